This is an optimization exercise on Yosys and OpenROAD, whose aim is small area, a short achievable clock period and few clock cycles per item, not a production implementation. The RTL was checked by simulation tests, not by an equivalence proof against the original design. Order is by start time. A run may have started before the one above it ended, and the first run may already hold edits. Some runs may be left out. An edit can pass the tests and still lose a function that they never use.

$ cat flow/run.sh
#!/bin/bash
# synth_recipe.tcl (not shown) runs the flow's synth.tcl, then flattens the netlist and writes it again
# the make line also repeats each setting of config.mk as NAME=value (left out here)
make -C /OpenROAD-flow-scripts/flow DESIGN_CONFIG=/design/flow/config.mk WORK_HOME=/design/flow/orfs CLKGATE_MAP_FILE= SYNTH_SCRIPT=/design/flow/synth_recipe.tcl finish
$ cat flow/config.mk
export PLATFORM = sky130hd
export DESIGN_NAME = sha256_core
export DESIGN_NICKNAME = sha256_core
export VERILOG_FILES = /design/flow/design.v
export SDC_FILE = /design/flow/constraint.sdc
export NUM_CORES = 4
export LEC_CHECK = 0
export CAP_MARGIN = 20
export CORE_MARGIN = 2
export CORE_UTILIZATION = 40
export PLACE_DENSITY = 0.6
export SLEW_MARGIN = 20
$ cat flow/constraint.sdc
create_clock -name core_clock -period 15.0 [get_ports {clk}]
set_input_delay 3.0000 -clock core_clock [delete_from_list [all_inputs] [get_ports {clk}]]
set_output_delay 3.0000 -clock core_clock [all_outputs]
set_load 0.01 [all_outputs]
$ cat flow/design.v
module sha256_core (
    input  wire         clk,
    input  wire         rst,         
    input  wire         start,
    input  wire         init,
    input  wire [511:0] block,       
    output wire         ready,
    output reg          done,
    output wire [255:0] digest       
);
    localparam [255:0] IV = {32'h6a09e667, 32'hbb67ae85, 32'h3c6ef372, 32'ha54ff53a,
                             32'h510e527f, 32'h9b05688c, 32'h1f83d9ab, 32'h5be0cd19};
    reg [31:0] h_reg [0:7];
    reg [31:0] a, b, c, d, e, f, g, h;
    reg [31:0] w [0:15];             
    reg [5:0]  t;
    reg        busy;
    reg        fin;                  
    assign ready  = !busy;
    assign digest = {h_reg[0], h_reg[1], h_reg[2], h_reg[3],
                     h_reg[4], h_reg[5], h_reg[6], h_reg[7]};
    wire [5:0] k_idx = t;
    reg [31:0] k_t;
    always @(*) begin
        case (k_idx)
            6'd0:  k_t = 32'h428a2f98; 6'd1:  k_t = 32'h71374491; 6'd2:  k_t = 32'hb5c0fbcf; 6'd3:  k_t = 32'he9b5dba5;
            6'd4:  k_t = 32'h3956c25b; 6'd5:  k_t = 32'h59f111f1; 6'd6:  k_t = 32'h923f82a4; 6'd7:  k_t = 32'hab1c5ed5;
            6'd8:  k_t = 32'hd807aa98; 6'd9:  k_t = 32'h12835b01; 6'd10: k_t = 32'h243185be; 6'd11: k_t = 32'h550c7dc3;
            6'd12: k_t = 32'h72be5d74; 6'd13: k_t = 32'h80deb1fe; 6'd14: k_t = 32'h9bdc06a7; 6'd15: k_t = 32'hc19bf174;
            6'd16: k_t = 32'he49b69c1; 6'd17: k_t = 32'hefbe4786; 6'd18: k_t = 32'h0fc19dc6; 6'd19: k_t = 32'h240ca1cc;
            6'd20: k_t = 32'h2de92c6f; 6'd21: k_t = 32'h4a7484aa; 6'd22: k_t = 32'h5cb0a9dc; 6'd23: k_t = 32'h76f988da;
            6'd24: k_t = 32'h983e5152; 6'd25: k_t = 32'ha831c66d; 6'd26: k_t = 32'hb00327c8; 6'd27: k_t = 32'hbf597fc7;
            6'd28: k_t = 32'hc6e00bf3; 6'd29: k_t = 32'hd5a79147; 6'd30: k_t = 32'h06ca6351; 6'd31: k_t = 32'h14292967;
            6'd32: k_t = 32'h27b70a85; 6'd33: k_t = 32'h2e1b2138; 6'd34: k_t = 32'h4d2c6dfc; 6'd35: k_t = 32'h53380d13;
            6'd36: k_t = 32'h650a7354; 6'd37: k_t = 32'h766a0abb; 6'd38: k_t = 32'h81c2c92e; 6'd39: k_t = 32'h92722c85;
            6'd40: k_t = 32'ha2bfe8a1; 6'd41: k_t = 32'ha81a664b; 6'd42: k_t = 32'hc24b8b70; 6'd43: k_t = 32'hc76c51a3;
            6'd44: k_t = 32'hd192e819; 6'd45: k_t = 32'hd6990624; 6'd46: k_t = 32'hf40e3585; 6'd47: k_t = 32'h106aa070;
            6'd48: k_t = 32'h19a4c116; 6'd49: k_t = 32'h1e376c08; 6'd50: k_t = 32'h2748774c; 6'd51: k_t = 32'h34b0bcb5;
            6'd52: k_t = 32'h391c0cb3; 6'd53: k_t = 32'h4ed8aa4a; 6'd54: k_t = 32'h5b9cca4f; 6'd55: k_t = 32'h682e6ff3;
            6'd56: k_t = 32'h748f82ee; 6'd57: k_t = 32'h78a5636f; 6'd58: k_t = 32'h84c87814; 6'd59: k_t = 32'h8cc70208;
            6'd60: k_t = 32'h90befffa; 6'd61: k_t = 32'ha4506ceb; 6'd62: k_t = 32'hbef9a3f7; default: k_t = 32'hc67178f2;
        endcase
    end
    wire [31:0] s1   = {e[5:0], e[31:6]} ^ {e[10:0], e[31:11]} ^ {e[24:0], e[31:25]};
    wire [31:0] ch   = (e & f) ^ (~e & g);
    wire [31:0] s0   = {a[1:0], a[31:2]} ^ {a[12:0], a[31:13]} ^ {a[21:0], a[31:22]};
    wire [31:0] maj  = (a & b) ^ (a & c) ^ (b & c);
    wire [31:0] t1   = h + s1 + ch + k_t + w[0];
    wire [31:0] t2   = s0 + maj;
    wire [31:0] ws0  = {w[1][6:0], w[1][31:7]} ^ {w[1][17:0], w[1][31:18]} ^ (w[1] >> 3);
    wire [31:0] ws1  = {w[14][16:0], w[14][31:17]} ^ {w[14][18:0], w[14][31:19]} ^ (w[14] >> 10);
    wire [31:0] wnew = ws1 + w[9] + ws0 + w[0];
    integer i;
    always @(posedge clk) begin
        if (rst) begin
            busy <= 1'b0;
            fin  <= 1'b0;
            done <= 1'b0;
            t    <= 6'd0;
            for (i = 0; i < 8; i = i + 1)
                h_reg[i] <= IV[255 - 32*i -: 32];
        end else begin
            done <= 1'b0;
            if (!busy) begin
                if (start) begin
                    busy <= 1'b1;
                    t    <= 6'd0;
                    if (init)
                        for (i = 0; i < 8; i = i + 1)
                            h_reg[i] <= IV[255 - 32*i -: 32];
                    a <= init ? IV[255:224] : h_reg[0];
                    b <= init ? IV[223:192] : h_reg[1];
                    c <= init ? IV[191:160] : h_reg[2];
                    d <= init ? IV[159:128] : h_reg[3];
                    e <= init ? IV[127:96]  : h_reg[4];
                    f <= init ? IV[95:64]   : h_reg[5];
                    g <= init ? IV[63:32]   : h_reg[6];
                    h <= init ? IV[31:0]    : h_reg[7];
                    for (i = 0; i < 16; i = i + 1)
                        w[i] <= block[511 - 32*i -: 32];
                end
            end else if (fin) begin
                h_reg[0] <= h_reg[0] + a;
                h_reg[1] <= h_reg[1] + b;
                h_reg[2] <= h_reg[2] + c;
                h_reg[3] <= h_reg[3] + d;
                h_reg[4] <= h_reg[4] + e;
                h_reg[5] <= h_reg[5] + f;
                h_reg[6] <= h_reg[6] + g;
                h_reg[7] <= h_reg[7] + h;
                fin  <= 1'b0;
                busy <= 1'b0;
                done <= 1'b1;
            end else begin
                h <= g;
                g <= f;
                f <= e;
                e <= d + t1;
                d <= c;
                c <= b;
                b <= a;
                a <= t1 + t2;
                for (i = 0; i < 15; i = i + 1)
                    w[i] <= w[i + 1];
                w[15] <= wnew;
                t <= t + 6'd1;
                if (t == 6'd63)
                    fin <= 1'b1;
            end
        end
    end
endmodule
==> impl_metrics.env, run 1 <==
export IMPL_path_clk_slew_ps=60
export IMPL_synth_top_area_share=0.329
export IMPL_cts_hold_fix_buffers=0
export IMPL_slew_headroom=0.244
export IMPL_reg2reg_from="e[26]"
export IMPL_largest_reg_flops=512
export IMPL_dp_slack_ps=6510
export IMPL_fin_hold_ws_ps=510
export IMPL_cts_resized=0
export IMPL_fp_coreArea_um2=174000
export IMPL_yosysTopAreaCell="edfxtp_1"
export IMPL_fin_util=0.485
export IMPL_max_stage_delay_ps=550
export IMPL_period_needed_ps=8600
export IMPL_hpwl_um=227000
export IMPL_fmax_mhz=116
export IMPL_drt_first_pass_iters=9
export IMPL_grt_max_degree=186
export IMPL_synth_area_leaders="edfxtp_1, mux2_2, dfxtp_1, ha_1, fa_1"
export IMPL_syn_cell_area_um2=70200
export IMPL_postCtsSetupRepairBufs=0
export IMPL_hp_class="reg2reg"
export IMPL_cts_buffers=130
export IMPL_cp_slowest_cell="edfxtp_1"
export IMPL_worstPathMaxFanout=7
export IMPL_root_buffer="clkbuf_16"
export IMPL_wirelength_um=296000
export IMPL_hold_viol=0
export IMPL_ios=774
export IMPL_min_from="h_reg[3][6]"
export IMPL_drtAntennaViolNets=0
export IMPL_clockBufferDepth=3
export IMPL_ys_seq_area_frac=0.413
export IMPL_clk_latency_ps=830
export IMPL_ys_types=92
export IMPL_tightest_slew_ps=1130
export IMPL_antenna_found_initial=41
export IMPL_synthSimpleGateAreaFrac=0.101
export IMPL_synth_edff_count=768
export IMPL_yosysMostFrequentCell="edfxtp_1"
export IMPL_synth_xor_area_frac=0.0705
export IMPL_worst_slack_ps=6400
export IMPL_fin_worst_skew_ps=41.1
export IMPL_areaGrowthSynthToFinish_pct=20.3
export IMPL_drcViolationCount=0
export IMPL_ys_flop_type="edfxtp_1"
export IMPL_critPathCaptureType="flop"
export IMPL_synth_comb_area_leader="compound AO/OA/AOI/OAI gates"
export IMPL_maxCapViolCount=0
export IMPL_start_kind="flop"
export IMPL_syn_area_per_cell_um2=10.1
export IMPL_io_buffers=773
export IMPL_fp_dieW_um=423
export IMPL_crit_path_start="e[26]"
export IMPL_synth_fa_ha_area_frac=0.128
export IMPL_vias=57400
export IMPL_dieArea_um2=179000
export IMPL_ys_ff_latch=1065
export IMPL_setup_viol=0
export IMPL_synth_compound_gate_area_share=0.160
export IMPL_avgRoutedWirePerCell_um=29.7
export IMPL_fin_nets=8621
export IMPL_grt_usage=0.322
export IMPL_slew_violations=0
export IMPL_grt_pass1_wl_um=413000
export IMPL_status="timing/DRC/antenna clean"
export IMPL_drive_gt1_frac=0.112
export IMPL_cpMostUsedCell="a21oi_1"
export IMPL_synth_mux_area_frac=0.0871
export IMPL_cts_tree="done"
export IMPL_rows=153
export IMPL_required_ps=15540
export IMPL_initial_core_util=0.403
export IMPL_drt_initial_drc_count=5967
export IMPL_rsz0062_at_grt="false"
export IMPL_clock_sinks=1065
export IMPL_syn_inst=6920
export IMPL_htreeDepth=4
export IMPL_viasPerCell=5.76
export IMPL_grt_overflow=0
export IMPL_synth_top_cells_by_count="edfxtp_1, nand2_1, mux2_2"
export IMPL_critPathKind="reg2reg"
export IMPL_crit_arrival_ps=9140
export IMPL_die_h_um=423
export IMPL_gp_congestion=0.982
export IMPL_grt_pass1_vias=55700
export IMPL_async_flop_share=0
export IMPL_period_share=0.573
export IMPL_syn_nets=8020
export IMPL_yosys_warnings=3
-- logic make-up after synthesis --
group,after synthesis
AO/OA/AOI/OAI,1798
flip-flops,1065
buffers and inverters,750
multiplexers,544
AND/OR/NAND/NOR,1593
XOR/XNOR,563
adder cells (fa/ha/maj),607
-- through the flow --
stage,instance area (µm²),TNS (ps),instances
6_report,84400,0,9963
5_1_grt,84400,0,9957
4_1_cts,84400,0,9952
3_5_place_dp,80100,0,9714
3_3_place_gp,80100,0,9714
2_1_floorplan,70200,-1173410,6920
-- layer usage --
metal,up-vias,track usage,wire length (µm)
met5,-,0,358
met4,56,0.139,14100
met3,510,0.0680,23100
met2,2591,0.526,139000
met1,28100,0.410,120000
li1,26100,-,-
-- cells in the final DEF, fill, tap and decap left out, drive strengths merged, types with 52 or more instances in the layout --
cell type	n
clkdlybuf4s50	771
edfxtp	768
nand2	605
mux2	531
o21ai	515
nor2	473
a21oi	466
ha	389
inv	387
xnor2	373
dfxtp	297
fa	195
xor2	189
a21o	184
clkbuf	170
nand2b	143
o22ai	101
nor3	94
nand3	93
buf	66
a31oi	57
a22oi	56
o21bai	54
o21a	53
a211oi	52
-- worst max-delay path: cells and delay by family, from the launching register on --
family | cells | cell delay [ps]
simple gates | 3 | 620
fa+ha+maj | 7 | 2950
flops | 1 | 550
compound gates | 15 | 3120
mux | 1 | 210
xor+xnor | 3 | 730
buf+inv | 2 | 130
-- worst paths after layout --
path / cells after the start / slack, ps / endpoint
max: 31 / 6400 / a[30]
min: 2 / 510 / h_reg[3][6]
max reg2reg: 31 / 6400 / a[30]
min reg2reg: 2 / 510 / h_reg[3][6]
-- final cells by class --
| cell class | count | area (µm²) |
|---|---|---|
| Sequential cell | 1065 | 29000 |
| Inverter | 382 | 1440 |
| Tap cell | 2325 | 2910 |
| Multi-Input combinational cell | 5105 | 38400 |
| Antenna cell | 11 | 27.5 |
| Clock inverter | 68 | 786 |
| Fill cell | 16200 | 89600 |
| Clock buffer | 170 | 3540 |
| Timing Repair Buffer | 837 | 8280 |
Testbench counts, summed over its fixed seeds: cycles 19,016, blocks 288.
Power of run 1 is left out: the tool's default activity adds up to more than one toggle a clock period on the data nets, which glitch-free logic cannot reach.
==> run 2, diff against run 1 <==
==> flow/design.v (replaced) <==
module sha256_core (
    input  wire         clk,
    input  wire         rst,         
    input  wire         start,
    input  wire         init,
    input  wire [511:0] block,       
    output wire         ready,
    output reg          done,
    output wire [255:0] digest       
);
    localparam [255:0] IV = {32'h6a09e667, 32'hbb67ae85, 32'h3c6ef372, 32'ha54ff53a,
                             32'h510e527f, 32'h9b05688c, 32'h1f83d9ab, 32'h5be0cd19};
    reg [31:0] h0, h1, h2, h3, h4, h5, h6, h7;
    reg [31:0] a, b, c, d, e, f, g, h;
    reg [31:0] w [0:15];             
    reg [31:0] kr;                   
    reg [6:0]  t;                    
    reg        busy;
    reg        rdy;                  
    reg        use_iv;               
    assign ready  = rdy;
    assign digest = {h0, h1, h2, h3, h4, h5, h6, h7};
    wire [6:0] t_next = busy ? t + 7'd1 : 7'd0;
    reg [31:0] k_n;
    always @(*) begin
        case (t_next[5:0])
            6'd0:  k_n = 32'h428a2f98; 6'd1:  k_n = 32'h71374491; 6'd2:  k_n = 32'hb5c0fbcf; 6'd3:  k_n = 32'he9b5dba5;
            6'd4:  k_n = 32'h3956c25b; 6'd5:  k_n = 32'h59f111f1; 6'd6:  k_n = 32'h923f82a4; 6'd7:  k_n = 32'hab1c5ed5;
            6'd8:  k_n = 32'hd807aa98; 6'd9:  k_n = 32'h12835b01; 6'd10: k_n = 32'h243185be; 6'd11: k_n = 32'h550c7dc3;
            6'd12: k_n = 32'h72be5d74; 6'd13: k_n = 32'h80deb1fe; 6'd14: k_n = 32'h9bdc06a7; 6'd15: k_n = 32'hc19bf174;
            6'd16: k_n = 32'he49b69c1; 6'd17: k_n = 32'hefbe4786; 6'd18: k_n = 32'h0fc19dc6; 6'd19: k_n = 32'h240ca1cc;
            6'd20: k_n = 32'h2de92c6f; 6'd21: k_n = 32'h4a7484aa; 6'd22: k_n = 32'h5cb0a9dc; 6'd23: k_n = 32'h76f988da;
            6'd24: k_n = 32'h983e5152; 6'd25: k_n = 32'ha831c66d; 6'd26: k_n = 32'hb00327c8; 6'd27: k_n = 32'hbf597fc7;
            6'd28: k_n = 32'hc6e00bf3; 6'd29: k_n = 32'hd5a79147; 6'd30: k_n = 32'h06ca6351; 6'd31: k_n = 32'h14292967;
            6'd32: k_n = 32'h27b70a85; 6'd33: k_n = 32'h2e1b2138; 6'd34: k_n = 32'h4d2c6dfc; 6'd35: k_n = 32'h53380d13;
            6'd36: k_n = 32'h650a7354; 6'd37: k_n = 32'h766a0abb; 6'd38: k_n = 32'h81c2c92e; 6'd39: k_n = 32'h92722c85;
            6'd40: k_n = 32'ha2bfe8a1; 6'd41: k_n = 32'ha81a664b; 6'd42: k_n = 32'hc24b8b70; 6'd43: k_n = 32'hc76c51a3;
            6'd44: k_n = 32'hd192e819; 6'd45: k_n = 32'hd6990624; 6'd46: k_n = 32'hf40e3585; 6'd47: k_n = 32'h106aa070;
            6'd48: k_n = 32'h19a4c116; 6'd49: k_n = 32'h1e376c08; 6'd50: k_n = 32'h2748774c; 6'd51: k_n = 32'h34b0bcb5;
            6'd52: k_n = 32'h391c0cb3; 6'd53: k_n = 32'h4ed8aa4a; 6'd54: k_n = 32'h5b9cca4f; 6'd55: k_n = 32'h682e6ff3;
            6'd56: k_n = 32'h748f82ee; 6'd57: k_n = 32'h78a5636f; 6'd58: k_n = 32'h84c87814; 6'd59: k_n = 32'h8cc70208;
            6'd60: k_n = 32'h90befffa; 6'd61: k_n = 32'ha4506ceb; 6'd62: k_n = 32'hbef9a3f7; default: k_n = 32'hc67178f2;
        endcase
    end
    function [63:0] csa(input [31:0] x, input [31:0] y, input [31:0] z);
        begin
            csa[63:32] = x ^ y ^ z;
            csa[31:0]  = {((x & y) | (x & z) | (y & z)), 1'b0} ;
        end
    endfunction
    wire [31:0] S1 = {e[5:0], e[31:6]} ^ {e[10:0], e[31:11]} ^ {e[24:0], e[31:25]};
    wire [31:0] CH = (e & f) ^ (~e & g);
    wire [31:0] S0 = {a[1:0], a[31:2]} ^ {a[12:0], a[31:13]} ^ {a[21:0], a[31:22]};
    wire [31:0] MJ = (a & b) ^ (a & c) ^ (b & c);
    wire [63:0] x   = csa(h, kr, w[0]);
    wire [63:0] a1  = csa(S1, CH, S0);
    wire [63:0] a2  = csa(x[63:32], x[31:0], MJ);
    wire [63:0] a3  = csa(a1[63:32], a1[31:0], a2[63:32]);
    wire [63:0] a4  = csa(a3[63:32], a3[31:0], a2[31:0]);
    wire [31:0] a_new = a4[63:32] + a4[31:0];
    wire [63:0] e1  = csa(S1, CH, d);
    wire [63:0] e2  = csa(e1[63:32], e1[31:0], x[63:32]);
    wire [63:0] e3  = csa(e2[63:32], e2[31:0], x[31:0]);
    wire [31:0] e_new = e3[63:32] + e3[31:0];
    wire [31:0] ws0  = {w[1][6:0], w[1][31:7]} ^ {w[1][17:0], w[1][31:18]} ^ (w[1] >> 3);
    wire [31:0] ws1  = {w[14][16:0], w[14][31:17]} ^ {w[14][18:0], w[14][31:19]} ^ (w[14] >> 10);
    wire [63:0] s1c  = csa(w[0], w[9], ws0);
    wire [63:0] s2c  = csa(s1c[63:32], s1c[31:0], ws1);
    wire [31:0] wnew = s2c[63:32] + s2c[31:0];
    wire [31:0] fa_sum = h3 + a;
    wire [31:0] fe_sum = h7 + e;
    wire ivsel = init | use_iv;
    wire rot   = busy & (t >= 7'd61);
    wire ivld  = busy & (t == 7'd0) & use_iv;
    always @(posedge clk) begin
        if (rst) begin
            busy   <= 1'b0;
            rdy    <= 1'b1;
            done   <= 1'b0;
            use_iv <= 1'b1;
        end else begin
            done <= 1'b0;
            if (!busy) begin
                if (start) begin
                    busy   <= 1'b1;
                    rdy    <= 1'b0;
                    use_iv <= ivsel;
                end
            end else begin
                if (t == 7'd0)
                    use_iv <= 1'b0;
                if (t == 7'd64) begin
                    busy <= 1'b0;
                    rdy  <= 1'b1;
                    done <= 1'b1;
                end
            end
        end
    end
    integer i;
    always @(posedge clk) begin
        t  <= t_next;
        kr <= k_n;
        if (!busy) begin
            a <= ivsel ? IV[255:224] : h0;
            b <= ivsel ? IV[223:192] : h1;
            c <= ivsel ? IV[191:160] : h2;
            d <= ivsel ? IV[159:128] : h3;
            e <= ivsel ? IV[127:96]  : h4;
            f <= ivsel ? IV[95:64]   : h5;
            g <= ivsel ? IV[63:32]   : h6;
            h <= ivsel ? IV[31:0]    : h7;
            for (i = 0; i < 16; i = i + 1)
                w[i] <= block[511 - 32*i -: 32];
        end else begin
            a <= a_new;
            b <= a;
            c <= b;
            d <= c;
            e <= e_new;
            f <= e;
            g <= f;
            h <= g;
            for (i = 0; i < 15; i = i + 1)
                w[i] <= w[i + 1];
            w[15] <= wnew;
        end
    end
    always @(posedge clk) begin
        if (ivld) begin
            h0 <= IV[255:224]; h1 <= IV[223:192]; h2 <= IV[191:160]; h3 <= IV[159:128];
            h4 <= IV[127:96];  h5 <= IV[95:64];   h6 <= IV[63:32];   h7 <= IV[31:0];
        end else if (rot) begin
            h0 <= fa_sum; h1 <= h0; h2 <= h1; h3 <= h2;
            h4 <= fe_sum; h5 <= h4; h6 <= h5; h7 <= h6;
        end
    end
endmodule
==> run 2 against run 1 <==
Against the previous run: critical path depth is 12 lower; largest cell class unchanged; worst hold slack worse by 62 ps; sequential share of layout area fell by 2.4 points; global-route usage shrank 0.97 points; wire length shrank 25%.
==> impl_metrics.env, run 2 <==
export IMPL_status="timing/DRC/antenna clean"
export IMPL_whs_path_depth=1
export IMPL_r2r_cells=19
export IMPL_initial_core_util=0.403
export IMPL_period_share=0.407
export IMPL_drive_gt1_frac=0.127
export IMPL_avgRoutedWirePerCell_um=28.1
export IMPL_grt_max_degree=182
export IMPL_htreeDepth=3
export IMPL_synth_area_leaders="dfxtp_1, mux2_2, fa_1, xnor2_1, nand2_1"
export IMPL_clock_sinks=1067
export IMPL_final_cell_area_um2=66900
export IMPL_hold_viol=0
export IMPL_period_needed_ps=6110
export IMPL_rsz0062_at_grt="false"
export IMPL_cts_resized=0
export IMPL_syn_nets=6398
export IMPL_vias=43600
export IMPL_ys_types=79
export IMPL_worst_slack_ps=8890
export IMPL_synth_edff_count=0
export IMPL_grt_pass1_vias=41500
export IMPL_max_stage_delay_ps=580
export IMPL_hp_class="reg2reg"
export IMPL_root_buffer="clkbuf_16"
export IMPL_rows=134
export IMPL_fin_nets=6991
export IMPL_dp_slack_ps=9120
export IMPL_wl_met3_um=22000
export IMPL_syn_cell_area_um2=53800
export IMPL_grt_overflow=0
export IMPL_tightest_slew_ps=1340
export IMPL_antenna_found_initial=30
export IMPL_ios=774
export IMPL_dieArea_um2=138000
export IMPL_yosysMostFrequentCell="dfxtp_1"
export IMPL_cts_tree="done"
export IMPL_setup_viol=0
export IMPL_critPathKind="reg2reg"
export IMPL_drt_first_pass_iters=6
export IMPL_gp_congestion=0.998
export IMPL_cp_slowest_cell="dfxtp_1"
export IMPL_viasPerCell=5.51
export IMPL_worstPathMaxFanout=6
export IMPL_grt_usage=0.312
export IMPL_reg2reg_from="e[25]"
export IMPL_path_clk_slew_ps=70
export IMPL_min_from="w[12][26]"
export IMPL_clockBufferDepth=3
export IMPL_place_area_um2=62900
export IMPL_clk_latency_ps=770
export IMPL_route_met2_wl_um=94400
export IMPL_largest_register="w"
export IMPL_slew_headroom=0.0988
export IMPL_synth_top_cells_by_count="dfxtp_1, nand2_1, mux2_2"
export IMPL_highest_layer="met5"
export IMPL_yosysTopAreaCell="dfxtp_1"
export IMPL_die_h_um=371
export IMPL_grt_pass1_wl_um=308000
export IMPL_drcViolationCount=0
export IMPL_async_flop_share=0
export IMPL_drtAntennaViolNets=0
export IMPL_drt_initial_drc_count=5093
export IMPL_ys_flop_type="dfxtp_1"
export IMPL_required_ps=15650
export IMPL_final_common_cell="dfxtp_1"
export IMPL_crit_path_start="e[25]"
export IMPL_wirelength_um=222000
export IMPL_postCtsSetupRepairBufs=0
export IMPL_syn_inst=5444
export IMPL_fin_tns_setup_ps=0
export IMPL_fmax_mhz=164
export IMPL_hpwl_um=175000
export IMPL_largest_reg_flops=512
export IMPL_path_cells="xor2_1 -> nor2_1 -> o21ai_0 -> a21boi_0 -> fa_1 -> fa_1 -> inv_1 -> ha_1 -> fa_1 -> a21oi_1 -> o21ai_0 -> a211oi_2 -> o211ai_1 -> a221oi_2 -> o21ai_1 -> a21o_1 -> o31a_1 -> mux2i_1 -> nor2_1"
export IMPL_fin_worst_skew_ps=42.0
export IMPL_ys_ff_latch=1067
export IMPL_start_kind="flop"
export IMPL_fp_dieW_um=371
export IMPL_slew_violations=0
export IMPL_yosys_warnings=2
export IMPL_critPathCaptureType="flop"
export IMPL_cpMostUsedCell="fa_1"
export IMPL_cts_buffers=114
export IMPL_maxCapViolCount=0
export IMPL_syn_area_per_cell_um2=9.89
export IMPL_reg2reg_slack_ps=8890
export IMPL_ys_seq_area_frac=0.397
export IMPL_areaGrowthSynthToFinish_pct=24.3
export IMPL_layout_common_cells="dfxtp_1, clkdlybuf4s50_1, nand2_1"
export IMPL_crit_arrival_ps=6760
export IMPL_fp_coreArea_um2=133000
export IMPL_cts_hold_fix_buffers=0
export IMPL_synth_top_area_share=0.397
export IMPL_io_buffers=773
export IMPL_wl_met1_um=97600
[run 2: cells by family (layout without fill, tap and decap cells)]
logic type / count (synthesis) / in the layout / synth area share
AOI/OAI and AO/OA: 1173 / 1173 / 0.145
and+or+nand+nor: 1166 / 1166 / 0.0928
DFF: 1067 / 1067 / 0.397
buffers and inverters: 629 / 1320 / 0.0439
muxes: 541 / 541 / 0.112
adders and majority gates: 440 / 440 / 0.139
xor gates and xnor gates: 428 / 428 / 0.0696
other: 0 / 13 / 0
[run 2: area by class of cell]
class	count	area, µm²
sequential	1067	21400
timing repair buffer	815	8080
antenna	13	32.5
inverter	291	1090
clock inverter	57	722
clock buffer	157	3240
multi-input combinational	3748	30200
tap	1768	2210
fill	12400	66600
[run 2: path summary, 6_finish.rpt]
check | to
worst min-delay path | w[11][26]
worst max register to register | e[30]
worst max-delay path | e[30]
worst min register to register | w[11][26]
[run 2: worst max-delay path, delay by kind of cell (launching register included)]
family / cells / cell delay [ps]
buffers and inverters: 1 / 50
and+or+nand+nor: 2 / 130
muxes: 1 / 170
adders and majority gates: 4 / 1740
DFF: 1 / 580
xor gates and xnor gates: 1 / 280
AOI/OAI and AO/OA: 10 / 3040
[run 2: through the flow]
| step | hold slack (ps) | util | std cells |
|---|---|---|---|
| floorplan | 428 | - | 5444 |
| global placement | 436 | 0.471 | 7688 |
| detailed placement | 439 | 0.471 | 7689 |
| CTS | 444 | 0.501 | 7903 |
| global route | 462 | 0.501 | 7910 |
| finish | 448 | 0.501 | 7916 |
[run 2: layer usage]
layer,vias up,track usage
met5,-,0
li1,19900,-
met4,14,0.112
met2,2045,0.454
met1,21300,0.447
met3,334,0.0757
Testbench counts for the RTL of run 2, summed over its fixed seeds: cycles 19,016, blocks 288.
Power of run 2 is not shown: the default activity estimate is doubtful for this run.
==> run 3, diff against run 2 <==
--- a/flow/config.mk
+++ b/flow/config.mk
@@ -6,4 +6,5 @@
 export NUM_CORES = 4
 export LEC_CHECK = 0
+export ABC_AREA = 1
 export CAP_MARGIN = 20
 export CORE_MARGIN = 2
==> run 3 against run 2 <==
Against the previous run: clock-buffer cell count increased by 7; register-to-register slack improved by 870 ps; non-clock buffer count decreased by 5; worst hold slack got worse by 41 ps; critical endpoint is now h[19].
==> impl_metrics.env, run 3 <==
export IMPL_status="timing/DRC/antenna clean"
export IMPL_worstPathMaxFanout=109
export IMPL_clock_sinks=1067
export IMPL_synth_mux_area_frac=0
export IMPL_fmax_mhz=186
export IMPL_synth_fa_ha_area_frac=0.129
export IMPL_setup_viol=0
export IMPL_hold_viol=0
export IMPL_ys_types=52
export IMPL_syn_area_per_cell_um2=7.24
export IMPL_root_buffer="clkbuf_16"
export IMPL_avgRoutedWirePerCell_um=25.3
export IMPL_crit_arrival_ps=5960
export IMPL_syn_inst=7974
export IMPL_crit_cells=7
export IMPL_syn_nets=8928
export IMPL_ys_flop_type="dfxtp_1"
export IMPL_synth_top_area_share=0.370
export IMPL_grt_max_degree=190
export IMPL_dieArea_um2=147000
export IMPL_wirelength_um=269000
export IMPL_vias=55300
export IMPL_slew_headroom=0.234
export IMPL_grt_overflow=0
export IMPL_synth_compound_gate_area_share=0.105
export IMPL_syn_cell_area_um2=57800
export IMPL_maxCapViolCount=0
export IMPL_cts_buffers=117
export IMPL_layout_common_cells="nand2_1, dfxtp_1, inv_1"
export IMPL_die_h_um=384
export IMPL_period_needed_ps=5370
export IMPL_path_clk_slew_ps=60
export IMPL_drive_gt1_frac=0.0369
export IMPL_critPathKind="in2reg"
export IMPL_htreeDepth=3
export IMPL_cp_slowest_cell="buf_4"
export IMPL_drt_initial_drc_count=5627
export IMPL_synthSimpleGateAreaFrac=0.261
export IMPL_grt_pass1_vias=52400
export IMPL_initial_core_util=0.403
export IMPL_cts_tree="done"
export IMPL_fp_coreArea_um2=143000
export IMPL_cts_hold_fix_buffers=0
export IMPL_postCtsSetupRepairBufs=0
export IMPL_rsz0062_at_grt="false"
export IMPL_synth_xor_area_frac=0.0479
export IMPL_synth_comb_area_leader="simple AND/OR/NAND/NOR gates"
export IMPL_yosysMostFrequentCell="nand2_1"
export IMPL_hpwl_um=217000
export IMPL_period_share=0.358
export IMPL_drt_first_pass_iters=9
export IMPL_rows=139
export IMPL_fin_nets=9552
export IMPL_drcViolationCount=0
export IMPL_clk_latency_ps=780
export IMPL_clockBufferDepth=3
export IMPL_tightest_slew_ps=1140
export IMPL_path_buf_inv=4
export IMPL_largest_reg_flops=512
export IMPL_hp_class="reg2reg"
export IMPL_synth_top_cells_by_count="nand2_1, dfxtp_1, inv_1"
export IMPL_grt_pass1_wl_um=375000
export IMPL_required_ps=15580
export IMPL_ios=774
export IMPL_async_flop_share=0
export IMPL_antenna_found_initial=22
export IMPL_start_kind="input port"
export IMPL_ys_ff_latch=1067
export IMPL_critPathCaptureType="flop"
export IMPL_r2r_cells=18
export IMPL_viasPerCell=5.21
export IMPL_final_common_cell="nand2_1"
export IMPL_fp_dieW_um=384
export IMPL_gp_congestion=1.04
export IMPL_ys_seq_area_frac=0.370
export IMPL_yosysTopAreaCell="dfxtp_1"
export IMPL_yosys_warnings=2
export IMPL_io_buffers=773
export IMPL_fin_tns_setup_ps=0
export IMPL_synth_edff_count=0
export IMPL_crit_family="buffers and inverters"
export IMPL_synth_area_leaders="dfxtp_1, nand2_1, fa_1, inv_1, o21ai_0"
export IMPL_grt_usage=0.353
export IMPL_slew_violations=0
export IMPL_max_stage_delay_ps=920
export IMPL_path_cells="clkdlybuf4s50_1 -> nor2_1 -> inv_2 -> nor2_2 -> inv_6 -> buf_4 -> o21ai_0"
export IMPL_drtAntennaViolNets=0
export IMPL_cts_resized=0
export IMPL_areaGrowthSynthToFinish_pct=23.3
export IMPL_fin_worst_skew_ps=25.8
export IMPL_largest_register="w"
export IMPL_num_fill_cells=14400
export IMPL_whs_path_depth=2
-- run 3: path summary, 6_finish.rpt --
| path | start | end | slack, ps |
|---|---|---|---|
| min reg2reg | w[5][1] | w[4][1] | 410 |
| max reg2reg | e[10] | a[31] | 9760 |
| max | init | h[19] | 9630 |
| min | w[5][1] | w[4][1] | 410 |
-- run 3: worst min-delay path, cell delays in order (launching register included) --
cell and delay [ps]:
dfxtp_1 300, nand2_1 40, nand2_1 50
-- run 3: logic make-up (layout without fill, tap and decap cells) --
group	after synthesis	in the layout
compound gates	1103	1103
xor+xnor	316	316
fa+ha+maj	439	439
buf+inv	1297	2022
flops	1067	1067
other cells	0	10
simple gates	3752	3752
-- run 3: metal layers --
metal	wire, µm	global-route usage
met4	13200	0.153
met3	20300	0.0618
met1	117000	0.487
met5	35	0
met2	119000	0.542
-- run 3: layout make-up --
cell class,count,area (µm²),area share
multi-input cells,5610,31400,0.441
flip-flops and latches,1067,21400,0.300
repair buffers,810,8040,0.113
inverters,992,3760,0.0527
clock buffers,164,3380,0.0475
well taps,1903,2380,0.0334
clock inverters,56,896,0.0126
diodes,10,25.0,0.000351
-- run 3: through the flow --
step            util  area (µm²)  std cells  hold slack, ps  worst slack (ps)
6_report       0.496       71200      10600             408              9630
5_1_grt        0.496       71200      10600             425              9490
4_1_cts        0.496       71200      10600             395              9770
3_5_place_dp   0.466       66900      10400             407              8960
3_3_place_gp   0.466       66900      10400             407              9030
2_1_floorplan      -       57800       7974             403             10860
Power of run 3 is not shown: default switching activity piles up to over one toggle a cycle in this logic, so the estimate is an artifact.
==> run 4, diff against run 3 <==
--- a/flow/config.mk
+++ b/flow/config.mk
@@ -10,4 +10,5 @@
 export CORE_MARGIN = 2
 export CORE_UTILIZATION = 40
+export CTS_BUF_LIST = sky130_fd_sc_hd__clkbuf_8
 export PLACE_DENSITY = 0.6
 export SLEW_MARGIN = 20
==> run 4 against run 3 <==
Against the previous run: design area fell by 0.51%; clock skew rose by 41 ps; critical path depth fell by 6; clock-buffer cell count rose by 61; die area did not move; global-route usage rose by 0.20 points; non-clock buffer count did not move; worst setup slack improved by 76 ps.
==> impl_metrics.env, run 4 <==
export IMPL_status="timing/DRC/antenna clean"
export IMPL_final_common_cell="nand2_1"
export IMPL_yosys_warnings=2
export IMPL_die_h_um=384
export IMPL_period_share=0.353
export IMPL_fp_coreArea_um2=143000
export IMPL_viasPerCell=5.19
export IMPL_avgRoutedWirePerCell_um=25.2
export IMPL_path_cells="clkdlybuf4s50_1"
export IMPL_path_buf_inv=1
export IMPL_start_kind="flop"
export IMPL_ys_flop_type="dfxtp_1"
export IMPL_yosysTopAreaCell="dfxtp_1"
export IMPL_htreeDepth=4
export IMPL_rsz0062_at_grt="false"
export IMPL_dieArea_um2=147000
export IMPL_io_buffers=773
export IMPL_areaGrowthSynthToFinish_pct=22.7
export IMPL_grt_pass1_vias=52800
export IMPL_fmax_mhz=189
export IMPL_initial_core_util=0.403
export IMPL_synth_top_area_share=0.370
export IMPL_hp_class="reg2reg"
export IMPL_grtUsageMet3=0.0677
export IMPL_fin_tns_setup_ps=0
export IMPL_clock_sinks=1067
export IMPL_final_cell_area_um2=70900
export IMPL_critPathKind="reg2out"
export IMPL_required_ps=12000
export IMPL_period_needed_ps=5300
export IMPL_drt_initial_drc_count=5771
export IMPL_place_area_um2=66900
export IMPL_synth_area_leaders="dfxtp_1, nand2_1, fa_1, inv_1, o21ai_0"
export IMPL_syn_cell_area_um2=57800
export IMPL_regArea_um2=21400
export IMPL_cts_buffers=184
export IMPL_cts_resized=0
export IMPL_antenna_found_initial=19
export IMPL_fin_hold_ws_ps=401
export IMPL_crit_family="flip-flops"
export IMPL_syn_area_per_cell_um2=7.24
export IMPL_largest_register="w"
export IMPL_root_buffer="clkbuf_8"
export IMPL_num_fill_cells=14500
export IMPL_drive_gt1_frac=0.0447
export IMPL_hold_viol=0
export IMPL_syn_nets=8928
export IMPL_slew_violations=0
export IMPL_grt_max_degree=190
export IMPL_fin_worst_skew_ps=67.0
export IMPL_gp_congestion=1.04
export IMPL_tightest_slew_ps=1250
export IMPL_cts_hold_fix_buffers=0
export IMPL_hpwl_um=217000
export IMPL_layout_common_cells="nand2_1, dfxtp_1, inv_1"
export IMPL_ys_types=52
export IMPL_fin_nets=9619
export IMPL_largest_reg_flops=512
export IMPL_rows=139
export IMPL_wirelength_um=270000
export IMPL_drt_first_pass_iters=6
export IMPL_synth_edff_count=0
export IMPL_busiest_layer="met2"
export IMPL_cts_tree="done"
export IMPL_grt_pass1_wl_um=377000
export IMPL_drcViolationCount=0
export IMPL_path_clk_slew_ps=60
export IMPL_drtAntennaViolNets=0
export IMPL_grt_use_met1=0.487
export IMPL_worstPathMaxFanout=4
export IMPL_yosysMostFrequentCell="nand2_1"
export IMPL_fin_util=0.494
export IMPL_async_flop_share=0
export IMPL_fp_dieW_um=384
export IMPL_syn_inst=7974
export IMPL_max_stage_delay_ps=720
export IMPL_slew_headroom=0.158
export IMPL_multiInputGateArea_um2=31400
export IMPL_cp_slowest_cell="dfxtp_1"
export IMPL_postCtsSetupRepairBufs=0
export IMPL_crit_arrival_ps=2300
export IMPL_ios=774
export IMPL_critPathCaptureType="primary output"
export IMPL_grt_usage=0.355
export IMPL_use_met2=0.544
export IMPL_synth_top_cells_by_count="nand2_1, dfxtp_1, inv_1"
export IMPL_ys_ff_latch=1067
export IMPL_maxCapViolCount=0
export IMPL_ys_seq_area_frac=0.370
export IMPL_grt_overflow=0
export IMPL_clk_latency_ps=930
export IMPL_clockBufferDepth=3
export IMPL_vias=55700
export IMPL_setup_viol=0
run 4: logic make-up (layout without fill, tap and decap cells):
logic type	after synthesis	count (layout)	synth area share
and+or+nand+nor	3752	3752	0.261
buffers and inverters	1297	2133	0.0871
AOI/OAI and AO/OA	1103	1103	0.105
DFF	1067	1067	0.370
adders and majority gates	439	439	0.129
xor gates and xnor gates	316	316	0.0479
other	0	10	0
run 4: worst reg2reg max path: cells and delay by family (launching register included):
| family | cells | cell delay (ps) |
|---|---|---|
| simple gates | 9 | 1370 |
| flops | 1 | 460 |
| compound gates | 3 | 1760 |
| fa+ha+maj | 3 | 1250 |
| xor+xnor | 1 | 190 |
| buf+inv | 2 | 150 |
run 4: worst paths after layout:
check / slack (ps) / depth (start not counted) / end / from
setup / recovery: 9700 / 1 / digest[123] / h4[27]
hold / removal: 400 / 2 / w[4][22] / w[5][22]
setup reg to reg: 9760 / 18 / a[31] / e[10]
hold reg to reg: 400 / 2 / w[4][22] / w[5][22]
run 4: cell type report:
| type | count | area share |
|---|---|---|
| Multi-Input combinational cell | 5610 | 0.443 |
| Sequential cell | 1067 | 0.301 |
| Timing Repair Buffer | 810 | 0.113 |
| Inverter | 992 | 0.0530 |
| Clock buffer | 225 | 0.0437 |
| Tap cell | 1903 | 0.0336 |
| Clock inverter | 106 | 0.0116 |
| Antenna cell | 10 | 0.000353 |
run 4: metal layers:
| metal | vias to the layer above | routed length, µm |
|---|---|---|
| met4 | 8 | 13000 |
| met1 | 26500 | 116000 |
| met2 | 2338 | 119000 |
| met5 | - | 40 |
| met3 | 451 | 21400 |
| li1 | 26300 | - |
run 4: through the flow:
| step | setup slack, ps | cells |
|---|---|---|
| after floorplan | 10860 | 7974 |
| after global placement | 9030 | 10400 |
| after detailed placement | 8960 | 10400 |
| after CTS | 9660 | 10700 |
| after global routing | 9630 | 10700 |
| final | 9700 | 10700 |
Power of run 4 is left out for the same reason.
==> run 5, diff against run 4 <==
==> flow/flow/run.sh (new file) <==
#!/bin/bash
# The standard layout, with each port buffered by a buf_1 instead of the
# flow's default port buffer, and timing repair asked to leave 11 ns of setup
# slack so that it sizes the critical paths. The make output is kept in
# flow_make.log.
set -euo pipefail
bash standard.sh "BUFFER_PORTS_ARGS=-buffer_cell sky130_fd_sc_hd__buf_1" SETUP_SLACK_MARGIN=11 finish > flow_make.log 2>&1
==> flow/standard.sh (new file) <==
#!/bin/bash
# synth_recipe.tcl (not shown) runs the flow's synth.tcl, then flattens the netlist and writes it again
# the make line also repeats each setting of config.mk as NAME=value (left out here)
make -C /OpenROAD-flow-scripts/flow DESIGN_CONFIG=/design/flow/config.mk WORK_HOME=/design/flow/orfs CLKGATE_MAP_FILE= SYNTH_SCRIPT=/design/flow/synth_recipe.tcl "${@:-finish}"
--- a/flow/config.mk
+++ b/flow/config.mk
@@ -10,5 +10,4 @@
 export CORE_MARGIN = 2
 export CORE_UTILIZATION = 40
-export CTS_BUF_LIST = sky130_fd_sc_hd__clkbuf_8
 export PLACE_DENSITY = 0.6
 export SLEW_MARGIN = 20
removed: flow/run.sh
==> run 5 against run 4 <==
Against the previous run: synthesized cell count unchanged; critical path depth did not move; global-route usage up 0.29 points; non-clock buffer count is 436 higher; utilization is 4.2 points higher; sequential share of layout area decreased by 0.90 points; die area is the same; clock skew shrank 27 ps; critical path type unchanged.
==> impl_metrics.env, run 5 <==
export IMPL_reg2reg_slack_ps=10870
export IMPL_rsz0062_at_grt="true"
export IMPL_grtUsageMet3=0.0753
export IMPL_largest_register="w"
export IMPL_antenna_found_initial=19
export IMPL_synth_top_cells_by_count="nand2_1, dfxtp_1, inv_1"
export IMPL_period_share=0.287
export IMPL_drt_first_pass_iters=8
export IMPL_cp_slowest_cell="dfxtp_4"
export IMPL_syn_inst=7974
export IMPL_grt_pass1_vias=54900
export IMPL_dieArea_um2=147000
export IMPL_path_clk_slew_ps=60
export IMPL_drcViolationCount=0
export IMPL_die_h_um=384
export IMPL_tightest_slew_ps=1370
export IMPL_root_buffer="clkbuf_16"
export IMPL_slew_headroom=0.0900
export IMPL_wirelength_um=276000
export IMPL_htreeDepth=3
export IMPL_initial_core_util=0.403
export IMPL_syn_cell_area_um2=57800
export IMPL_min_from="w[4][28]"
export IMPL_required_ps=12000
export IMPL_synth_edff_count=0
export IMPL_rows=139
export IMPL_clock_sinks=1067
export IMPL_cts_hold_fix_buffers=0
export IMPL_r2r_cells=19
export IMPL_clockBufferDepth=3
export IMPL_whs_path_depth=2
export IMPL_path_cells="buf_6"
export IMPL_vias=58400
export IMPL_path_buf_inv=1
export IMPL_busiest_layer="met2"
export IMPL_setup_viol=0
export IMPL_ys_ff_latch=1067
export IMPL_fin_tns_setup_ps=0
export IMPL_placed_cells=10400
export IMPL_hp_class="reg2reg"
export IMPL_max_stage_delay_ps=430
export IMPL_maxCapViolCount=0
export IMPL_fin_worst_skew_ps=40.4
export IMPL_ys_types=52
export IMPL_cts_tree="done"
export IMPL_drive_gt1_frac=0.224
export IMPL_min_to="w[3][28]"
export IMPL_fin_cells=11000
export IMPL_gp_congestion=1.01
export IMPL_status="timing/DRC/antenna clean"
export IMPL_grt_pass1_wl_um=382000
export IMPL_grt_max_degree=226
export IMPL_viasPerCell=5.29
export IMPL_ys_flop_type="dfxtp_1"
export IMPL_reg2reg_from="e[7]"
export IMPL_grt_use_met1=0.480
export IMPL_fp_dieW_um=384
export IMPL_async_flop_share=0
export IMPL_areaGrowthSynthToFinish_pct=33.1
export IMPL_yosysTopAreaCell="dfxtp_1"
export IMPL_avgRoutedWirePerCell_um=25.0
export IMPL_period_needed_ps=4310
export IMPL_drtAntennaViolNets=0
export IMPL_grt_overflow=0
export IMPL_reg2reg_to="a[29]"
export IMPL_fmax_mhz=232
export IMPL_layout_common_cells="nand2_1, inv_1, dfxtp_1"
export IMPL_fin_nets=9986
export IMPL_syn_area_per_cell_um2=7.24
export IMPL_cts_buffers=115
export IMPL_critPathKind="reg2out"
export IMPL_ios=774
export IMPL_start_kind="flop"
export IMPL_syn_nets=8928
export IMPL_synth_area_leaders="dfxtp_1, nand2_1, fa_1, inv_1, o21ai_0"
export IMPL_io_buffers=773
export IMPL_hold_viol=0
export IMPL_grt_usage=0.358
export IMPL_hpwl_um=209000
export IMPL_yosysMostFrequentCell="nand2_1"
export IMPL_crit_family="flip-flops"
export IMPL_clk_latency_ps=780
export IMPL_num_fill_cells=13600
export IMPL_worstPathMaxFanout=2
export IMPL_fp_coreArea_um2=143000
export IMPL_use_met2=0.540
export IMPL_crit_arrival_ps=1310
export IMPL_ys_seq_area_frac=0.370
export IMPL_largest_reg_flops=512
export IMPL_synth_top_area_share=0.370
export IMPL_critPathCaptureType="primary output"
export IMPL_drt_initial_drc_count=6135
export IMPL_final_common_cell="nand2_1"
export IMPL_slew_violations=0
export IMPL_yosys_warnings=2
## run 5: timing repair
action,CTS,global route
pin swaps,135,320
endpoints found under the setup margin,505,477
resized for setup,1674,628
setup buffers,294,143
gates cloned,0,1
## run 5: cells by family after synthesis
kind of cell / synth area share
XOR/XNOR: 0.0479
flip-flops: 0.370
buffers and inverters: 0.0871
AND/OR/NAND/NOR: 0.261
AO/OA/AOI/OAI: 0.105
adder cells (fa/ha/maj): 0.129
## run 5: worst reg2reg max path: stages (launching register included)
cell and delay [ps]:
dfxtp_4 410, xnor2_2 220, xor2_2 250, buf_4 160
buf_4 100, fa_1 480, fa_1 510, inv_1 50
fa_1 490, ha_4 320, buf_4 110, nand2_2 80
nor2_2 100, inv_2 60, nor4_4 320, nand2_4 90
nand2_2 70, nand2_2 50, nand3_2 80, nand2_1 60
## run 5: per-layer routing
metal	up-vias	share of wire
met3	713	0.089
met5	-	0.00025
met2	2729	0.43
li1	27000	-
met1	27900	0.41
met4	10	0.065
## run 5: cell type report
class                   instances  area [µm²]  share of cell area
diodes                         11        27.5            0.000358
clock buffers                 166        3280              0.0426
clock inverters                41         475             0.00618
inverters                     992        3830              0.0498
multi-input cells            5610       35700               0.464
flip-flops and latches       1067       22500               0.292
well taps                    1903        2380              0.0310
repair buffers               1246        8770               0.114
## run 5: how the worst max path moves through the flow
stage,depth (start not counted),from,to
after detailed placement,7,init,c[7]
after floorplan,7,init,b[1]
after global routing,1,h3[17],digest[145]
final,1,h3[17],digest[145]
after CTS,1,h4[30],digest[126]
after global placement,8,init,c[18]
## run 5: per-stage QoR
step                      hold WS, ps  setup slack, ps  instance area [µm²]  utilization
after CTS                         401            10650                73400        0.511
after detailed placement          408             9340                62100        0.433
after global routing              433            10640                76900        0.536
final                             395            10690                76900        0.536
after global placement            407             9420                62100        0.433
after floorplan                   403            10950                57800            -
Power of run 5 is left out for the same reason.
==> run 6, diff against run 5 <==
==> flow/flow/run.sh (replaced) <==
#!/bin/bash
# The standard layout, with each port buffered by a buf_1 instead of the
# flow's default port buffer. The make output is kept in flow_make.log.
set -euo pipefail
bash standard.sh "BUFFER_PORTS_ARGS=-buffer_cell sky130_fd_sc_hd__buf_1" finish > flow_make.log 2>&1
--- a/flow/config.mk
+++ b/flow/config.mk
@@ -10,4 +10,5 @@
 export CORE_MARGIN = 2
 export CORE_UTILIZATION = 40
+export CTS_BUF_LIST = sky130_fd_sc_hd__clkbuf_8
 export PLACE_DENSITY = 0.6
 export SLEW_MARGIN = 20
==> run 6 against run 5 <==
Against the previous run: cell count fell by 2.9%; synthesized area stayed put; worst hold slack improved by 15 ps; maximum frequency is 19% lower; die area unchanged; non-clock buffer count down 439; register-to-register slack worse by 1000 ps; critical path depth up 7; synthesized cell count unchanged; still clean.
==> impl_metrics.env, run 6 <==
export IMPL_drt_first_pass_iters=7
export IMPL_syn_nets=8928
export IMPL_largest_register="w"
export IMPL_synth_top_area_share=0.370
export IMPL_viasPerCell=5.21
export IMPL_areaGrowthSynthToFinish_pct=14.3
export IMPL_rsz0062_at_grt="false"
export IMPL_num_fill_cells=15000
export IMPL_fin_worst_skew_ps=62.8
export IMPL_io_buffers=773
export IMPL_rows=139
export IMPL_drive_gt1_frac=0.0445
export IMPL_drt_initial_drc_count=5432
export IMPL_fin_nets=9614
export IMPL_synth_edff_count=0
export IMPL_ys_seq_area_frac=0.370
export IMPL_drcViolationCount=0
export IMPL_period_share=0.356
export IMPL_hold_viol=0
export IMPL_largest_reg_flops=512
export IMPL_async_flop_share=0
export IMPL_required_ps=15710
export IMPL_worstPathMaxFanout=121
export IMPL_ys_types=52
export IMPL_cts_hold_fix_buffers=0
export IMPL_htreeDepth=4
export IMPL_fp_dieW_um=384
export IMPL_fin_tns_setup_ps=0
export IMPL_clockBufferDepth=3
export IMPL_syn_area_per_cell_um2=7.24
export IMPL_synth_area_leaders="dfxtp_1, nand2_1, fa_1, inv_1, o21ai_0"
export IMPL_clock_sinks=1067
export IMPL_grt_usage=0.347
export IMPL_crit_arrival_ps=6050
export IMPL_tightest_slew_ps=1200
export IMPL_grt_pass1_vias=52400
export IMPL_slew_headroom=0.193
export IMPL_grt_max_degree=215
export IMPL_start_kind="input port"
export IMPL_fmax_mhz=187
export IMPL_clk_latency_ps=940
export IMPL_yosysTopAreaCell="dfxtp_1"
export IMPL_fp_coreArea_um2=143000
export IMPL_final_common_cell="nand2_1"
export IMPL_layout_common_cells="nand2_1, dfxtp_1, inv_1"
export IMPL_setup_viol=0
export IMPL_postCtsSetupRepairBufs=0
export IMPL_status="timing/DRC/antenna clean"
export IMPL_path_clk_slew_ps=80
export IMPL_cts_buffers=182
export IMPL_cts_resized=0
export IMPL_ys_flop_type="dfxtp_1"
export IMPL_dieArea_um2=147000
export IMPL_critPathCaptureType="flop"
export IMPL_cts_tree="done"
export IMPL_yosys_warnings=2
export IMPL_yosysMostFrequentCell="nand2_1"
export IMPL_grt_pass1_wl_um=368000
export IMPL_gp_congestion=1.03
export IMPL_critPathKind="in2reg"
export IMPL_syn_inst=7974
export IMPL_syn_cell_area_um2=57800
export IMPL_avgRoutedWirePerCell_um=24.7
export IMPL_antenna_found_initial=17
export IMPL_grt_overflow=0
export IMPL_slew_violations=0
export IMPL_wirelength_um=265000
export IMPL_maxCapViolCount=0
export IMPL_synth_top_cells_by_count="nand2_1, dfxtp_1, inv_1"
export IMPL_ios=774
export IMPL_initial_core_util=0.403
export IMPL_hpwl_um=213000
export IMPL_period_needed_ps=5350
export IMPL_root_buffer="clkbuf_8"
export IMPL_drtAntennaViolNets=0
export IMPL_vias=55900
export IMPL_hp_class="reg2reg"
export IMPL_ys_ff_latch=1067
export IMPL_die_h_um=384
==> run 6: final timing paths <==
kind,endpoint,from,slack (ps),cells after the start
hold / removal,w[9][31],w[10][31],410,2
setup / recovery,h[12],init,9650,8
hold reg to reg,w[9][31],w[10][31],410,2
setup reg to reg,e[16],e[26],9850,17
==> run 6: cell families (layout without fill, tap and decap cells) <==
family | count (synthesis) | after routing | share of synthesized area
compound gates | 1103 | 1103 | 0.105
xor+xnor | 316 | 316 | 0.0479
fa+ha+maj | 439 | 439 | 0.129
buf+inv | 1297 | 2127 | 0.0871
flops | 1067 | 1067 | 0.370
other cells | 0 | 13 | 0
simple gates | 3752 | 3752 | 0.261
==> run 6: metrics by stage <==
stage               utilization  setup slack [ps]  area [µm²]  hold slack (ps)  std cells
global route              0.460              9650       66000              411      10700
finish                    0.460              9650       66000              409      10700
detailed placement        0.433              8910       62100              407      10400
global placement          0.433              9020       62100              406      10400
CTS                       0.460              9860       66000              399      10700
floorplan                     -             10860       57800              403       7974
==> run 6: routing by layer <==
layer / vias to the layer above / global-route usage / share of wire
met4: 0 / 0.159 / 0.049
met2: 2283 / 0.529 / 0.44
li1: 26400 / - / -
met5: - / 0 / 0
met1: 26800 / 0.478 / 0.44
met3: 436 / 0.0594 / 0.073
==> run 6: worst max-delay path, cell delays in order <==
cell     delay, ps
buf_1          110
nor2_1          70
inv_2          410
nor2_2         170
buf_4          290
inv_6          700
buf_4          850
o21ai_0        250
==> run 6: layout make-up <==
cell class,count,area (µm²),share of cell area
multi-input combinational,5610,31400,0.475
tap,1903,2380,0.0361
clock inverter,96,736,0.0111
inverter,992,3760,0.0569
sequential,1067,21400,0.323
timing repair buffer,807,3190,0.0484
clock buffer,232,3190,0.0483
antenna,13,32.5,0.000493
Power of run 6 is left out for the same reason.
==> run 7, diff against run 6 <==
==> flow/flow/run.sh (replaced) <==
#!/bin/bash
# The standard layout, with each port buffered by a buf_1 instead of the
# flow's default port buffer, and timing repair asked to leave 10.5 ns of setup
# slack so that it sizes the critical paths. The make output is kept in
# flow_make.log.
set -euo pipefail
bash standard.sh "BUFFER_PORTS_ARGS=-buffer_cell sky130_fd_sc_hd__buf_1" SETUP_SLACK_MARGIN=10.5 finish > flow_make.log 2>&1
--- a/flow/config.mk
+++ b/flow/config.mk
@@ -10,5 +10,4 @@
 export CORE_MARGIN = 2
 export CORE_UTILIZATION = 40
-export CTS_BUF_LIST = sky130_fd_sc_hd__clkbuf_8
 export PLACE_DENSITY = 0.6
 export SLEW_MARGIN = 20
==> run 7 against run 6 <==
Against the previous run: worst hold slack better by 4.2 ps; sequential share of layout area is 0.24 points lower; non-clock buffer count increased by 12; first-iteration DRC count is 2.2% higher; register-to-register slack improved by 720 ps.
==> impl_metrics.env, run 7 <==
export IMPL_status="timing/DRC/antenna clean"
export IMPL_ys_ff_latch=1067
export IMPL_hpwl_um=213000
export IMPL_reg2reg_slack_ps=10570
export IMPL_hp_class="reg2reg"
export IMPL_final_common_cell="nand2_1"
export IMPL_synth_top_area_share=0.370
export IMPL_path_cells="buf_1 -> nor2_1 -> inv_2 -> nor2_4 -> buf_6 -> inv_16 -> buf_12 -> o21ai_0"
export IMPL_ys_seq_area_frac=0.370
export IMPL_synth_area_leaders="dfxtp_1, nand2_1, fa_1, inv_1, o21ai_0"
export IMPL_yosysMostFrequentCell="nand2_1"
export IMPL_vias=55600
export IMPL_cts_tree="done"
export IMPL_wirelength_um=265000
export IMPL_syn_inst=7974
export IMPL_crit_arrival_ps=5110
export IMPL_worstPathMaxFanout=121
export IMPL_grt_overflow=0
export IMPL_antenna_found_initial=17
export IMPL_syn_cell_area_um2=57800
export IMPL_largest_register="w"
export IMPL_clock_sinks=1067
export IMPL_worst_slack_ps=10480
export IMPL_cts_buffers=116
export IMPL_maxCapViolCount=0
export IMPL_clk_latency_ps=790
export IMPL_ys_types=52
export IMPL_drcViolationCount=0
export IMPL_num_fill_cells=14800
export IMPL_fp_dieW_um=384
export IMPL_place_area_um2=62100
export IMPL_hold_viol=0
export IMPL_fin_nets=9560
export IMPL_path_clk_slew_ps=60
export IMPL_yosysTopAreaCell="dfxtp_1"
export IMPL_cp_slowest_cell="inv_2"
export IMPL_initial_core_util=0.403
export IMPL_drt_first_pass_iters=6
export IMPL_rows=139
export IMPL_required_ps=15590
export IMPL_start_kind="input port"
export IMPL_tightest_slew_ps=1050
export IMPL_critPathCaptureType="flop"
export IMPL_dieArea_um2=147000
export IMPL_critPathKind="in2reg"
export IMPL_cts_hold_fix_buffers=0
export IMPL_areaGrowthSynthToFinish_pct=16.7
export IMPL_period_needed_ps=4520
export IMPL_clockBufferDepth=3
export IMPL_period_share=0.301
export IMPL_fin_util=0.470
export IMPL_ios=774
export IMPL_final_cell_area_um2=67400
export IMPL_slew_violations=0
export IMPL_die_h_um=384
export IMPL_synth_edff_count=0
export IMPL_setup_viol=0
export IMPL_grt_pass1_vias=52100
export IMPL_avgRoutedWirePerCell_um=24.9
export IMPL_fin_worst_skew_ps=61.5
export IMPL_layout_common_cells="nand2_1, inv_1, dfxtp_1"
export IMPL_dp_slack_ps=8910
export IMPL_synth_top_cells_by_count="nand2_1, dfxtp_1, inv_1"
export IMPL_grt_pass1_wl_um=368000
export IMPL_htreeDepth=3
export IMPL_fmax_mhz=221
export IMPL_io_buffers=773
export IMPL_syn_nets=8928
export IMPL_slew_headroom=0.303
export IMPL_drive_gt1_frac=0.0710
export IMPL_root_buffer="clkbuf_16"
export IMPL_fin_tns_setup_ps=0
export IMPL_ys_flop_type="dfxtp_1"
export IMPL_viasPerCell=5.24
export IMPL_rsz0062_at_grt="true"
export IMPL_grt_usage=0.345
export IMPL_largest_reg_flops=512
export IMPL_gp_congestion=1.03
export IMPL_async_flop_share=0
export IMPL_grt_max_degree=215
export IMPL_fp_coreArea_um2=143000
export IMPL_max_stage_delay_ps=430
export IMPL_syn_area_per_cell_um2=7.24
export IMPL_drtAntennaViolNets=0
export IMPL_yosys_warnings=2
export IMPL_drt_initial_drc_count=5552
==> run 7: layer usage <==
metal / up-vias / part of all wire / track usage
li1: 26200 / - / -
met1: 26600 / 0.43 / 0.476
met2: 2261 / 0.44 / 0.527
met3: 486 / 0.074 / 0.0555
met4: 0 / 0.055 / 0.163
met5: - / 0 / 0
==> run 7: logic make-up after synthesis <==
group,count (synthesis),synth area share
compound gates,1103,0.105
xor+xnor,316,0.0479
fa+ha+maj,439,0.129
buf+inv,1297,0.0871
flops,1067,0.370
simple gates,3752,0.261
==> run 7: path summary, 6_finish.rpt <==
check / cells after the start / endpoint / from
setup / recovery: 8 / h[26] / init
hold / removal: 2 / w[6][31] / w[7][31]
setup reg to reg: 16 / e[28] / e[30]
hold reg to reg: 2 / w[6][31] / w[7][31]
==> run 7: timing repair <==
action                     4_1_cts  5_1_grt
setup endpoints to repair      197       65
gates resized for setup        181      227
pin swaps                        3       22
setup buffers                    0       12
hold endpoints to repair         0        0
==> run 7: per-stage QoR <==
stage          instances  hold slack, ps
2_1_floorplan       7974             403
3_3_place_gp       10400             406
3_5_place_dp       10400             407
4_1_cts            10600             400
5_1_grt            10600             431
6_report           10600             414
==> run 7: final cells by class <==
| class | count | area (µm²) | area share |
|---|---|---|---|
| multi-input combinational | 5610 | 32200 | 0.478 |
| sequential | 1067 | 21600 | 0.321 |
| inverter | 992 | 3780 | 0.0560 |
| timing repair buffer | 819 | 3310 | 0.0492 |
| clock buffer | 158 | 3230 | 0.0479 |
| tap | 1903 | 2380 | 0.0353 |
| clock inverter | 55 | 825 | 0.0122 |
| antenna | 9 | 22.5 | 0.000334 |
==> run 7: critical path, delay by kind of cell <==
family,cells,cell delay (ps)
and+or+nand+nor,2,190
buffers and inverters,5,1480
AOI/OAI and AO/OA,1,180
Power of run 7 is left out for the same reason.
==> run 8, diff against run 7 <==
==> flow/flow/run.sh (replaced) <==
#!/bin/bash
# The standard layout, with each port buffered by a buf_1 instead of the
# flow's default port buffer, and timing repair asked to leave 10.0 ns of setup
# slack so that it sizes the critical paths. The make output is kept in
# flow_make.log.
set -euo pipefail
bash standard.sh "BUFFER_PORTS_ARGS=-buffer_cell sky130_fd_sc_hd__buf_1" SETUP_SLACK_MARGIN=10.0 finish > flow_make.log 2>&1
==> run 8 against run 7 <==
Against the previous run: register-to-register slack lost 430 ps; wire length shrank 0.32%; maximum frequency shrank 8.6%; worst setup slack lost 420 ps; via count shrank 0.44%; sequential share of layout area grew 0.18 points; synthesized cell count is the same; synthesized area is the same; first-iteration DRC count shrank 2.6%; worst hold slack gained 2.9 ps; critical path depth is the same; utilization shrank 0.79 points.
==> impl_metrics.env, run 8 <==
export IMPL_status="timing/DRC/antenna clean"
export IMPL_final_common_cell="nand2_1"
export IMPL_hpwl_um=213000
export IMPL_syn_inst=7974
export IMPL_antenna_found_initial=16
export IMPL_avgRoutedWirePerCell_um=24.9
export IMPL_fin_util=0.462
export IMPL_fmax_mhz=202
export IMPL_cts_buffers=116
export IMPL_root_buffer="clkbuf_16"
export IMPL_reg2reg_slack_ps=10140
export IMPL_period_share=0.329
export IMPL_drtAntennaViolNets=0
export IMPL_syn_nets=8928
export IMPL_grt_overflow=0
export IMPL_tightest_slew_ps=1100
export IMPL_areaGrowthSynthToFinish_pct=14.7
export IMPL_ios=774
export IMPL_cts_tree="done"
export IMPL_io_buffers=773
export IMPL_yosys_warnings=2
export IMPL_slew_violations=0
export IMPL_htreeDepth=3
export IMPL_syn_area_per_cell_um2=7.24
export IMPL_grt_pass1_vias=51900
export IMPL_viasPerCell=5.22
export IMPL_synth_area_leaders="dfxtp_1, nand2_1, fa_1, inv_1, o21ai_0"
export IMPL_hold_viol=0
export IMPL_ys_types=52
export IMPL_die_h_um=384
export IMPL_synth_top_cells_by_count="nand2_1, dfxtp_1, inv_1"
export IMPL_grt_max_degree=215
export IMPL_drt_initial_drc_count=5405
export IMPL_vias=55300
export IMPL_ys_flop_type="dfxtp_1"
export IMPL_fp_coreArea_um2=143000
export IMPL_yosysMostFrequentCell="nand2_1"
export IMPL_placed_cells=10400
export IMPL_clk_latency_ps=790
export IMPL_gp_congestion=1.03
export IMPL_fp_dieW_um=384
export IMPL_synth_top_area_share=0.370
export IMPL_fin_worst_skew_ps=65.9
export IMPL_dieArea_um2=147000
export IMPL_rows=139
export IMPL_largest_reg_flops=512
export IMPL_async_flop_share=0
export IMPL_fin_cells=10600
export IMPL_fin_tns_setup_ps=0
export IMPL_critPathCaptureType="flop"
export IMPL_setup_viol=0
export IMPL_initial_core_util=0.403
export IMPL_cts_hold_fix_buffers=0
export IMPL_clockBufferDepth=3
export IMPL_required_ps=15580
export IMPL_wirelength_um=264000
export IMPL_critPathKind="in2reg"
export IMPL_ys_ff_latch=1067
export IMPL_ys_seq_area_frac=0.370
export IMPL_crit_arrival_ps=5520
export IMPL_maxCapViolCount=0
export IMPL_hp_class="reg2reg"
export IMPL_start_kind="input port"
export IMPL_syn_cell_area_um2=57800
export IMPL_grt_pass1_wl_um=367000
export IMPL_layout_common_cells="nand2_1, dfxtp_1, inv_1"
export IMPL_drcViolationCount=0
export IMPL_place_area_um2=62100
export IMPL_grt_usage=0.345
export IMPL_slew_headroom=0.256
export IMPL_rsz0062_at_grt="false"
export IMPL_synth_edff_count=0
export IMPL_drt_first_pass_iters=9
export IMPL_period_needed_ps=4940
export IMPL_worstPathMaxFanout=121
export IMPL_path_clk_slew_ps=60
export IMPL_num_fill_cells=14900
export IMPL_final_cell_area_um2=66300
export IMPL_fin_nets=9548
export IMPL_largest_register="w"
export IMPL_yosysTopAreaCell="dfxtp_1"
export IMPL_drive_gt1_frac=0.0388
export IMPL_clock_sinks=1067
-- run 8: cell families after synthesis --
logic type	count (synthesis)	synth area share
fa+ha+maj	439	0.129
compound gates	1103	0.105
buf+inv	1297	0.0871
xor+xnor	316	0.0479
simple gates	3752	0.261
flops	1067	0.370
-- run 8: worst max-delay path, stage by stage --
cell,delay (ps)
buf_1,100
nor2_1,70
inv_2,410
nor2_2,170
buf_4,290
inv_8,550
buf_8,520
o21ai_0,200
-- run 8: worst paths after layout --
check,startpoint,to,cells after the start
setup / recovery,init,h[26],8
setup reg to reg,w[0][2],a[24],17
hold reg to reg,w[10][31],w[9][31],2
hold / removal,w[10][31],w[9][31],2
-- run 8: area by class of cell --
cell class | count | area, µm² | share of cell area
antenna | 10 | 25.0 | 0.000378
timing repair buffer | 807 | 3200 | 0.0483
inverter | 992 | 3760 | 0.0567
clock buffer | 158 | 3230 | 0.0487
tap | 1903 | 2380 | 0.0359
multi-input combinational | 5610 | 31500 | 0.475
sequential | 1067 | 21400 | 0.323
clock inverter | 55 | 825 | 0.0124
-- run 8: stage by stage --
stage	worst slack, ps	hold slack [ps]
floorplan	10860	403
global placement	9020	406
detailed placement	8910	407
CTS	10000	400
global route	10010	431
finish	10060	416
-- run 8: timing repair --
| action | CTS | global route |
|---|---|---|
| setup buffers | 0 | 0 |
| resized for setup | 4 | 39 |
| endpoints found under the setup margin | 89 | 48 |
-- run 8: per-layer routing --
metal | track usage | share of wire | wire, µm | vias up
li1 | - | - | - | 26200
met1 | 0.475 | 0.43 | 115000 | 26500
met2 | 0.527 | 0.44 | 116000 | 2165
met3 | 0.0566 | 0.071 | 18800 | 453
met4 | 0.162 | 0.053 | 14000 | 0
met5 | 0 | 0 | 0 | -
Power of run 8 is left out for the same reason.
==> run 9, diff against run 8 <==
--- a/flow/design.v
+++ b/flow/design.v
@@ -19,4 +19,5 @@
     reg        rdy;                  
     reg        use_iv;               
+    reg        blk_iv;               
     assign ready  = rdy;
     assign digest = {h0, h1, h2, h3, h4, h5, h6, h7};
@@ -68,9 +69,17 @@
     wire [63:0] s2c  = csa(s1c[63:32], s1c[31:0], ws1);
     wire [31:0] wnew = s2c[63:32] + s2c[31:0];
-    wire [31:0] fa_sum = h3 + a;
-    wire [31:0] fe_sum = h7 + e;
+    reg [31:0] iva, ive;
+    always @(*) begin
+        case (t[1:0])
+            2'd1:    begin iva = IV[159:128]; ive = IV[31:0];   end
+            2'd2:    begin iva = IV[191:160]; ive = IV[63:32];  end
+            2'd3:    begin iva = IV[223:192]; ive = IV[95:64];  end
+            default: begin iva = IV[255:224]; ive = IV[127:96]; end
+        endcase
+    end
+    wire [31:0] fa_sum = (blk_iv ? iva : h3) + a;
+    wire [31:0] fe_sum = (blk_iv ? ive : h7) + e;
     wire ivsel = init | use_iv;
     wire rot   = busy & (t >= 7'd61);
-    wire ivld  = busy & (t == 7'd0) & use_iv;
     always @(posedge clk) begin
         if (rst) begin
@@ -85,9 +94,7 @@
                     busy   <= 1'b1;
                     rdy    <= 1'b0;
-                    use_iv <= ivsel;
+                    use_iv <= 1'b0;
                 end
             end else begin
-                if (t == 7'd0)
-                    use_iv <= 1'b0;
                 if (t == 7'd64) begin
                     busy <= 1'b0;
@@ -128,8 +135,7 @@
     end
     always @(posedge clk) begin
-        if (ivld) begin
-            h0 <= IV[255:224]; h1 <= IV[223:192]; h2 <= IV[191:160]; h3 <= IV[159:128];
-            h4 <= IV[127:96];  h5 <= IV[95:64];   h6 <= IV[63:32];   h7 <= IV[31:0];
-        end else if (rot) begin
+        if (!busy)
+            blk_iv <= ivsel;
+        if (rot) begin
             h0 <= fa_sum; h1 <= h0; h2 <= h1; h3 <= h2;
             h4 <= fe_sum; h5 <= h4; h6 <= h5; h7 <= h6;
==> flow/flow/run.sh (replaced) <==
#!/bin/bash
# The standard layout, with each port buffered by a buf_1 instead of the
# flow's default port buffer, and timing repair asked to leave 10.5 ns of setup
# slack so that it sizes the critical paths. The make output is kept in
# flow_make.log.
set -euo pipefail
bash standard.sh "BUFFER_PORTS_ARGS=-buffer_cell sky130_fd_sc_hd__buf_1" SETUP_SLACK_MARGIN=10.5 finish > flow_make.log 2>&1
==> run 9 against run 8 <==
Against the previous run: non-clock buffer count is 76 higher; global-route usage is 0.60 points higher; worst setup slack better by 420 ps; largest cell class unchanged; highest routed layer is now met5.
==> impl_metrics.env, run 9 <==
export IMPL_whs_path_depth=2
export IMPL_num_fill_cells=14000
export IMPL_rsz0062_at_grt="true"
export IMPL_crit_cells=1
export IMPL_yosysTopAreaCell="dfxtp_1"
export IMPL_maxCapViolCount=0
export IMPL_io_buffers=773
export IMPL_final_common_cell="nand2_1"
export IMPL_slew_headroom=0.238
export IMPL_start_kind="flop"
export IMPL_drive_gt1_frac=0.0730
export IMPL_grt_pass1_vias=49500
export IMPL_setup_viol=0
export IMPL_r2r_cells=16
export IMPL_path_clk_slew_ps=70
export IMPL_clockBufferDepth=3
export IMPL_tightest_slew_ps=1140
export IMPL_period_needed_ps=4520
export IMPL_ys_types=52
export IMPL_drtAntennaViolNets=0
export IMPL_dp_slack_ps=9560
export IMPL_fin_worst_skew_ps=95.7
export IMPL_largest_register="w"
export IMPL_areaGrowthSynthToFinish_pct=18.7
export IMPL_viasPerCell=5.35
export IMPL_fin_tns_setup_ps=0
export IMPL_htreeDepth=3
export IMPL_syn_cell_area_um2=56500
export IMPL_yosys_warnings=2
export IMPL_synth_top_cells_by_count="nand2_1, inv_1, dfxtp_1"
export IMPL_syn_area_per_cell_um2=7.99
export IMPL_clock_sinks=1068
export IMPL_grt_overflow=0
export IMPL_status="timing/DRC/antenna clean"
export IMPL_clk_latency_ps=800
export IMPL_dieArea_um2=144000
export IMPL_grt_max_degree=205
export IMPL_ios=774
export IMPL_fp_coreArea_um2=140000
export IMPL_avgRoutedWirePerCell_um=26.6
export IMPL_root_buffer="clkbuf_16"
export IMPL_synth_area_leaders="dfxtp_1, nand2_1, edfxtp_1, fa_1, inv_1"
export IMPL_syn_nets=8032
export IMPL_ys_seq_area_frac=0.424
export IMPL_path_buf_inv=1
export IMPL_layout_common_cells="nand2_1, inv_1, buf_1"
export IMPL_ys_ff_latch=1068
export IMPL_largest_reg_flops=512
export IMPL_drt_first_pass_iters=6
export IMPL_worstPathMaxFanout=3
export IMPL_path_cells="clkbuf_2"
export IMPL_drcViolationCount=0
export IMPL_crit_path_start="h0[16]"
export IMPL_yosysMostFrequentCell="nand2_1"
export IMPL_slew_violations=0
export IMPL_fin_util=0.480
export IMPL_synth_top_area_share=0.287
export IMPL_die_h_um=380
export IMPL_wirelength_um=262000
export IMPL_fp_dieW_um=380
export IMPL_critPathKind="reg2out"
export IMPL_reg2reg_slack_ps=10590
export IMPL_grt_pass1_wl_um=365000
export IMPL_hold_viol=0
export IMPL_crit_family="flip-flops"
export IMPL_grt_usage=0.351
export IMPL_vias=52600
export IMPL_cts_tree="done"
export IMPL_ys_flop_type="dfxtp_1"
export IMPL_required_ps=12000
export IMPL_hpwl_um=211000
export IMPL_fmax_mhz=221
export IMPL_async_flop_share=0
export IMPL_cp_slowest_cell="edfxtp_1"
export IMPL_initial_core_util=0.404
export IMPL_cts_hold_fix_buffers=0
export IMPL_hp_class="reg2reg"
export IMPL_max_stage_delay_ps=550
export IMPL_min_from="w[12][31]"
export IMPL_worst_slack_ps=10480
export IMPL_drt_initial_drc_count=7192
export IMPL_crit_arrival_ps=1520
export IMPL_antenna_found_initial=21
export IMPL_synth_edff_count=257
export IMPL_rows=137
export IMPL_reg2reg_from="a[30]"
export IMPL_critPathCaptureType="primary output"
export IMPL_fin_nets=8802
export IMPL_period_share=0.301
export IMPL_gp_congestion=1.03
export IMPL_cts_buffers=114
export IMPL_syn_inst=7074
==> run 9: stage by stage <==
| step | instance area (µm²) | hold slack, ps | std cells |
|---|---|---|---|
| after floorplan | 56600 | 403 | 7074 |
| after global placement | 61300 | 406 | 9535 |
| after detailed placement | 61300 | 407 | 9536 |
| after CTS | 66000 | 397 | 9800 |
| after global routing | 67100 | 412 | 9828 |
| final | 67100 | 378 | 9837 |
==> run 9: worst register-to-register path: cells and delay by family, from the launching register on <==
kind	cells	cell delay (ps)
buf+inv	2	160
fa+ha+maj	4	2120
simple gates	5	600
compound gates	5	910
flops	1	510
==> run 9: cells by family after synthesis <==
group                    share of synthesized area
adder cells (fa/ha/maj)                      0.133
XOR/XNOR                                    0.0566
AO/OA/AOI/OAI                               0.0949
AND/OR/NAND/NOR                              0.219
buffers and inverters                       0.0724
flip-flops                                   0.424
==> run 9: area by class of cell <==
type / count / area [µm²] / share of cell area
Antenna cell: 15 / 37.5 / 0.000560
Clock buffer: 165 / 3330 / 0.0497
Clock inverter: 53 / 783 / 0.0117
Inverter: 840 / 3190 / 0.0475
Multi-Input combinational cell: 4937 / 29500 / 0.439
Sequential cell: 1068 / 24100 / 0.360
Tap cell: 1876 / 2350 / 0.0350
Timing Repair Buffer: 883 / 3790 / 0.0566
==> run 9: final timing paths <==
kind,endpoint
setup / recovery,digest[240]
hold / removal,w[11][31]
setup reg to reg,a[31]
hold reg to reg,w[11][31]
==> run 9: metal layers <==
metal  GRT usage  vias up  routed length [µm]
li1            -    23800                   -
met1       0.533    25700              120000
met2       0.492     2806              106000
met3      0.0763      359               27000
met4       0.106       12                8860
met5           0        -                  72
==> run 9: what timing repair did <==
action                                  CTS  global route
endpoints found under the setup margin  140           223
endpoints found under the hold margin     0             0
gates resized for setup                 108           236
setup buffers                            46            22
pin swaps                                 3            32
Testbench counts for the RTL of run 9, summed over its fixed seeds: cycles 19,016, blocks 288.
Power of run 9 is left out for the same reason.
==> run 10, diff against run 9 <==
--- a/flow/config.mk
+++ b/flow/config.mk
@@ -9,5 +9,5 @@
 export CAP_MARGIN = 20
 export CORE_MARGIN = 2
-export CORE_UTILIZATION = 40
-export PLACE_DENSITY = 0.6
+export CORE_UTILIZATION = 60
+export PLACE_DENSITY = 0.75
 export SLEW_MARGIN = 20
==> run 10 against run 9 <==
Against the previous run: still clean on timing, DRC and antenna; worst hold slack improved by 36 ps; global-route usage grew 13 points; clock skew is 65 ps lower; cell count decreased by 6.9%; first-iteration DRC count increased by 32%; highest routed layer unchanged; maximum frequency is 0.66% lower; register-to-register slack worse by 140 ps; worst setup slack worse by 30 ps; via count up 4.1%; design area decreased by 2.9%.
==> impl_metrics.env, run 10 <==
export IMPL_ys_flop_type="dfxtp_1"
export IMPL_fin_tns_setup_ps=0
export IMPL_crit_cells=17
export IMPL_dieArea_um2=96700
export IMPL_io_buffers=773
export IMPL_cpMostUsedCell="inv_1"
export IMPL_synth_fa_ha_area_frac=0.133
export IMPL_rsz0062_at_grt="true"
export IMPL_ys_ff_latch=1068
export IMPL_fin_nets=8745
export IMPL_status="timing/DRC/antenna clean"
export IMPL_initial_core_util=0.606
export IMPL_yosysMostFrequentCell="nand2_1"
export IMPL_slew_headroom=0.312
export IMPL_r2r_cells=17
export IMPL_ys_seq_area_frac=0.424
export IMPL_period_share=0.303
export IMPL_synthSimpleGateAreaFrac=0.219
export IMPL_drt_initial_drc_count=9510
export IMPL_period_needed_ps=4550
export IMPL_fin_worst_skew_ps=30.7
export IMPL_htreeDepth=3
export IMPL_viasPerCell=5.99
export IMPL_final_common_cell="nand2_1"
export IMPL_path_cells="inv_1 -> xor2_1 -> inv_1 -> nor2_1 -> inv_1 -> nand2_1 -> xor2_1 -> fa_1 -> fa_1 -> inv_1 -> ha_2 -> a21oi_2 -> o21bai_2 -> inv_1 -> nand3_1 -> o21ai_0 -> nand2_1"
export IMPL_largest_register="w"
export IMPL_grt_overflow=0
export IMPL_vias=54800
export IMPL_synth_top_area_share=0.287
export IMPL_wirelength_um=241000
export IMPL_ios=774
export IMPL_min_from="w[15][26]"
export IMPL_clockBufferDepth=3
export IMPL_whs_path_depth=2
export IMPL_cts_buffers=105
export IMPL_die_h_um=311
export IMPL_critPathCaptureType="flop"
export IMPL_hp_class="reg2reg"
export IMPL_drt_first_pass_iters=10
export IMPL_yosysTopAreaCell="dfxtp_1"
export IMPL_critPathKind="reg2reg"
export IMPL_reg2reg_slack_ps=10450
export IMPL_start_kind="flop"
export IMPL_crit_arrival_ps=5150
export IMPL_syn_cell_area_um2=56500
export IMPL_worstPathMaxFanout=7
export IMPL_grt_pass1_vias=51200
export IMPL_gp_congestion=1.11
export IMPL_grt_max_degree=193
export IMPL_maxCapViolCount=0
export IMPL_yosys_warnings=2
export IMPL_crit_family="adder cells"
export IMPL_clock_sinks=1068
export IMPL_reg2reg_to="e[11]"
export IMPL_fmax_mhz=220
export IMPL_drcViolationCount=0
export IMPL_cts_tree="done"
export IMPL_synth_area_leaders="dfxtp_1, nand2_1, edfxtp_1, fa_1, inv_1"
export IMPL_drive_gt1_frac=0.0611
export IMPL_areaGrowthSynthToFinish_pct=15.2
export IMPL_synth_mux_area_frac=0
export IMPL_setup_viol=0
export IMPL_cp_slowest_cell="o21ai_0"
export IMPL_synth_xor_area_frac=0.0566
export IMPL_fp_coreArea_um2=93300
export IMPL_syn_inst=7074
export IMPL_syn_nets=8032
export IMPL_synth_compound_gate_area_share=0.0949
export IMPL_layout_common_cells="nand2_1, inv_1, buf_1"
export IMPL_hpwl_um=189000
export IMPL_reg2reg_from="e[1]"
export IMPL_tightest_slew_ps=1030
export IMPL_async_flop_share=0
export IMPL_ys_types=52
export IMPL_fp_dieW_um=311
export IMPL_min_to="w[14][26]"
export IMPL_slew_violations=0
export IMPL_path_buf_inv=5
export IMPL_largest_reg_flops=512
export IMPL_synth_comb_area_leader="simple AND/OR/NAND/NOR gates"
export IMPL_antenna_found_initial=33
export IMPL_synth_top_cells_by_count="nand2_1, inv_1, dfxtp_1"
export IMPL_required_ps=15590
export IMPL_root_buffer="clkbuf_16"
export IMPL_rows=112
export IMPL_drtAntennaViolNets=0
export IMPL_cts_hold_fix_buffers=0
export IMPL_max_stage_delay_ps=640
export IMPL_syn_area_per_cell_um2=7.99
export IMPL_grt_pass1_wl_um=339000
export IMPL_avgRoutedWirePerCell_um=26.4
export IMPL_path_clk_slew_ps=70
export IMPL_synth_edff_count=257
export IMPL_hold_viol=0
export IMPL_clk_latency_ps=750
export IMPL_grt_usage=0.480
==> run 10: cell counts after synthesis <==
Identical to the previous run, type by type.
==> run 10: what timing repair did <==
action                                  in CTS  in global routing
gates resized for setup                    111                206
endpoints found under the setup margin     282                255
pin swaps                                    4                 17
setup buffers                                5                 17
==> run 10: metrics by stage <==
stage                     instance area (µm²)  hold WS, ps  cells  worst slack, ps  utilization
after floorplan                         56600          403   7074             9550            -
after global placement                  60400          405   8912             9630        0.647
after detailed placement                60400          408   8912             9570        0.647
after CTS                               64400          407   9111            10470        0.689
after global routing                    65100          423   9148            10340        0.698
final                                   65100          414   9156            10450        0.698
==> run 10: final cells by class <==
class	count	area, µm²
repair buffers	835	3430
well taps	1254	1570
diodes	28	70.1
multi-input cells	4937	29200
fillers	7314	28200
clock inverters	34	453
clock buffers	160	3120
inverters	840	3170
flip-flops and latches	1068	24100
==> run 10: how the worst max path moves through the flow <==
stage                       end     from  slack [ps]
final                     e[11]     e[1]       10450
after global routing      e[25]    e[29]       10340
after CTS                 a[25]  w[0][4]       10470
after detailed placement  g[19]     init        9570
after global placement    e[10]     init        9630
after floorplan           h0[0]     busy        9550
==> run 10: kinds of logic after synthesis <==
group	after synthesis
DFF	1068
xor gates and xnor gates	365
and+or+nand+nor	3160
AOI/OAI and AO/OA	969
buffers and inverters	1069
adders and majority gates	443
==> run 10: tightest hold or removal path: cells and delay by family (launching register included) <==
| family | cells | cell delay [ps] |
|---|---|---|
| AND/OR/NAND/NOR | 2 | 100 |
| flip-flops | 1 | 310 |
==> run 10: metal layers <==
| layer | vias to the layer above | track usage | share of wire |
|---|---|---|---|
| li1 | 23700 | - | - |
| met1 | 25500 | 0.627 | 0.36 |
| met2 | 4601 | 0.682 | 0.41 |
| met3 | 989 | 0.179 | 0.16 |
| met4 | 10 | 0.276 | 0.073 |
| met5 | - | 0 | 0.00027 |
Power of run 10 is left out for the same reason.
==> run 11, diff against run 10 <==
==> flow/flow/run.sh (replaced) <==
#!/bin/bash
# The standard layout, with each port buffered by a buf_1 instead of the
# flow's default port buffer, and timing repair asked to leave 10.7 ns of setup
# slack so that it sizes the critical paths. The make output is kept in
# flow_make.log.
set -euo pipefail
bash standard.sh "BUFFER_PORTS_ARGS=-buffer_cell sky130_fd_sc_hd__buf_1" SETUP_SLACK_MARGIN=10.7 finish > flow_make.log 2>&1
--- a/flow/config.mk
+++ b/flow/config.mk
@@ -9,5 +9,5 @@
 export CAP_MARGIN = 20
 export CORE_MARGIN = 2
-export CORE_UTILIZATION = 60
-export PLACE_DENSITY = 0.75
+export CORE_UTILIZATION = 40
+export PLACE_DENSITY = 0.6
 export SLEW_MARGIN = 20
==> run 11 against run 10 <==
Against the previous run: die area rose by 49%; synthesized area unchanged; register-to-register slack better by 250 ps; clock skew is 55 ps higher; worst setup slack improved by 24 ps; clock-buffer cell count rose by 5; cell count rose by 11%; maximum frequency rose by 0.52%; critical path type is now reg2out.
==> impl_metrics.env, run 11 <==
export IMPL_drt_first_pass_iters=8
export IMPL_reg2reg_to="kr[2]"
export IMPL_path_buf_inv=1
export IMPL_syn_area_per_cell_um2=7.99
export IMPL_fin_tns_setup_ps=0
export IMPL_largest_register="w"
export IMPL_num_fill_cells=13700
export IMPL_use_met2=0.501
export IMPL_root_buffer="clkbuf_16"
export IMPL_syn_cell_area_um2=56500
export IMPL_avgRoutedWirePerCell_um=26.4
export IMPL_path_cells="clkbuf_2"
export IMPL_drcViolationCount=0
export IMPL_min_from="w[12][31]"
export IMPL_worstPathMaxFanout=2
export IMPL_max_stage_delay_ps=550
export IMPL_fp_dieW_um=380
export IMPL_synth_edff_count=257
export IMPL_grt_use_met1=0.541
export IMPL_syn_nets=8032
export IMPL_ys_flop_type="dfxtp_1"
export IMPL_areaGrowthSynthToFinish_pct=24.6
export IMPL_viasPerCell=5.35
export IMPL_yosysTopAreaCell="dfxtp_1"
export IMPL_clk_latency_ps=790
export IMPL_hpwl_um=211000
export IMPL_wirelength_um=267000
export IMPL_fp_coreArea_um2=140000
export IMPL_synth_area_leaders="dfxtp_1, nand2_1, edfxtp_1, fa_1, inv_1"
export IMPL_rsz0062_at_grt="true"
export IMPL_yosysMostFrequentCell="nand2_1"
export IMPL_async_flop_share=0
export IMPL_drive_gt1_frac=0.144
export IMPL_ys_types=52
export IMPL_grt_pass1_wl_um=370000
export IMPL_cts_hold_fix_buffers=0
export IMPL_whs_path_depth=2
export IMPL_cts_tree="done"
export IMPL_grt_pass1_vias=50500
export IMPL_gp_congestion=1.03
export IMPL_critPathCaptureType="primary output"
export IMPL_rows=137
export IMPL_clockBufferDepth=3
export IMPL_fin_worst_skew_ps=85.8
export IMPL_largest_reg_flops=512
export IMPL_status="timing/DRC/antenna clean"
export IMPL_period_share=0.302
export IMPL_initial_core_util=0.404
export IMPL_hp_class="reg2reg"
export IMPL_drt_initial_drc_count=7238
export IMPL_start_kind="flop"
export IMPL_fin_nets=9096
export IMPL_period_needed_ps=4530
export IMPL_htreeDepth=3
export IMPL_io_buffers=773
export IMPL_r2r_cells=9
export IMPL_final_common_cell="nand2_1"
export IMPL_grt_max_degree=205
export IMPL_grt_overflow=0
export IMPL_reg2reg_slack_ps=10700
export IMPL_maxCapViolCount=0
export IMPL_setup_viol=0
export IMPL_ys_seq_area_frac=0.424
export IMPL_crit_family="flip-flops"
export IMPL_path_clk_slew_ps=70
export IMPL_synth_top_cells_by_count="nand2_1, inv_1, dfxtp_1"
export IMPL_slew_violations=0
export IMPL_crit_arrival_ps=1530
export IMPL_vias=54200
export IMPL_syn_inst=7074
export IMPL_ys_ff_latch=1068
export IMPL_slew_headroom=0.257
export IMPL_antenna_found_initial=20
export IMPL_tightest_slew_ps=1110
export IMPL_grtUsageMet3=0.0718
export IMPL_cp_slowest_cell="edfxtp_1"
export IMPL_busiest_layer="met1"
export IMPL_critPathKind="reg2out"
export IMPL_required_ps=12000
export IMPL_synth_top_area_share=0.287
export IMPL_die_h_um=380
export IMPL_layout_common_cells="nand2_1, inv_1, dfxtp_1"
export IMPL_cts_buffers=114
export IMPL_fmax_mhz=221
export IMPL_hold_viol=0
export IMPL_dieArea_um2=144000
export IMPL_drtAntennaViolNets=0
export IMPL_min_to="w[11][31]"
export IMPL_reg2reg_from="busy"
export IMPL_ios=774
export IMPL_clock_sinks=1068
export IMPL_yosys_warnings=2
export IMPL_grt_usage=0.356
## run 11: cell counts after synthesis
Identical to the previous run, type by type.
## run 11: per-layer routing
| metal | vias to the layer above | share of wire |
|---|---|---|
| li1 | 24400 | - |
| met1 | 26400 | 0.45 |
| met2 | 2998 | 0.41 |
| met3 | 357 | 0.10 |
| met4 | 10 | 0.032 |
| met5 | - | 0.00023 |
## run 11: area by class of cell
cell class	instances	area [µm²]	area share
multi-input cells	4937	30200	0.429
flip-flops and latches	1068	24200	0.344
repair buffers	1177	6290	0.0893
clock buffers	165	3330	0.0473
inverters	840	3200	0.0454
well taps	1876	2350	0.0333
clock inverters	53	783	0.0111
diodes	12	30.0	0.000426
## run 11: kinds of logic (layout without fill, tap and decap cells)
family	count (synthesis)	in the layout	share of synthesized area
AO/OA/AOI/OAI	969	969	0.0949
XOR/XNOR	365	365	0.0566
adder cells (fa/ha/maj)	443	443	0.133
buffers and inverters	1069	2235	0.0724
flip-flops	1068	1068	0.424
other	0	12	0
AND/OR/NAND/NOR	3160	3160	0.219
## run 11: metrics by stage
| step | area, µm² | worst slack (ps) | util | hold slack, ps | std cells |
|---|---|---|---|---|---|
| after floorplan | 56600 | 9550 | - | 403 | 7074 |
| after global placement | 61300 | 9590 | 0.438 | 406 | 9535 |
| after detailed placement | 61300 | 9560 | 0.438 | 407 | 9536 |
| after CTS | 68000 | 10440 | 0.486 | 397 | 10000 |
| after global routing | 70400 | 10460 | 0.503 | 417 | 10100 |
| final | 70400 | 10470 | 0.504 | 379 | 10100 |
## run 11: worst max-delay path by stage
stage,from,end,cells past startpoint
6_report,h0[31],digest[255],1
5_1_grt,h5[26],digest[90],1
4_1_cts,h0[16],digest[240],1
3_5_place_dp,init,d[24],8
3_3_place_gp,init,d[19],8
2_1_floorplan,busy,h0[0],5
## run 11: what timing repair did
action                     4_1_cts  5_1_grt
pin swaps                       21       45
setup endpoints to repair      412      506
setup buffers                  250      112
gates resized for setup        269      494
Power of run 11 is left out for the same reason.
==> run 12, diff against run 11 <==
==> flow/flow/run.sh (replaced) <==
#!/bin/bash
# The standard layout, with each port buffered by a buf_1 instead of the
# flow's default port buffer, timing repair asked to leave 10.5 ns of setup
# slack so that it sizes the critical paths, and clock tree synthesis with
# larger sink clusters and no dummy loads. The make output is kept in
# flow_make.log.
set -euo pipefail
bash standard.sh "BUFFER_PORTS_ARGS=-buffer_cell sky130_fd_sc_hd__buf_1" SETUP_SLACK_MARGIN=10.5 \
  "CTS_ARGS=-sink_clustering_enable -repair_clock_nets -dont_use_dummy_load -sink_clustering_size 24 -sink_clustering_max_diameter 120" \
  finish > flow_make.log 2>&1
==> run 12 against run 11 <==
Against the previous run: non-clock buffer count shrank 330; cell count shrank 4.8%; clock-buffer cell count shrank 110; worst setup slack gained 57 ps; first-iteration DRC count shrank 6.6%; register-to-register slack lost 90 ps; still clean on timing, DRC and antenna.
==> impl_metrics.env, run 12 <==
export IMPL_status="timing/DRC/antenna clean"
export IMPL_largest_reg_flops=512
export IMPL_setup_viol=0
export IMPL_ys_types=52
export IMPL_syn_inst=7074
export IMPL_ios=774
export IMPL_areaGrowthSynthToFinish_pct=13.4
export IMPL_initial_core_util=0.404
export IMPL_drt_initial_drc_count=6759
export IMPL_fp_coreArea_um2=140000
export IMPL_ys_flop_type="dfxtp_1"
export IMPL_path_clk_slew_ps=100
export IMPL_syn_area_per_cell_um2=7.99
export IMPL_synth_edff_count=257
export IMPL_path_cells="buf_1"
export IMPL_viasPerCell=5.36
export IMPL_synth_top_cells_by_count="nand2_1, inv_1, dfxtp_1"
export IMPL_grt_max_degree=205
export IMPL_yosys_warnings=2
export IMPL_required_ps=12000
export IMPL_fin_cells=9637
export IMPL_yosysTopAreaCell="dfxtp_1"
export IMPL_drtAntennaViolNets=0
export IMPL_dieArea_um2=144000
export IMPL_cts_buffers=55
export IMPL_num_fill_cells=14300
export IMPL_slew_violations=0
export IMPL_worstPathMaxFanout=3
export IMPL_grt_pass1_wl_um=360000
export IMPL_gp_congestion=1.03
export IMPL_io_buffers=773
export IMPL_drive_gt1_frac=0.0537
export IMPL_hpwl_um=211000
export IMPL_fp_dieW_um=380
export IMPL_period_needed_ps=4470
export IMPL_clockBufferDepth=3
export IMPL_antenna_found_initial=20
export IMPL_hold_viol=0
export IMPL_die_h_um=380
export IMPL_fmax_mhz=224
export IMPL_cp_slowest_cell="edfxtp_1"
export IMPL_critPathKind="reg2out"
export IMPL_final_common_cell="nand2_1"
export IMPL_async_flop_share=0
export IMPL_synth_area_leaders="dfxtp_1, nand2_1, edfxtp_1, fa_1, inv_1"
export IMPL_wirelength_um=258000
export IMPL_placed_cells=9536
export IMPL_critPathCaptureType="primary output"
export IMPL_syn_nets=8032
export IMPL_largest_register="w"
export IMPL_tightest_slew_ps=1110
export IMPL_grt_pass1_vias=48600
export IMPL_cts_tree="done"
export IMPL_rows=137
export IMPL_fin_tns_setup_ps=0
export IMPL_root_buffer="clkbuf_16"
export IMPL_fin_worst_skew_ps=113
export IMPL_slew_headroom=0.257
export IMPL_clock_sinks=1068
export IMPL_crit_arrival_ps=1470
export IMPL_vias=51700
export IMPL_crit_family="flip-flops"
export IMPL_layout_common_cells="nand2_1, inv_1, buf_1"
export IMPL_period_share=0.298
export IMPL_grt_overflow=0
export IMPL_rsz0062_at_grt="true"
export IMPL_place_area_um2=61300
export IMPL_clk_latency_ps=730
export IMPL_path_buf_inv=1
export IMPL_grt_usage=0.346
export IMPL_drt_first_pass_iters=8
export IMPL_fin_nets=8707
export IMPL_htreeDepth=2
export IMPL_ys_ff_latch=1068
export IMPL_maxCapViolCount=0
export IMPL_synth_top_area_share=0.287
export IMPL_syn_cell_area_um2=56500
export IMPL_start_kind="flop"
export IMPL_avgRoutedWirePerCell_um=26.8
export IMPL_hp_class="reg2reg"
export IMPL_max_stage_delay_ps=550
export IMPL_ys_seq_area_frac=0.424
export IMPL_final_cell_area_um2=64100
export IMPL_yosysMostFrequentCell="nand2_1"
export IMPL_drcViolationCount=0
==> run 12: worst paths after layout <==
| kind | from | endpoint | slack (ps) | cells after the start |
|---|---|---|---|---|
| min reg2reg | w[11][4] | w[10][4] | 400 | 2 |
| max reg2reg | e[17] | a[31] | 10610 | 20 |
| max | h6[13] | digest[45] | 10530 | 1 |
| min | w[11][4] | w[10][4] | 400 | 2 |
==> run 12: layout make-up <==
class / instances / area (µm²) / area share
clock buffers: 55 / 1380 / 0.0215
inverters: 840 / 3190 / 0.0497
repair buffers: 847 / 3540 / 0.0553
diodes: 14 / 35.0 / 0.000547
flip-flops and latches: 1068 / 24100 / 0.377
well taps: 1876 / 2350 / 0.0366
multi-input cells: 4937 / 29400 / 0.460
==> run 12: per-layer routing <==
layer,part of all wire,GRT usage,vias to the layer above
li1,-,-,23500
met1,0.46,0.527,25200
met2,0.40,0.486,2729
met3,0.10,0.0757,314
met4,0.033,0.0965,8
met5,0.00021,0,-
==> run 12: timing repair <==
item                                    4_1_cts  5_1_grt
setup buffers                                 6       26
endpoints found under the setup margin      100      174
hold buffers                                  0        0
hold endpoints to repair                      0        0
pin swaps                                     3       28
resized for setup                           128      233
==> run 12: per-stage QoR <==
stage / util / setup slack (ps) / hold slack, ps
2_1_floorplan: - / 9550 / 403
3_3_place_gp: 0.438 / 9590 / 406
3_5_place_dp: 0.438 / 9560 / 407
4_1_cts: 0.451 / 10480 / 388
5_1_grt: 0.458 / 10380 / 413
6_report: 0.458 / 10530 / 396
==> run 12: cell families after synthesis <==
| kind of cell | synth area share |
|---|---|
| XOR/XNOR | 0.0566 |
| adder cells (fa/ha/maj) | 0.133 |
| flip-flops | 0.424 |
| AO/OA/AOI/OAI | 0.0949 |
| buffers and inverters | 0.0724 |
| AND/OR/NAND/NOR | 0.219 |
Power of run 12 is left out for the same reason.
==> run 13, diff against run 12 <==
==> flow/flow/run.sh (replaced) <==
#!/bin/bash
# The standard layout, with each port buffered by a buf_1 instead of the
# flow's default port buffer, and timing repair asked to leave 10.5 ns of setup
# slack so that it sizes the critical paths. The make output is kept in
# flow_make.log.
set -euo pipefail
bash standard.sh "BUFFER_PORTS_ARGS=-buffer_cell sky130_fd_sc_hd__buf_1" SETUP_SLACK_MARGIN=10.5 finish > flow_make.log 2>&1
--- a/flow/config.mk
+++ b/flow/config.mk
@@ -6,5 +6,4 @@
 export NUM_CORES = 4
 export LEC_CHECK = 0
-export ABC_AREA = 1
 export CAP_MARGIN = 20
 export CORE_MARGIN = 2
==> run 13 against run 12 <==
Against the previous run: still clean; critical path depth grew 16; design area grew 4.4%; sequential share of layout area shrank 1.5 points; critical endpoint is now a[30]; largest cell class unchanged.
==> impl_metrics.env, run 13 <==
export IMPL_tightest_slew_ps=1140
export IMPL_io_buffers=773
export IMPL_start_kind="flop"
export IMPL_critPathKind="reg2reg"
export IMPL_die_h_um=373
export IMPL_status="timing/DRC/antenna clean"
export IMPL_ys_ff_latch=1068
export IMPL_grt_overflow=0
export IMPL_wirelength_um=221000
export IMPL_grt_pass1_vias=40900
export IMPL_clock_sinks=1068
export IMPL_drtAntennaViolNets=0
export IMPL_syn_inst=5051
export IMPL_crit_family="adder cells"
export IMPL_synth_edff_count=257
export IMPL_final_cell_area_um2=66900
export IMPL_grt_usage=0.304
export IMPL_route_met2_wl_um=102000
export IMPL_fin_nets=6814
export IMPL_drt_initial_drc_count=4517
export IMPL_synth_top_area_share=0.298
export IMPL_layout_common_cells="buf_1, dfxtp_1, mux2_2"
export IMPL_drt_first_pass_iters=5
export IMPL_synth_top_cells_by_count="dfxtp_1, mux2_2, nand2_1"
export IMPL_final_common_cell="buf_1"
export IMPL_fp_dieW_um=373
export IMPL_largest_reg_flops=512
export IMPL_clockBufferDepth=3
export IMPL_drcViolationCount=0
export IMPL_ys_flop_type="dfxtp_1"
export IMPL_initial_core_util=0.403
export IMPL_fmax_mhz=209
export IMPL_fp_coreArea_um2=135000
export IMPL_root_buffer="clkbuf_16"
export IMPL_antenna_found_initial=37
export IMPL_rows=135
export IMPL_syn_cell_area_um2=54500
export IMPL_maxCapViolCount=0
export IMPL_largest_register="w"
export IMPL_yosysTopAreaCell="dfxtp_1"
export IMPL_avgRoutedWirePerCell_um=28.6
export IMPL_cpMostUsedCell="fa_1"
export IMPL_hpwl_um=171000
export IMPL_ios=774
export IMPL_synth_mux_area_frac=0.111
export IMPL_cp_slowest_cell="fa_1"
export IMPL_ys_types=98
export IMPL_crit_path_start="kr[2]"
export IMPL_gp_congestion=0.963
export IMPL_hold_viol=0
export IMPL_endpoint="a[30]"
export IMPL_yosys_warnings=2
export IMPL_place_area_um2=59000
export IMPL_fin_worst_skew_ps=102
export IMPL_dieArea_um2=139000
export IMPL_slew_violations=0
export IMPL_ys_seq_area_frac=0.440
export IMPL_syn_area_per_cell_um2=10.8
export IMPL_synth_area_leaders="dfxtp_1, edfxtp_1, mux2_2, fa_1, xnor2_1"
export IMPL_crit_arrival_ps=5400
export IMPL_highest_layer="met5"
export IMPL_regArea_um2=24200
export IMPL_num_fill_cells=12500
export IMPL_setup_viol=0
export IMPL_htreeDepth=3
export IMPL_wl_met3_um=19700
export IMPL_path_cells="fa_1 -> inv_2 -> fa_1 -> fa_1 -> inv_2 -> fa_1 -> ha_4 -> fa_2 -> a21o_1 -> a21oi_2 -> o21bai_4 -> a21oi_4 -> a41oi_4 -> a21bo_2 -> a31oi_2 -> xor2_1 -> a21oi_1"
export IMPL_grt_max_degree=200
export IMPL_syn_nets=6009
export IMPL_drive_gt1_frac=0.233
export IMPL_clk_latency_ps=780
export IMPL_fin_util=0.494
export IMPL_synth_compound_gate_area_share=0.127
export IMPL_hp_class="reg2reg"
export IMPL_reg2reg_from="kr[2]"
export IMPL_reg2reg_slack_ps=10210
export IMPL_max_stage_delay_ps=550
export IMPL_r2r_cells=17
export IMPL_crit_cells=17
export IMPL_async_flop_share=0
export IMPL_wl_met1_um=89800
export IMPL_period_share=0.319
export IMPL_yosysMostFrequentCell="dfxtp_1"
export IMPL_vias=42800
export IMPL_grt_pass1_wl_um=304000
export IMPL_synth_xor_area_frac=0.0704
export IMPL_rsz0062_at_grt="true"
export IMPL_required_ps=15610
export IMPL_synthSimpleGateAreaFrac=0.0702
export IMPL_cts_buffers=116
export IMPL_path_clk_slew_ps=70
export IMPL_worstPathMaxFanout=4
export IMPL_fin_tns_setup_ps=0
export IMPL_critPathCaptureType="flop"
export IMPL_areaGrowthSynthToFinish_pct=22.8
export IMPL_multiInputGateArea_um2=30500
export IMPL_synth_fa_ha_area_frac=0.138
export IMPL_synth_comb_area_leader="adder cells"
export IMPL_path_buf_inv=2
export IMPL_slew_headroom=0.241
export IMPL_period_needed_ps=4790
export IMPL_cts_tree="done"
export IMPL_viasPerCell=5.52
export IMPL_reg2reg_to="a[30]"
## run 13: kinds of logic after synthesis
logic type / Yosys count
and+or+nand+nor: 894
buffers and inverters: 612
AOI/OAI and AO/OA: 1055
DFF: 1068
adders and majority gates: 444
muxes: 540
xor gates and xnor gates: 438
## run 13: metrics by stage
| step | setup slack, ps | hold slack, ps | instances |
|---|---|---|---|
| 2_1_floorplan | 9440 | 427 | 5051 |
| 3_3_place_gp | 9270 | 436 | 7355 |
| 3_5_place_dp | 9250 | 439 | 7355 |
| 4_1_cts | 10180 | 356 | 7676 |
| 5_1_grt | 10070 | 362 | 7748 |
| 6_report | 10210 | 359 | 7752 |
## run 13: metal layers
layer | vias to the layer above | GRT usage
met5 | - | 0
li1 | 19100 | -
met3 | 354 | 0.0622
met1 | 21200 | 0.401
met4 | 12 | 0.123
met2 | 2142 | 0.488
## run 13: timing repair
item | CTS | global route
gates cloned | 0 | 1
endpoints found under the setup margin | 148 | 71
setup buffers | 103 | 60
resized for setup | 392 | 223
hold buffers | 0 | 0
hold endpoints to repair | 0 | 0
pin swaps | 135 | 158
## run 13: worst min path at each step
| stage | startpoint | endpoint | slack [ps] | cells past startpoint |
|---|---|---|---|---|
| final | w[15][5] | w[14][5] | 360 | 1 |
| after global routing | w[12][12] | w[11][12] | 360 | 1 |
| after CTS | w[15][5] | w[14][5] | 360 | 1 |
| after detailed placement | w[10][8] | w[9][8] | 440 | 1 |
| after global placement | g[19] | h[19] | 440 | 2 |
| after floorplan | use_iv | use_iv | 430 | 1 |
## run 13: layout make-up
class / instances / share of cell area
antenna: 15 / 0.000561
timing repair buffer: 975 / 0.0692
clock inverter: 59 / 0.0104
tap: 1781 / 0.0333
inverter: 324 / 0.0183
clock buffer: 159 / 0.0495
multi-input combinational: 3371 / 0.457
sequential: 1068 / 0.362
## run 13: worst register-to-register path, stage by stage, from the launching register on
cell,delay [ps]
dfxtp_2,320
fa_1,550
inv_2,60
fa_1,470
fa_1,510
inv_2,40
fa_1,470
ha_4,190
fa_2,350
a21o_1,200
a21oi_2,210
o21bai_4,110
a21oi_4,220
a41oi_4,230
a21bo_2,280
a31oi_2,180
xor2_1,160
a21oi_1,80
Power of run 13 is left out for the same reason.
==> run 14, diff against run 13 <==
--- a/flow/design.v
+++ b/flow/design.v
@@ -14,5 +14,4 @@
     reg [31:0] a, b, c, d, e, f, g, h;
     reg [31:0] w [0:15];             
-    reg [31:0] kr;                   
     reg [6:0]  t;                    
     reg        busy;
@@ -23,23 +22,23 @@
     assign digest = {h0, h1, h2, h3, h4, h5, h6, h7};
     wire [6:0] t_next = busy ? t + 7'd1 : 7'd0;
-    reg [31:0] k_n;
+    reg [31:0] kr;
     always @(*) begin
-        case (t_next[5:0])
-            6'd0:  k_n = 32'h428a2f98; 6'd1:  k_n = 32'h71374491; 6'd2:  k_n = 32'hb5c0fbcf; 6'd3:  k_n = 32'he9b5dba5;
-            6'd4:  k_n = 32'h3956c25b; 6'd5:  k_n = 32'h59f111f1; 6'd6:  k_n = 32'h923f82a4; 6'd7:  k_n = 32'hab1c5ed5;
-            6'd8:  k_n = 32'hd807aa98; 6'd9:  k_n = 32'h12835b01; 6'd10: k_n = 32'h243185be; 6'd11: k_n = 32'h550c7dc3;
-            6'd12: k_n = 32'h72be5d74; 6'd13: k_n = 32'h80deb1fe; 6'd14: k_n = 32'h9bdc06a7; 6'd15: k_n = 32'hc19bf174;
-            6'd16: k_n = 32'he49b69c1; 6'd17: k_n = 32'hefbe4786; 6'd18: k_n = 32'h0fc19dc6; 6'd19: k_n = 32'h240ca1cc;
-            6'd20: k_n = 32'h2de92c6f; 6'd21: k_n = 32'h4a7484aa; 6'd22: k_n = 32'h5cb0a9dc; 6'd23: k_n = 32'h76f988da;
-            6'd24: k_n = 32'h983e5152; 6'd25: k_n = 32'ha831c66d; 6'd26: k_n = 32'hb00327c8; 6'd27: k_n = 32'hbf597fc7;
-            6'd28: k_n = 32'hc6e00bf3; 6'd29: k_n = 32'hd5a79147; 6'd30: k_n = 32'h06ca6351; 6'd31: k_n = 32'h14292967;
-            6'd32: k_n = 32'h27b70a85; 6'd33: k_n = 32'h2e1b2138; 6'd34: k_n = 32'h4d2c6dfc; 6'd35: k_n = 32'h53380d13;
-            6'd36: k_n = 32'h650a7354; 6'd37: k_n = 32'h766a0abb; 6'd38: k_n = 32'h81c2c92e; 6'd39: k_n = 32'h92722c85;
-            6'd40: k_n = 32'ha2bfe8a1; 6'd41: k_n = 32'ha81a664b; 6'd42: k_n = 32'hc24b8b70; 6'd43: k_n = 32'hc76c51a3;
-            6'd44: k_n = 32'hd192e819; 6'd45: k_n = 32'hd6990624; 6'd46: k_n = 32'hf40e3585; 6'd47: k_n = 32'h106aa070;
-            6'd48: k_n = 32'h19a4c116; 6'd49: k_n = 32'h1e376c08; 6'd50: k_n = 32'h2748774c; 6'd51: k_n = 32'h34b0bcb5;
-            6'd52: k_n = 32'h391c0cb3; 6'd53: k_n = 32'h4ed8aa4a; 6'd54: k_n = 32'h5b9cca4f; 6'd55: k_n = 32'h682e6ff3;
-            6'd56: k_n = 32'h748f82ee; 6'd57: k_n = 32'h78a5636f; 6'd58: k_n = 32'h84c87814; 6'd59: k_n = 32'h8cc70208;
-            6'd60: k_n = 32'h90befffa; 6'd61: k_n = 32'ha4506ceb; 6'd62: k_n = 32'hbef9a3f7; default: k_n = 32'hc67178f2;
+        case (t[5:0])
+            6'd0:  kr = 32'h428a2f98; 6'd1:  kr = 32'h71374491; 6'd2:  kr = 32'hb5c0fbcf; 6'd3:  kr = 32'he9b5dba5;
+            6'd4:  kr = 32'h3956c25b; 6'd5:  kr = 32'h59f111f1; 6'd6:  kr = 32'h923f82a4; 6'd7:  kr = 32'hab1c5ed5;
+            6'd8:  kr = 32'hd807aa98; 6'd9:  kr = 32'h12835b01; 6'd10: kr = 32'h243185be; 6'd11: kr = 32'h550c7dc3;
+            6'd12: kr = 32'h72be5d74; 6'd13: kr = 32'h80deb1fe; 6'd14: kr = 32'h9bdc06a7; 6'd15: kr = 32'hc19bf174;
+            6'd16: kr = 32'he49b69c1; 6'd17: kr = 32'hefbe4786; 6'd18: kr = 32'h0fc19dc6; 6'd19: kr = 32'h240ca1cc;
+            6'd20: kr = 32'h2de92c6f; 6'd21: kr = 32'h4a7484aa; 6'd22: kr = 32'h5cb0a9dc; 6'd23: kr = 32'h76f988da;
+            6'd24: kr = 32'h983e5152; 6'd25: kr = 32'ha831c66d; 6'd26: kr = 32'hb00327c8; 6'd27: kr = 32'hbf597fc7;
+            6'd28: kr = 32'hc6e00bf3; 6'd29: kr = 32'hd5a79147; 6'd30: kr = 32'h06ca6351; 6'd31: kr = 32'h14292967;
+            6'd32: kr = 32'h27b70a85; 6'd33: kr = 32'h2e1b2138; 6'd34: kr = 32'h4d2c6dfc; 6'd35: kr = 32'h53380d13;
+            6'd36: kr = 32'h650a7354; 6'd37: kr = 32'h766a0abb; 6'd38: kr = 32'h81c2c92e; 6'd39: kr = 32'h92722c85;
+            6'd40: kr = 32'ha2bfe8a1; 6'd41: kr = 32'ha81a664b; 6'd42: kr = 32'hc24b8b70; 6'd43: kr = 32'hc76c51a3;
+            6'd44: kr = 32'hd192e819; 6'd45: kr = 32'hd6990624; 6'd46: kr = 32'hf40e3585; 6'd47: kr = 32'h106aa070;
+            6'd48: kr = 32'h19a4c116; 6'd49: kr = 32'h1e376c08; 6'd50: kr = 32'h2748774c; 6'd51: kr = 32'h34b0bcb5;
+            6'd52: kr = 32'h391c0cb3; 6'd53: kr = 32'h4ed8aa4a; 6'd54: kr = 32'h5b9cca4f; 6'd55: kr = 32'h682e6ff3;
+            6'd56: kr = 32'h748f82ee; 6'd57: kr = 32'h78a5636f; 6'd58: kr = 32'h84c87814; 6'd59: kr = 32'h8cc70208;
+            6'd60: kr = 32'h90befffa; 6'd61: kr = 32'ha4506ceb; 6'd62: kr = 32'hbef9a3f7; default: kr = 32'hc67178f2;
         endcase
     end
@@ -108,5 +107,4 @@
     always @(posedge clk) begin
         t  <= t_next;
-        kr <= k_n;
         if (!busy) begin
             a <= ivsel ? IV[255:224] : h0;
==> flow/flow/run.sh (replaced) <==
#!/bin/bash
# The standard layout, with each port buffered by a buf_1 instead of the
# flow's default port buffer, timing repair asked to leave 10.5 ns of setup
# slack so that it sizes the critical paths, and clock tree synthesis with
# larger sink clusters and no dummy loads. The make output is kept in
# flow_make.log.
set -euo pipefail
bash standard.sh "BUFFER_PORTS_ARGS=-buffer_cell sky130_fd_sc_hd__buf_1" SETUP_SLACK_MARGIN=10.5 \
  "CTS_ARGS=-sink_clustering_enable -repair_clock_nets -dont_use_dummy_load -sink_clustering_size 24 -sink_clustering_max_diameter 120" \
  finish > flow_make.log 2>&1
--- a/flow/config.mk
+++ b/flow/config.mk
@@ -6,4 +6,5 @@
 export NUM_CORES = 4
 export LEC_CHECK = 0
+export ABC_AREA = 1
 export CAP_MARGIN = 20
 export CORE_MARGIN = 2
==> run 14 against run 13 <==
Against the previous run: clock-buffer cell count is 103 lower; worst hold slack better by 21 ps; synthesized area is 4.0% higher; first-iteration DRC count is 30% higher; sequential share of layout area is 1.4 points higher; non-clock buffer count is 132 lower; highest routed layer unchanged; design area is 4.0% lower; clock skew is 8.0 ps higher; die area is 3.9% higher; largest cell class unchanged; worst setup slack better by 300 ps; sequential cell count stayed put.
==> impl_metrics.env, run 14 <==
export IMPL_status="timing/DRC/antenna clean"
export IMPL_clockBufferDepth=3
export IMPL_syn_area_per_cell_um2=7.95
export IMPL_max_stage_delay_ps=570
export IMPL_drtAntennaViolNets=0
export IMPL_wirelength_um=269000
export IMPL_dieArea_um2=145000
export IMPL_fin_tns_setup_ps=0
export IMPL_path_buf_inv=1
export IMPL_die_h_um=380
export IMPL_fin_hold_ws_ps=381
export IMPL_fp_coreArea_um2=141000
export IMPL_syn_inst=7123
export IMPL_cts_buffers=56
export IMPL_yosysTopAreaCell="dfxtp_1"
export IMPL_hold_viol=0
export IMPL_syn_nets=8081
export IMPL_num_fill_cells=14500
export IMPL_root_buffer="clkbuf_16"
export IMPL_synth_top_cells_by_count="nand2_1, inv_1, dfxtp_1"
export IMPL_rsz0062_at_grt="true"
export IMPL_hp_class="reg2reg"
export IMPL_dp_slack_ps=9400
export IMPL_rows=138
export IMPL_clock_sinks=1068
export IMPL_grt_usage=0.359
export IMPL_cts_tree="done"
export IMPL_yosysMostFrequentCell="nand2_1"
export IMPL_worstPathMaxFanout=3
export IMPL_crit_family="flip-flops"
export IMPL_largest_register="w"
export IMPL_ios=774
export IMPL_yosys_warnings=2
export IMPL_ys_flop_type="dfxtp_1"
export IMPL_initial_core_util=0.401
export IMPL_slew_headroom=0.264
export IMPL_clk_latency_ps=740
export IMPL_maxCapViolCount=0
export IMPL_period_share=0.299
export IMPL_critPathCaptureType="primary output"
export IMPL_slew_violations=0
export IMPL_areaGrowthSynthToFinish_pct=13.4
export IMPL_htreeDepth=2
export IMPL_grt_max_degree=211
export IMPL_fp_dieW_um=380
export IMPL_syn_cell_area_um2=56600
export IMPL_fin_nets=8757
export IMPL_synth_top_area_share=0.287
export IMPL_ys_ff_latch=1068
export IMPL_io_buffers=773
export IMPL_async_flop_share=0
export IMPL_synth_edff_count=257
export IMPL_gp_congestion=1.03
export IMPL_crit_arrival_ps=1490
export IMPL_fmax_mhz=223
export IMPL_whs_path_depth=2
export IMPL_path_cells="buf_1"
export IMPL_synth_area_leaders="dfxtp_1, nand2_1, edfxtp_1, fa_1, inv_1"
export IMPL_antenna_found_initial=24
export IMPL_hpwl_um=220000
export IMPL_avgRoutedWirePerCell_um=27.7
export IMPL_critPathKind="reg2out"
export IMPL_path_clk_slew_ps=100
export IMPL_tightest_slew_ps=1100
export IMPL_vias=51800
export IMPL_start_kind="flop"
export IMPL_layout_common_cells="nand2_1, inv_1, buf_1"
export IMPL_drive_gt1_frac=0.0558
export IMPL_ys_seq_area_frac=0.423
export IMPL_crit_cells=1
export IMPL_final_common_cell="nand2_1"
export IMPL_grt_overflow=0
export IMPL_grt_pass1_wl_um=369000
export IMPL_grt_pass1_vias=49000
export IMPL_fin_worst_skew_ps=110
export IMPL_viasPerCell=5.33
export IMPL_ys_types=52
export IMPL_period_needed_ps=4490
export IMPL_required_ps=12000
export IMPL_placed_cells=9609
export IMPL_largest_reg_flops=512
export IMPL_cp_slowest_cell="edfxtp_1"
export IMPL_drt_initial_drc_count=5875
export IMPL_drt_first_pass_iters=6
export IMPL_fin_cells=9703
export IMPL_cts_hold_fix_buffers=0
export IMPL_worst_slack_ps=10510
export IMPL_setup_viol=0
export IMPL_r2r_cells=16
export IMPL_drcViolationCount=0
[run 14: changes by cell type in the layout (fill, tap and decap cells not counted), moves of 107 or more]
| cell | before | now |
|---|---|---|
| nand2_1 | 342 | 2434 |
| nor2_1 | 267 | 374 |
| buf_4 | 172 | 62 |
| mux2_2 | 506 | 0 |
| xnor2_1 | 253 | 115 |
| nand3_1 | 54 | 219 |
| inv_1 | 298 | 850 |
| a2bb2oi_1 | 111 | 0 |
[run 14: cell type report]
class,count,area (µm²),share of cell area
multi-input cells,4959,29400,0.458
flip-flops and latches,1068,24200,0.376
repair buffers,843,3500,0.0546
inverters,871,3300,0.0513
well taps,1890,2360,0.0368
clock buffers,56,1400,0.0218
diodes,16,40.0,0.000623
[run 14: kinds of logic (layout without fill, tap and decap cells)]
logic type,after synthesis,in the layout,share of synthesized area
compound gates,957,957,0.0927
xor+xnor,353,353,0.0546
fa+ha+maj,442,442,0.133
buf+inv,1096,1770,0.0736
flops,1068,1068,0.423
other cells,0,16,0
simple gates,3207,3207,0.223
[run 14: what timing repair did]
action                                  in CTS  in global routing
endpoints found under the setup margin     221                168
hold endpoints to repair                     0                  0
pin swaps                                    6                 17
resized for setup                          149                239
setup buffers                               10                 12
[run 14: per-layer routing]
metal / global-route usage / vias to the layer above / share of wire
li1: - / 23700 / -
met1: 0.490 / 25000 / 0.42
met2: 0.539 / 2634 / 0.43
met3: 0.0941 / 412 / 0.098
met4: 0.147 / 14 / 0.049
met5: 0 / - / 0.00032
[run 14: through the flow]
step,util,cell area (µm²)
global placement,0.436,61400
global route,0.455,64200
detailed placement,0.436,61400
finish,0.455,64200
CTS,0.449,63300
floorplan,-,56700
[run 14: final timing paths]
check                                   end  startpoint  slack [ps]
worst max-delay path            digest[230]       h0[6]       10510
worst min-delay path                w[5][7]     w[6][7]         380
worst max register to register        e[27]       e[31]       10520
worst min register to register      w[5][7]     w[6][7]         380
Testbench counts for the RTL of run 14, summed over its fixed seeds: cycles 19,016, blocks 288.
Power of run 14 is left out for the same reason.
==> run 15, diff against run 14 <==
==> flow/design.v: back to that of run 9 <==
--- a/flow/config.mk
+++ b/flow/config.mk
@@ -10,4 +10,5 @@
 export CORE_MARGIN = 2
 export CORE_UTILIZATION = 40
+export GPL_ROUTABILITY_DRIVEN = 0
 export PLACE_DENSITY = 0.6
 export SLEW_MARGIN = 20
==> run 15 against run 14 <==
Against the previous run: still clean; die area fell by 0.18%; worst setup slack improved by 4.3 ps; global-route usage fell by 5.3 points; critical endpoint is now a[30]; register-to-register slack barely moved; largest cell class unchanged; utilization fell by 0.19 points; clock skew rose by 13 ps; via count fell by 0.83%; worst hold slack got worse by 2.8 ps.
==> impl_metrics.env, run 15 <==
export IMPL_grt_usage=0.306
export IMPL_async_flop_share=0
export IMPL_setup_viol=0
export IMPL_path_clk_slew_ps=100
export IMPL_cts_buffers=54
export IMPL_start_kind="flop"
export IMPL_ys_flop_type="dfxtp_1"
export IMPL_tightest_slew_ps=1210
export IMPL_min_from="w[3][27]"
export IMPL_hp_class="reg2reg"
export IMPL_crit_arrival_ps=4970
export IMPL_largest_register="w"
export IMPL_io_buffers=773
export IMPL_fp_dieW_um=380
export IMPL_yosys_warnings=2
export IMPL_hold_viol=0
export IMPL_reg2reg_to="a[30]"
export IMPL_areaGrowthSynthToFinish_pct=12.2
export IMPL_critPathKind="reg2reg"
export IMPL_grt_pass1_wl_um=325000
export IMPL_synth_area_leaders="dfxtp_1, nand2_1, edfxtp_1, fa_1, inv_1"
export IMPL_status="timing/DRC/antenna clean"
export IMPL_ys_ff_latch=1068
export IMPL_syn_area_per_cell_um2=7.99
export IMPL_fmax_mhz=223
export IMPL_rows=137
export IMPL_reg2reg_from="a[29]"
export IMPL_antenna_found_initial=33
export IMPL_fin_tns_setup_ps=0
export IMPL_synth_top_cells_by_count="nand2_1, inv_1, dfxtp_1"
export IMPL_yosysTopAreaCell="dfxtp_1"
export IMPL_viasPerCell=5.34
export IMPL_initial_core_util=0.404
export IMPL_drt_first_pass_iters=16
export IMPL_drcViolationCount=0
export IMPL_period_needed_ps=4480
export IMPL_syn_nets=8032
export IMPL_largest_reg_flops=512
export IMPL_wirelength_um=232000
export IMPL_placed_cells=9525
export IMPL_synth_edff_count=257
export IMPL_hpwl_um=186000
export IMPL_reg2reg_slack_ps=10520
export IMPL_maxCapViolCount=0
export IMPL_final_common_cell="nand2_1"
export IMPL_rsz0062_at_grt="true"
export IMPL_fin_util=0.453
export IMPL_ios=774
export IMPL_layout_common_cells="nand2_1, inv_1, buf_1"
export IMPL_whs_path_depth=2
export IMPL_grt_pass1_vias=47100
export IMPL_ys_seq_area_frac=0.424
export IMPL_die_h_um=380
export IMPL_clockBufferDepth=3
export IMPL_cts_tree="done"
export IMPL_critPathCaptureType="flop"
export IMPL_fin_worst_skew_ps=123
export IMPL_fin_cells=9610
export IMPL_drtAntennaViolNets=0
export IMPL_yosysMostFrequentCell="nand2_1"
export IMPL_period_share=0.299
export IMPL_slew_headroom=0.193
export IMPL_root_buffer="clkbuf_16"
export IMPL_dieArea_um2=144000
export IMPL_fp_coreArea_um2=140000
export IMPL_syn_cell_area_um2=56500
export IMPL_avgRoutedWirePerCell_um=24.1
export IMPL_r2r_cells=19
export IMPL_min_to="w[2][27]"
export IMPL_drt_initial_drc_count=7292
export IMPL_vias=51300
export IMPL_grt_overflow=0
export IMPL_drive_gt1_frac=0.0399
export IMPL_slew_violations=0
export IMPL_grt_max_degree=249
export IMPL_required_ps=15480
export IMPL_fin_nets=8677
export IMPL_clk_latency_ps=720
export IMPL_syn_inst=7074
export IMPL_clock_sinks=1068
export IMPL_htreeDepth=2
export IMPL_ys_types=52
export IMPL_worstPathMaxFanout=6
export IMPL_synth_top_area_share=0.287
[run 15: cell count changes in the layout (fill, tap and decap cells not counted), sizes merged, moves of 11 or more]
cell    change
nand4      -23
inv        -28
nand3      -12
buf        -27
o21ai      -11
nand2      -24
o21bai     +11
xnor2      +11
[run 15: layout make-up]
cell class	count	area, µm²
tap	1876	2350
inverter	840	3180
timing repair buffer	817	3320
timing repair inverter	1	5.00
antenna	17	42.5
multi-input combinational	4937	29100
sequential	1068	24100
fill	14100	76500
clock buffer	54	1350
[run 15: cells by family (layout without fill, tap and decap cells)]
group                    count (synthesis)  after routing  synth area share
XOR/XNOR                               365            365            0.0566
AO/OA/AOI/OAI                          969            969            0.0949
adder cells (fa/ha/maj)                443            443             0.133
other                                    0             17                 0
AND/OR/NAND/NOR                       3160           3160             0.219
buffers and inverters                 1069           1712            0.0724
flip-flops                            1068           1068             0.424
[run 15: worst max-delay path by stage]
stage           from  slack (ps)    end  depth (start not counted)
6_report       a[29]       10520  a[30]                         19
5_1_grt        e[29]       10400  e[21]                         18
4_1_cts        e[21]       10500  e[30]                         16
3_5_place_dp    init        9100  b[17]                          9
3_3_place_gp    init        9140   a[6]                          9
2_1_floorplan   busy        9550  h0[0]                          5
[run 15: worst max-delay path, cell delays in order, from the launching register on]
cell and delay (ps):
dfxtp_1 610, inv_1 110, o21ai_0 160, o21ai_1 310
fa_1 600, fa_1 540, inv_1 50, fa_1 480
ha_1 420, inv_1 130, nor3_1 210, inv_1 70
nor2_1 80, inv_1 50, nor3_1 130, nand2_1 100
nand2_1 70, nand2_1 50, nand3_1 70, nand2_1 60
[run 15: repair_timing]
action / CTS / global route
setup endpoints to repair: 293 / 210
gates resized for setup: 82 / 175
hold buffers: 0 / 0
gates cloned: 1 / 0
pin swaps: 2 / 19
setup buffers: 3 / 10
[run 15: metrics by stage]
| stage | hold WS (ps) | cell area [µm²] | worst slack [ps] |
|---|---|---|---|
| floorplan | 403 | 56600 | 9550 |
| global placement | 405 | 61200 | 9140 |
| detailed placement | 407 | 61200 | 9100 |
| CTS | 358 | 62800 | 10500 |
| global route | 399 | 63400 | 10400 |
| finish | 378 | 63400 | 10520 |
[run 15: routing by layer]
layer | global-route usage | wire, µm
met1 | 0.433 | 97600
met2 | 0.441 | 95500
met3 | 0.0830 | 27500
met4 | 0.120 | 11100
met5 | 0 | 198
Testbench counts for the RTL of run 15, summed over its fixed seeds: cycles 19,016, blocks 288.
Power of run 15 is left out for the same reason.
==> run 16, diff against run 15 <==
--- a/flow/config.mk
+++ b/flow/config.mk
@@ -9,6 +9,5 @@
 export CAP_MARGIN = 20
 export CORE_MARGIN = 2
-export CORE_UTILIZATION = 40
-export GPL_ROUTABILITY_DRIVEN = 0
-export PLACE_DENSITY = 0.6
+export CORE_UTILIZATION = 45
+export PLACE_DENSITY = 0.7
 export SLEW_MARGIN = 20
==> run 16 against run 15 <==
Against the previous run: via count rose by 1.3%; first-iteration DRC count barely moved; utilization rose by 5.3 points; clock-buffer cell count did not move; cell count fell by 2.2%; global-route usage rose by 5.4 points; wire length rose by 4.0%; design area barely moved; synthesized area did not move; worst hold slack got worse by 17 ps; die area fell by 11%; sequential share of layout area barely moved.
==> impl_metrics.env, run 16 <==
export IMPL_status="timing/DRC/antenna clean"
export IMPL_grt_pass1_vias=47600
export IMPL_synth_top_cells_by_count="nand2_1, inv_1, dfxtp_1"
export IMPL_ys_seq_area_frac=0.424
export IMPL_required_ps=12000
export IMPL_reg2reg_to="e[31]"
export IMPL_drt_initial_drc_count=7287
export IMPL_path_clk_slew_ps=100
export IMPL_slew_violations=0
export IMPL_final_common_cell="nand2_1"
export IMPL_fp_coreArea_um2=125000
export IMPL_htreeDepth=2
export IMPL_syn_area_per_cell_um2=7.99
export IMPL_largest_register="w"
export IMPL_clock_sinks=1068
export IMPL_avgRoutedWirePerCell_um=25.7
export IMPL_final_cell_area_um2=63400
export IMPL_cp_slowest_cell="edfxtp_1"
export IMPL_min_from="w[3][21]"
export IMPL_antenna_found_initial=26
export IMPL_r2r_cells=15
export IMPL_critPathCaptureType="primary output"
export IMPL_reg2reg_slack_ps=10520
export IMPL_grt_usage=0.360
export IMPL_rsz0062_at_grt="true"
export IMPL_initial_core_util=0.452
export IMPL_yosysMostFrequentCell="nand2_1"
export IMPL_fin_worst_skew_ps=114
export IMPL_clk_latency_ps=730
export IMPL_path_buf_inv=1
export IMPL_layout_common_cells="nand2_1, inv_1, buf_1"
export IMPL_areaGrowthSynthToFinish_pct=12.2
export IMPL_grt_pass1_wl_um=331000
export IMPL_fin_cells=9395
export IMPL_min_to="w[2][21]"
export IMPL_reg2reg_from="e[2]"
export IMPL_fp_dieW_um=358
export IMPL_crit_family="flip-flops"
export IMPL_cts_buffers=54
export IMPL_rows=130
export IMPL_syn_nets=8032
export IMPL_die_h_um=358
export IMPL_drive_gt1_frac=0.0444
export IMPL_syn_inst=7074
export IMPL_whs_path_depth=2
export IMPL_vias=52000
export IMPL_wirelength_um=241000
export IMPL_drcViolationCount=0
export IMPL_gp_congestion=1.06
export IMPL_ios=774
export IMPL_synth_top_area_share=0.287
export IMPL_ys_types=52
export IMPL_fmax_mhz=223
export IMPL_fin_tns_setup_ps=0
export IMPL_ys_flop_type="dfxtp_1"
export IMPL_hp_class="reg2reg"
export IMPL_root_buffer="clkbuf_16"
export IMPL_yosysTopAreaCell="dfxtp_1"
export IMPL_hpwl_um=195000
export IMPL_dieArea_um2=128000
export IMPL_worstPathMaxFanout=3
export IMPL_start_kind="flop"
export IMPL_cts_tree="done"
export IMPL_async_flop_share=0
export IMPL_grt_max_degree=211
export IMPL_maxCapViolCount=0
export IMPL_grt_overflow=0
export IMPL_slew_headroom=0.297
export IMPL_io_buffers=773
export IMPL_viasPerCell=5.53
export IMPL_drtAntennaViolNets=0
export IMPL_yosys_warnings=2
export IMPL_path_cells="buf_1"
export IMPL_place_area_um2=60900
export IMPL_crit_arrival_ps=1490
export IMPL_hold_viol=0
export IMPL_setup_viol=0
export IMPL_critPathKind="reg2out"
export IMPL_num_fill_cells=12300
export IMPL_period_share=0.300
export IMPL_synth_area_leaders="dfxtp_1, nand2_1, edfxtp_1, fa_1, inv_1"
export IMPL_ys_ff_latch=1068
export IMPL_period_needed_ps=4490
export IMPL_fin_nets=8688
export IMPL_tightest_slew_ps=1050
export IMPL_drt_first_pass_iters=6
export IMPL_max_stage_delay_ps=640
export IMPL_placed_cells=9307
export IMPL_largest_reg_flops=512
export IMPL_cts_hold_fix_buffers=0
export IMPL_clockBufferDepth=3
export IMPL_syn_cell_area_um2=56500
export IMPL_synth_edff_count=257
-- run 16: worst register-to-register path, delay by kind of cell (launching register included) --
| kind | cells | cell delay [ps] |
|---|---|---|
| AO/OA/AOI/OAI | 4 | 810 |
| XOR/XNOR | 2 | 650 |
| adder cells (fa/ha/maj) | 4 | 2000 |
| buffers and inverters | 1 | 50 |
| flip-flops | 1 | 470 |
| AND/OR/NAND/NOR | 4 | 350 |
-- run 16: cell families after synthesis --
kind of cell	Yosys count	share of synthesized area
and+or+nand+nor	3160	0.219
buffers and inverters	1069	0.0724
DFF	1068	0.424
AOI/OAI and AO/OA	969	0.0949
adders and majority gates	443	0.133
xor gates and xnor gates	365	0.0566
-- run 16: what timing repair did --
action                                  4_1_cts  5_1_grt
setup buffers                                 5       12
pin swaps                                     2       17
endpoints found under the setup margin      240      160
resized for setup                           113      200
-- run 16: area by class of cell --
class	instances	area, µm²	share of cell area
multi-input combinational	4937	29200	0.461
timing repair buffer	829	3420	0.0540
antenna	17	42.5	0.000671
tap	1650	2060	0.0326
sequential	1068	24100	0.380
clock buffer	54	1350	0.0213
inverter	840	3190	0.0502
-- run 16: stage by stage --
| stage | utilization | setup WS [ps] | hold slack (ps) |
|---|---|---|---|
| after floorplan | - | 9550 | 403 |
| after global placement | 0.487 | 9420 | 405 |
| after detailed placement | 0.487 | 9390 | 409 |
| after CTS | 0.501 | 10350 | 356 |
| after global routing | 0.507 | 10440 | 391 |
| final | 0.507 | 10510 | 360 |
-- run 16: layer usage --
layer	track usage	vias to the layer above	share of wire	wire [µm]
met5	0	-	0.00041	100
met4	0.148	16	0.048	11700
met3	0.101	448	0.13	30500
met2	0.508	3190	0.41	98400
met1	0.514	24800	0.42	100000
li1	-	23500	-	-
-- run 16: worst max-delay path by stage --
stage / startpoint / to / slack [ps] / cells after the start
after floorplan: busy / h0[0] / 9550 / 5
after global placement: init / a[7] / 9420 / 8
after detailed placement: init / d[8] / 9390 / 8
after CTS: blk_iv / h4[26] / 10350 / 17
after global routing: h[9] / a[23] / 10440 / 18
final: h0[17] / digest[241] / 10510 / 1
Power of run 16 is left out for the same reason.
==> run 17, diff against run 16 <==
==> flow/flow/run.sh (replaced) <==
#!/bin/bash
# The standard layout, with each port buffered by a buf_1 instead of the
# flow's default port buffer, timing repair asked to leave 10.6 ns of setup
# slack so that it sizes the critical paths, and clock tree synthesis with
# larger sink clusters and no dummy loads. The make output is kept in
# flow_make.log.
set -euo pipefail
bash standard.sh "BUFFER_PORTS_ARGS=-buffer_cell sky130_fd_sc_hd__buf_1" SETUP_SLACK_MARGIN=10.6 \
  "CTS_ARGS=-sink_clustering_enable -repair_clock_nets -dont_use_dummy_load -sink_clustering_size 24 -sink_clustering_max_diameter 120" \
  finish > flow_make.log 2>&1
--- a/flow/config.mk
+++ b/flow/config.mk
@@ -9,5 +9,6 @@
 export CAP_MARGIN = 20
 export CORE_MARGIN = 2
-export CORE_UTILIZATION = 45
-export PLACE_DENSITY = 0.7
+export CORE_UTILIZATION = 40
+export GPL_ROUTABILITY_DRIVEN = 0
+export PLACE_DENSITY = 0.6
 export SLEW_MARGIN = 20
==> run 17 against run 16 <==
Against the previous run: critical path depth stayed put; first-iteration DRC count shrank 0.84%; clock skew rose by 9.0 ps; register-to-register slack better by 20 ps; still clean; wire length down 3.0%; design area rose by 1.8%; global-route usage shrank 5.2 points; clock-buffer cell count stayed put; die area is 12% higher; highest routed layer unchanged; maximum frequency up 0.49%.
==> impl_metrics.env, run 17 <==
export IMPL_status="timing/DRC/antenna clean"
export IMPL_num_fill_cells=14000
export IMPL_drt_first_pass_iters=12
export IMPL_synth_top_area_share=0.287
export IMPL_ys_seq_area_frac=0.424
export IMPL_worstPathMaxFanout=3
export IMPL_ys_ff_latch=1068
export IMPL_layout_common_cells="nand2_1, inv_1, buf_1"
export IMPL_fmax_mhz=224
export IMPL_async_flop_share=0
export IMPL_synth_top_cells_by_count="nand2_1, inv_1, dfxtp_1"
export IMPL_io_buffers=773
export IMPL_viasPerCell=5.35
export IMPL_cts_buffers=54
export IMPL_slew_headroom=0.224
export IMPL_path_clk_slew_ps=100
export IMPL_tightest_slew_ps=1160
export IMPL_critPathKind="reg2out"
export IMPL_largest_register="w"
export IMPL_avgRoutedWirePerCell_um=24.1
export IMPL_maxCapViolCount=0
export IMPL_areaGrowthSynthToFinish_pct=14.2
export IMPL_die_h_um=380
export IMPL_clockBufferDepth=3
export IMPL_yosysTopAreaCell="dfxtp_1"
export IMPL_period_needed_ps=4470
export IMPL_highest_layer="met5"
export IMPL_grt_usage=0.308
export IMPL_syn_area_per_cell_um2=7.99
export IMPL_path_cells="buf_1"
export IMPL_initial_core_util=0.404
export IMPL_max_stage_delay_ps=560
export IMPL_grt_pass1_wl_um=326000
export IMPL_required_ps=12000
export IMPL_crit_family="flip-flops"
export IMPL_wl_met1_um=98300
export IMPL_hpwl_um=186000
export IMPL_min_from="w[3][27]"
export IMPL_drcViolationCount=0
export IMPL_regArea_um2=24100
export IMPL_syn_cell_area_um2=56500
export IMPL_ys_flop_type="dfxtp_1"
export IMPL_yosys_warnings=2
export IMPL_antenna_found_initial=31
export IMPL_r2r_cells=19
export IMPL_reg2reg_to="a[30]"
export IMPL_grt_max_degree=249
export IMPL_min_to="w[2][27]"
export IMPL_grt_overflow=0
export IMPL_start_kind="flop"
export IMPL_fin_tns_setup_ps=0
export IMPL_fp_dieW_um=380
export IMPL_synth_area_leaders="dfxtp_1, nand2_1, edfxtp_1, fa_1, inv_1"
export IMPL_critPathCaptureType="primary output"
export IMPL_drive_gt1_frac=0.0605
export IMPL_syn_inst=7074
export IMPL_vias=51900
export IMPL_largest_reg_flops=512
export IMPL_rsz0062_at_grt="true"
export IMPL_ios=774
export IMPL_ys_types=52
export IMPL_final_common_cell="nand2_1"
export IMPL_dieArea_um2=144000
export IMPL_hold_viol=0
export IMPL_crit_arrival_ps=1470
export IMPL_cp_slowest_cell="edfxtp_1"
export IMPL_clock_sinks=1068
export IMPL_htreeDepth=2
export IMPL_path_buf_inv=1
export IMPL_grt_pass1_vias=47400
export IMPL_root_buffer="clkbuf_16"
export IMPL_syn_nets=8032
export IMPL_rows=137
export IMPL_drt_initial_drc_count=7226
export IMPL_hp_class="reg2reg"
export IMPL_period_share=0.298
export IMPL_multiInputGateArea_um2=29500
export IMPL_slew_violations=0
export IMPL_whs_path_depth=2
export IMPL_cts_tree="done"
export IMPL_clk_latency_ps=720
export IMPL_drtAntennaViolNets=0
export IMPL_placed_cells=9525
export IMPL_setup_viol=0
export IMPL_fin_nets=8763
export IMPL_cts_hold_fix_buffers=0
export IMPL_wl_met3_um=27400
export IMPL_route_met2_wl_um=96200
export IMPL_wirelength_um=234000
export IMPL_yosysMostFrequentCell="nand2_1"
export IMPL_fp_coreArea_um2=140000
export IMPL_reg2reg_slack_ps=10540
export IMPL_reg2reg_from="a[29]"
export IMPL_fin_worst_skew_ps=123
export IMPL_synth_edff_count=257
export IMPL_fin_cells=9705
[run 17: worst register-to-register path, stage by stage (launching register included)]
cell	delay [ps]
dfxtp_1	610
inv_1	110
o21ai_0	160
o21ai_1	310
fa_1	610
fa_1	550
inv_1	50
fa_1	480
ha_1	410
inv_1	120
nor3_1	200
inv_1	70
nor2_1	80
inv_1	50
nor3_1	130
nand2_1	100
nand2_1	70
nand2_1	50
nand3_1	70
nand2_1	60
[run 17: worst max-delay path by stage]
stage / startpoint / endpoint / depth (start not counted)
finish: h5[26] / digest[90] / 1
global placement: init / a[6] / 9
floorplan: busy / h0[0] / 5
global route: a[29] / a[30] / 19
CTS: h5[26] / digest[90] / 1
detailed placement: init / b[17] / 9
[run 17: area by class of cell]
class,instances,area share
timing repair inverter,1,0.0000775
tap,1876,0.0364
sequential,1068,0.374
clock buffer,54,0.0209
antenna,26,0.00101
timing repair buffer,903,0.0616
multi-input combinational,4937,0.457
inverter,840,0.0493
[run 17: metrics by stage]
stage	cell area [µm²]	util	hold slack [ps]	worst slack, ps
floorplan	56600	-	403	9550
CTS	63200	0.452	358	10540
global route	64500	0.461	399	10420
detailed placement	61200	0.437	407	9100
finish	64600	0.462	387	10530
global placement	61200	0.437	405	9140
[run 17: logic make-up after synthesis]
group | share of synthesized area
AO/OA/AOI/OAI | 0.0949
adder cells (fa/ha/maj) | 0.133
buffers and inverters | 0.0724
XOR/XNOR | 0.0566
AND/OR/NAND/NOR | 0.219
flip-flops | 0.424
[run 17: repair_timing]
action	4_1_cts	5_1_grt
setup buffers	54	45
gates cloned	1	0
resized for setup	127	252
pin swaps	6	38
setup endpoints to repair	356	276
[run 17: layer usage]
metal,vias to the layer above,GRT usage
li1,23600,-
met1,24500,0.434
met2,3131,0.444
met3,564,0.0832
met4,26,0.125
met5,-,0
Power of run 17 is left out for the same reason.

-- static timing again, ports no longer ideal --
The flow's constraints put no driver on any port. The routed layouts listed below were extracted and timed again, unchanged, in two steps.
Step 1 assumes that a clkbuf_16 drives the clock port and a buf_2 every other input.
Step 2, shift: input delay + t, output delay - t, t = (earliest + latest rising clock arrival at the registers) / 2. This alone moves slack from input paths to output paths.
Slacks: ideal / step 1 / step 2; pairs: ideal / step 1.
| run | t (ns) | setup WS [ns] | worst setup path after step 2 | latest minus earliest clock arrival (ns) | slew at the worst register clock pin (ns) |
|---|---|---|---|---|---|
| run 1 | 0.903 | 6.402 / 6.402 / 6.402 | register to register | 0.043 / 0.043 | 0.07 / 0.07 |
| run 2 | 0.819 | 8.891 / 8.891 / 8.891 | register to register | 0.042 / 0.042 | 0.07 / 0.07 |
| run 3 | 0.843 | 9.627 / 9.663 / 8.820 | input to register | 0.031 / 0.031 | 0.07 / 0.07 |
| run 4 | 0.983 | 9.703 / 9.622 / 8.788 | input to register | 0.072 / 0.072 | 0.07 / 0.07 |
| run 5 | 0.848 | 10.694 / 10.608 / 10.251 | input to register | 0.043 / 0.044 | 0.09 / 0.09 |
| run 6 | 0.986 | 9.653 / 9.704 / 8.718 | input to register | 0.063 / 0.062 | 0.08 / 0.08 |
| run 7 | 0.838 | 10.483 / 10.441 / 9.703 | input to register | 0.065 / 0.064 | 0.08 / 0.08 |
| run 8 | 0.838 | 10.060 / 10.118 / 9.280 | input to register | 0.068 / 0.069 | 0.08 / 0.08 |
| run 9 | 0.826 | 10.479 / 10.404 / 9.817 | input to register | 0.099 / 0.099 | 0.07 / 0.07 |
| run 10 | 0.810 | 10.449 / 10.419 / 9.699 | input to register | 0.039 / 0.039 | 0.08 / 0.08 |
| run 11 | 0.825 | 10.472 / 10.397 / 9.966 | input to register | 0.091 / 0.091 | 0.07 / 0.07 |
| run 12 | 0.750 | 10.530 / 10.454 / 9.885 | input to register | 0.116 / 0.115 | 0.11 / 0.11 |
| run 13 | 0.807 | 10.211 / 10.211 / 9.808 | input to register | 0.102 / 0.103 | 0.07 / 0.07 |
| run 14 | 0.774 | 10.512 / 10.422 / 9.904 | input to register | 0.113 / 0.113 | 0.11 / 0.11 |
| run 15 | 0.735 | 10.516 / 10.461 / 9.866 | input to register | 0.126 / 0.126 | 0.10 / 0.10 |
| run 16 | 0.754 | 10.507 / 10.424 / 9.861 | input to register | 0.118 / 0.118 | 0.11 / 0.11 |
| run 17 | 0.729 | 10.529 / 10.455 / 9.910 | input to register | 0.124 / 0.124 | 0.10 / 0.10 |
After both steps setup and hold are still met in every run listed. The setup slack of run 6, which loses most, moves by +0.051 ns with the drivers and by -0.935 ns with both steps.
